Source: an optimization exercise on an open RTL-to-GDS flow (aim: small area, a short achievable clock period and few clock cycles per item). Production flows keep margins and buffers that such runs may drop. The RTL was checked by simulation tests, not by an equivalence proof against the original design. The runs stand in the order in which they began. Some may have run side by side, so a run need not build on the results above it, and the first need not be the original design. The series may have gaps, and a smaller design here may also do less where the tests do not look.

==> flow/design.v <==
module gc_kconst (
    input  wire [5:0]  t,
    output reg  [31:0] k1,
    output reg  [31:0] k2
);
    always @(*) begin
        case (t)
            6'd0: k1 = 32'h428a2f98;
            6'd1: k1 = 32'h71374491;
            6'd2: k1 = 32'hb5c0fbcf;
            6'd3: k1 = 32'he9b5dba5;
            6'd4: k1 = 32'h3956c25b;
            6'd5: k1 = 32'h59f111f1;
            6'd6: k1 = 32'h923f82a4;
            6'd7: k1 = 32'hab1c5ed5;
            6'd8: k1 = 32'hd807aa98;
            6'd9: k1 = 32'h12835b01;
            6'd10: k1 = 32'h243185be;
            6'd11: k1 = 32'h550c7dc3;
            6'd12: k1 = 32'h72be5d74;
            6'd13: k1 = 32'h80deb1fe;
            6'd14: k1 = 32'h9bdc06a7;
            6'd15: k1 = 32'hc19bf174;
            6'd16: k1 = 32'he49b69c1;
            6'd17: k1 = 32'hefbe4786;
            6'd18: k1 = 32'h0fc19dc6;
            6'd19: k1 = 32'h240ca1cc;
            6'd20: k1 = 32'h2de92c6f;
            6'd21: k1 = 32'h4a7484aa;
            6'd22: k1 = 32'h5cb0a9dc;
            6'd23: k1 = 32'h76f988da;
            6'd24: k1 = 32'h983e5152;
            6'd25: k1 = 32'ha831c66d;
            6'd26: k1 = 32'hb00327c8;
            6'd27: k1 = 32'hbf597fc7;
            6'd28: k1 = 32'hc6e00bf3;
            6'd29: k1 = 32'hd5a79147;
            6'd30: k1 = 32'h06ca6351;
            6'd31: k1 = 32'h14292967;
            6'd32: k1 = 32'h27b70a85;
            6'd33: k1 = 32'h2e1b2138;
            6'd34: k1 = 32'h4d2c6dfc;
            6'd35: k1 = 32'h53380d13;
            6'd36: k1 = 32'h650a7354;
            6'd37: k1 = 32'h766a0abb;
            6'd38: k1 = 32'h81c2c92e;
            6'd39: k1 = 32'h92722c85;
            6'd40: k1 = 32'ha2bfe8a1;
            6'd41: k1 = 32'ha81a664b;
            6'd42: k1 = 32'hc24b8b70;
            6'd43: k1 = 32'hc76c51a3;
            6'd44: k1 = 32'hd192e819;
            6'd45: k1 = 32'hd6990624;
            6'd46: k1 = 32'hf40e3585;
            6'd47: k1 = 32'h106aa070;
            6'd48: k1 = 32'h19a4c116;
            6'd49: k1 = 32'h1e376c08;
            6'd50: k1 = 32'h2748774c;
            6'd51: k1 = 32'h34b0bcb5;
            6'd52: k1 = 32'h391c0cb3;
            6'd53: k1 = 32'h4ed8aa4a;
            6'd54: k1 = 32'h5b9cca4f;
            6'd55: k1 = 32'h682e6ff3;
            6'd56: k1 = 32'h748f82ee;
            6'd57: k1 = 32'h78a5636f;
            6'd58: k1 = 32'h84c87814;
            6'd59: k1 = 32'h8cc70208;
            6'd60: k1 = 32'h90befffa;
            6'd61: k1 = 32'ha4506ceb;
            6'd62: k1 = 32'hbef9a3f7;
            default: k1 = 32'hc67178f2;
        endcase
    end
    always @(*) begin
        case (t)
            6'd0: k2 = 32'hc28a2f98;
            6'd1: k2 = 32'h71374491;
            6'd2: k2 = 32'hb5c0fbcf;
            6'd3: k2 = 32'he9b5dba5;
            6'd4: k2 = 32'h3956c25b;
            6'd5: k2 = 32'h59f111f1;
            6'd6: k2 = 32'h923f82a4;
            6'd7: k2 = 32'hab1c5ed5;
            6'd8: k2 = 32'hd807aa98;
            6'd9: k2 = 32'h12835b01;
            6'd10: k2 = 32'h243185be;
            6'd11: k2 = 32'h550c7dc3;
            6'd12: k2 = 32'h72be5d74;
            6'd13: k2 = 32'h80deb1fe;
            6'd14: k2 = 32'h9bdc06a7;
            6'd15: k2 = 32'hc19bf374;
            6'd16: k2 = 32'h649b69c1;
            6'd17: k2 = 32'hf0fe4786;
            6'd18: k2 = 32'h0fe1edc6;
            6'd19: k2 = 32'h240cf254;
            6'd20: k2 = 32'h4fe9346f;
            6'd21: k2 = 32'h6cc984be;
            6'd22: k2 = 32'h61b9411e;
            6'd23: k2 = 32'h16f988fa;
            6'd24: k2 = 32'hf2c65152;
            6'd25: k2 = 32'ha88e5a6d;
            6'd26: k2 = 32'hb019fc65;
            6'd27: k2 = 32'hb9d99ec7;
            6'd28: k2 = 32'h9a1231c3;
            6'd29: k2 = 32'he70eeaa0;
            6'd30: k2 = 32'hfdb1232b;
            6'd31: k2 = 32'hc7353eb0;
            6'd32: k2 = 32'h3069bad5;
            6'd33: k2 = 32'hcb976d5f;
            6'd34: k2 = 32'h5a0f118f;
            6'd35: k2 = 32'hdc1eeefd;
            6'd36: k2 = 32'h0a35b689;
            6'd37: k2 = 32'hde0b7a04;
            6'd38: k2 = 32'h58f4ca9d;
            6'd39: k2 = 32'he15d5b16;
            6'd40: k2 = 32'h007f3e86;
            6'd41: k2 = 32'h37088980;
            6'd42: k2 = 32'ha507ea32;
            6'd43: k2 = 32'h6fab9537;
            6'd44: k2 = 32'h17406110;
            6'd45: k2 = 32'h0d8cd6f1;
            6'd46: k2 = 32'hcdaa3b6d;
            6'd47: k2 = 32'hc0bbbe37;
            6'd48: k2 = 32'h83613bda;
            6'd49: k2 = 32'hdb48a363;
            6'd50: k2 = 32'h0b02e931;
            6'd51: k2 = 32'h6fd15ca7;
            6'd52: k2 = 32'h521afaca;
            6'd53: k2 = 32'h31338431;
            6'd54: k2 = 32'h6ed41a95;
            6'd55: k2 = 32'h6d437890;
            6'd56: k2 = 32'hc39c91f2;
            6'd57: k2 = 32'h9eccabbd;
            6'd58: k2 = 32'hb5c9a0e6;
            6'd59: k2 = 32'h532fb63c;
            6'd60: k2 = 32'hd2c741c6;
            6'd61: k2 = 32'h07237ea3;
            6'd62: k2 = 32'ha4954b68;
            default: k2 = 32'h4c191d76;
        endcase
    end
endmodule
module grain_chain (
    input  wire         clk,
    input  wire         rst,
    input  wire         in_valid,
    output wire         in_ready,
    input  wire [1:0]   in_op,
    input  wire [31:0]  in_data,
    output reg          done,
    output reg  [1:0]   status,
    output wire [255:0] link,
    output wire [31:0]  seq
);
    localparam OP_KEY    = 2'd0;
    localparam OP_LOAD   = 2'd1;
    localparam OP_APPEND = 2'd2;
    localparam OP_CHECK  = 2'd3;
    localparam ST_OK       = 2'd0;
    localparam ST_VOID     = 2'd1;
    localparam ST_SEQ_GAP  = 2'd2;
    localparam ST_BAD_LINK = 2'd3;
    localparam E_IDLE = 4'd0;
    localparam E_SH   = 4'd1;    
    localparam E_PREP = 4'd2;    
    localparam E_C1   = 4'd3;    
    localparam E_FF1  = 4'd4;    
    localparam E_C2   = 4'd5;    
    localparam E_FF2  = 4'd6;    
    localparam E_CMP  = 4'd7;    
    localparam E_VG   = 4'd8;    
    localparam E_LDW  = 4'd9;    
    localparam [255:0] SHA_IV = {
        32'h6a09e667, 32'hbb67ae85, 32'h3c6ef372, 32'ha54ff53a,
        32'h510e527f, 32'h9b05688c, 32'h1f83d9ab, 32'h5be0cd19};
    function [31:0] bswap;
        input [31:0] x;
        begin
            bswap = {x[7:0], x[15:8], x[23:16], x[31:24]};
        end
    endfunction
    function [31:0] rotr;
        input [31:0] x;
        input [4:0]  n;
        begin
            rotr = (x >> n) | (x << (6'd32 - n));
        end
    endfunction
    function [31:0] csa_s;
        input [31:0] x, y, z;
        begin
            csa_s = x ^ y ^ z;
        end
    endfunction
    function [31:0] csa_c;
        input [31:0] x, y, z;
        begin
            csa_c = {(x[30:0] & y[30:0]) | (x[30:0] & z[30:0]) | (y[30:0] & z[30:0]), 1'b0};
        end
    endfunction
    integer i;
    reg [31:0]  w [0:15];
    reg [31:0]  a, b, c, d, e, f, g, h;
    reg [31:0]  hk;
    reg [255:0] link_r;
    reg [31:0]  seq_r;
    reg [3:0]   eng;
    reg [5:0]   rnd;
    reg [5:0]   ka;          
    reg [1:0]   hop;         
    reg         hvoid;
    reg         zc;          
    reg         fin;         
    reg         fin_key;
    reg         x_full;      
    reg [3:0]   icnt;        
    reg [1:0]   iop;
    reg         ivoid, igap;
    reg         rec_full;    
    assign link = link_r;
    assign seq  = seq_r;
    wire [1:0] cur_op = (icnt == 4'd0) ? in_op : iop;
    wire [3:0] last_word = (cur_op == OP_LOAD)  ? 4'd8 :
                           (cur_op == OP_CHECK) ? 4'd15 : 4'd7;
    wire apnd_pend = (hop == OP_APPEND) && ((eng == E_C2) || (eng == E_FF2));
    wire [31:0] seq_inc = seq_r + 32'd1;
    wire [31:0] seq_eff = (apnd_pend || (fin && !fin_key)) ? seq_inc : seq_r;
    wire up_free = ((eng == E_IDLE) ||
                    (((eng == E_C2) || (eng == E_FF2)) && (hop == OP_APPEND)) ||
                    ((eng == E_CMP) && x_full)) && !rec_full;
    assign in_ready = (icnt < 4'd8) ? up_free :
                      (iop == OP_LOAD) ? (eng == E_LDW) :
                      ((eng == E_VG) ||
                       (((eng == E_C2) || (eng == E_FF2) || (eng == E_CMP)) &&
                        (hop == OP_CHECK) && !x_full));
    wire take = in_valid && in_ready;
    wire [31:0] in_word = ((iop == OP_APPEND) && (icnt == 4'd3)) ? seq_eff : in_data;
    wire [31:0] k1, k2;
    gc_kconst u_k (.t(ka), .k1(k1), .k2(k2));
    wire        in_c1 = (eng == E_C1);
    wire        in_c2 = (eng == E_C2);
    wire        in_ff1 = (eng == E_FF1);
    wire        in_prep = (eng == E_PREP);
    wire [31:0] kc = (in_c2 || in_ff1) ? k2 : k1;
    wire [31:0] wv = in_c1 ? w[1] : in_prep ? w[0] : 32'd0;
    wire [31:0] hk_s = csa_s(g, kc, wv);
    wire [31:0] hk_c = csa_c(g, kc, wv);
    wire [31:0] hk_nx = hk_s + hk_c;
    wire [31:0] s0  = rotr(a, 5'd2) ^ rotr(a, 5'd13) ^ rotr(a, 5'd22);
    wire [31:0] s1  = rotr(e, 5'd6) ^ rotr(e, 5'd11) ^ rotr(e, 5'd25);
    wire [31:0] ch  = (e & f) ^ (~e & g);
    wire [31:0] maj = (a & b) ^ (a & c) ^ (b & c);
    wire [31:0] t1_s = csa_s(hk, s1, ch);
    wire [31:0] t1_c = csa_c(hk, s1, ch);
    wire [31:0] ne_s = csa_s(t1_s, t1_c, d);
    wire [31:0] ne_c = csa_c(t1_s, t1_c, d);
    wire [31:0] e_nx = ne_s + ne_c;
    wire [31:0] na1_s = csa_s(t1_s, t1_c, s0);
    wire [31:0] na1_c = csa_c(t1_s, t1_c, s0);
    wire [31:0] na_s  = csa_s(na1_s, na1_c, maj);
    wire [31:0] na_c  = csa_c(na1_s, na1_c, maj);
    wire [31:0] a_nx  = na_s + na_c;
    wire [31:0] ms0  = rotr(w[1], 5'd7) ^ rotr(w[1], 5'd18) ^ (w[1] >> 3);
    wire [31:0] ms1  = rotr(w[14], 5'd17) ^ rotr(w[14], 5'd19) ^ (w[14] >> 10);
    wire [31:0] nw1_s = csa_s(ms1, w[9], ms0);
    wire [31:0] nw1_c = csa_c(ms1, w[9], ms0);
    wire [31:0] nw_s  = csa_s(nw1_s, nw1_c, w[0]);
    wire [31:0] nw_c  = csa_c(nw1_s, nw1_c, w[0]);
    wire [31:0] w_new = nw_s + nw_c;
    reg [31:0] iv_a, iv_e;
    always @(*) begin
        case (rnd[1:0])
            2'd0: begin iv_a = SHA_IV[159:128]; iv_e = SHA_IV[31:0];   end
            2'd1: begin iv_a = SHA_IV[191:160]; iv_e = SHA_IV[63:32];  end
            2'd2: begin iv_a = SHA_IV[223:192]; iv_e = SHA_IV[95:64];  end
            default: begin iv_a = SHA_IV[255:224]; iv_e = SHA_IV[127:96]; end
        endcase
    end
    wire [31:0] ffa = (in_ff1 ? d : a) + (in_ff1 ? iv_a : w[3]);
    wire [31:0] ffe = (in_ff1 ? h : e) + (in_ff1 ? iv_e : w[7]);
    wire [255:0] lo_words = {w[0], w[1], w[2], w[3], w[4], w[5], w[6], w[7]};
    wire [255:0] up_words = {w[8], w[9], w[10], w[11], w[12], w[13], w[14], w[15]};
    wire         link_eq  = (lo_words == up_words);
    wire [31:0] pad_word = (hop != OP_KEY) ? 32'd0 :
                           (rnd[2:0] == 3'd0) ? 32'h80000000 :
                           (rnd[2:0] == 3'd7) ? 32'd256 : 32'd0;
    wire job_hash = rec_full && ((iop == OP_APPEND) ||
                                 ((iop == OP_CHECK) && !ivoid && !igap));
    wire shift_all = in_c1 || (eng == E_SH);
    wire shift_up  = shift_all || take;
    wire lo_ff     = in_ff1 || (eng == E_FF2) || (in_c2 && (rnd > 6'd60));
    wire lo_link   = (eng == E_CMP) && x_full && !link_eq;
    always @(posedge clk) begin
        if (shift_all) begin
            for (i = 0; i < 8; i = i + 1)
                w[i] <= w[i+1];
        end else if (lo_ff) begin
            w[0] <= ffa;
            w[1] <= w[0];
            w[2] <= w[1];
            w[3] <= w[2];
            w[4] <= ffe;
            w[5] <= w[4];
            w[6] <= w[5];
            w[7] <= w[6];
        end else if (lo_link) begin
            for (i = 0; i < 8; i = i + 1)
                w[i] <= link_r[255-32*i -: 32];
        end
        if (shift_up) begin
            for (i = 8; i < 15; i = i + 1)
                w[i] <= w[i+1];
            if (in_c1)
                w[15] <= w_new;
            else if (eng == E_SH)
                w[15] <= pad_word;
            else
                w[15] <= bswap(in_word);
        end
        hk <= hk_nx;
        if (in_c1 || in_c2) begin
            h <= g;
            g <= f;
            f <= e;
            e <= e_nx;
            d <= c;
            c <= b;
            b <= a;
            a <= a_nx;
        end else if (in_ff1) begin
            h <= g;
            g <= f;
            f <= e;
            e <= ffe;
            d <= c;
            c <= b;
            b <= a;
            a <= ffa;
        end else begin
            {a, b, c, d, e, f, g, h} <= SHA_IV;
            if (!in_prep)
                g <= SHA_IV[31:0];
        end
    end
    reg [5:0] rnd_nx;
    wire sh_end = zc ? rnd[4] : (rnd[2:0] == 3'd7);
    always @(*) begin
        rnd_nx = rnd + 6'd1;
        case (eng)
            E_IDLE:  rnd_nx = job_hash ? 6'd63 : 6'd0;
            E_SH:    if (sh_end) rnd_nx = 6'd63;
            E_PREP:  rnd_nx = 6'd0;
            E_C1:    if (rnd == 6'd63) rnd_nx = 6'd60;
            E_FF1:   if (rnd == 6'd63) rnd_nx = 6'd0;
            E_FF2:   rnd_nx = 6'd63;
            default: ;
        endcase
    end
    always @(posedge clk) begin
        rnd <= rnd_nx;
        ka  <= rnd_nx + 6'd1;
        if (rst) begin
            eng      <= E_SH;
            rnd      <= 6'd0;
            hop      <= OP_LOAD;
            hvoid    <= 1'b0;
            zc       <= 1'b1;
            fin      <= 1'b0;
            fin_key  <= 1'b0;
            x_full   <= 1'b0;
            icnt     <= 4'd0;
            iop      <= OP_KEY;
            ivoid    <= 1'b0;
            igap     <= 1'b0;
            rec_full <= 1'b0;
            seq_r    <= 32'd0;
            done     <= 1'b0;
            status   <= ST_OK;
        end else begin
            done <= 1'b0;
            fin  <= 1'b0;
            if (take) begin
                if (icnt == 4'd0) begin
                    iop   <= in_op;
                    ivoid <= 1'b0;
                    igap  <= 1'b0;
                    if (in_data[7:0] == 8'h00)
                        ivoid <= 1'b1;
                end
                if ((icnt == 4'd3) && (in_data != seq_eff))
                    igap <= 1'b1;
                if (icnt == 4'd7)
                    rec_full <= 1'b1;
                if ((icnt == 4'd15) && (eng != E_VG))
                    x_full <= 1'b1;
                if (icnt == last_word)
                    icnt <= 4'd0;
                else
                    icnt <= icnt + 4'd1;
            end
            if (fin) begin
                link_r <= lo_words;
                seq_r  <= fin_key ? 32'd0 : seq_inc;
                status <= ST_OK;
                done   <= 1'b1;
            end
            case (eng)
                E_IDLE: begin
                    if (rec_full) begin
                        rec_full <= 1'b0;
                        hop      <= iop;
                        hvoid    <= ivoid;
                        if (job_hash)
                            eng <= E_PREP;
                        else if (iop == OP_CHECK)
                            eng <= E_VG;
                        else
                            eng <= E_SH;
                    end
                end
                E_SH: begin
                    if (sh_end) begin
                        if (zc) begin
                            zc     <= 1'b0;
                            link_r <= lo_words;
                            eng    <= E_IDLE;
                        end else if (hop == OP_KEY) begin
                            eng <= E_PREP;
                        end else begin
                            eng <= E_LDW;
                        end
                    end
                end
                E_PREP: eng <= E_C1;
                E_C1: if (rnd == 6'd63) eng <= E_FF1;
                E_FF1: begin
                    if (rnd == 6'd63) begin
                        if (hop == OP_KEY) begin
                            fin     <= 1'b1;
                            fin_key <= 1'b1;
                            eng     <= E_IDLE;
                        end else begin
                            eng <= E_C2;
                        end
                    end
                end
                E_C2: if (rnd == 6'd63) eng <= E_FF2;
                E_FF2: begin
                    if (hop == OP_APPEND) begin
                        fin     <= 1'b1;
                        fin_key <= 1'b0;
                        if (job_hash) begin
                            rec_full <= 1'b0;
                            hop      <= iop;
                            eng      <= E_PREP;
                        end else begin
                            eng <= E_IDLE;
                        end
                    end else begin
                        eng <= E_CMP;
                    end
                end
                E_CMP: begin
                    if (x_full) begin
                        x_full <= 1'b0;
                        done   <= 1'b1;
                        eng    <= E_IDLE;
                        if (link_eq) begin
                            link_r <= lo_words;
                            seq_r  <= seq_inc;
                            status <= ST_OK;
                        end else begin
                            status <= ST_BAD_LINK;
                        end
                    end
                end
                E_VG: begin
                    if (take && (icnt == 4'd15)) begin
                        done   <= 1'b1;
                        status <= hvoid ? ST_VOID : ST_SEQ_GAP;
                        eng    <= E_IDLE;
                    end
                end
                default: begin
                    if (take) begin
                        link_r <= lo_words;
                        seq_r  <= in_data;
                        status <= ST_OK;
                        done   <= 1'b1;
                        eng    <= E_IDLE;
                    end
                end
            endcase
        end
    end
endmodule
==> flow/run.sh <==
#!/bin/bash
# synth_recipe.tcl (not shown) runs the flow's synth.tcl, then flattens the netlist and writes it again
# the make line also repeats each setting of config.mk as NAME=value (left out here)
make -C /OpenROAD-flow-scripts/flow DESIGN_CONFIG=/design/flow/config.mk WORK_HOME=/design/flow/orfs CLKGATE_MAP_FILE= SYNTH_SCRIPT=/design/flow/synth_recipe.tcl finish
==> flow/config.mk <==
export PLATFORM = sky130hd
export DESIGN_NAME = grain_chain
export DESIGN_NICKNAME = grain_chain
export VERILOG_FILES = /design/flow/design.v
export SDC_FILE = /design/flow/constraint.sdc
export NUM_CORES = 4
export LEC_CHECK = 0
export CAP_MARGIN = 40
export CORE_MARGIN = 2
export CORE_UTILIZATION = 40
export PLACE_DENSITY = 0.6
export SLEW_MARGIN = 30
==> flow/constraint.sdc <==
create_clock -name core_clock -period 9.5 [get_ports {clk}]
set_input_delay 1.9000 -clock core_clock [delete_from_list [all_inputs] [get_ports {clk}]]
set_output_delay 1.9000 -clock core_clock [all_outputs]
set_load 0.01 [all_outputs]
==> results of run 1 <==
[cells in the final DEF, fill, tap and decap left out, drive strengths merged, types with 46 or more instances in the layout]
cell	instances
nand2	1004
edfxtp	768
dfxtp	413
xor2	395
xnor2	391
a21oi	357
clkdlybuf4s50	327
nor2	321
o21ai	318
mux2	285
a22oi	273
ha	217
fa	191
clkbuf	185
buf	170
inv	169
nand2b	143
a21o	119
and2	114
nand3	106
nor3	88
nor4	84
o22ai	73
a31oi	65
clkinv	53
o211ai	46
[sequential cells by signal (all words and copies together) (netlist names), 2 cells and up]
name	cells
w	512
link_r	256
a	32
b	32
c	32
d	32
e	32
f	32
g	32
h	32
hk	32
k1	32
k2	32
seq_r	32
rnd	6
eng	4
icnt	4
hop	2
iop	2
status	2
[cell type report]
type                       count  area share [%]
tap                         2340            3.57
antenna                        9          0.0275
timing repair buffer         502            6.00
clock buffer                 182            4.72
clock inverter                71           0.882
sequential                  1181            38.2
inverter                     166           0.769
multi-input combinational   5214            45.8
[critical path: stages, from the launching register on]
cell and delay, ps:
dfxtp_1 460, ha_1 640, ha_1 260, mux2_2 150
and2_1 140, o21ai_1 90, a21oi_1 160, buf_4 240
or2_2 390, ha_1 530, inv_1 420, ha_4 780
inv_2 310, buf_4 360, nand2_1 510, a22oi_1 160
o41ai_1 530, a31oi_1 80, a21oi_1 140
[path summary, 6_finish.rpt]
kind	cells past startpoint	slack, ps	end
worst max-delay path	18	3030	k2[16]
worst min-delay path	1	430	g[15]
worst max register to register	18	3030	k2[16]
worst min register to register	1	430	g[15]
[cells by family after synthesis]
| logic type | share of synthesized area, % |
|---|---|
| flip-flops | 44.0 |
| adder cells (fa/ha/maj) | 9.61 |
| AND/OR/NAND/NOR | 13.4 |
| AO/OA/AOI/OAI | 14.7 |
| multiplexers | 5.13 |
| XOR/XNOR | 9.67 |
| buffers and inverters | 3.53 |
[through the flow]
step	utilization, %	setup WS, ps	hold slack [ps]	cell area, µm²
3_5_place_dp	43.7	3210	423	77100
2_1_floorplan	-	1110	411	71300
4_1_cts	46.3	3170	423	81700
6_report	46.4	3030	433	82000
5_1_grt	46.4	2780	448	82000
3_3_place_gp	43.5	3040	417	76900
[routing by layer]
metal / global-route usage, % / vias to the layer above
met2: 56.8 / 3708
met1: 46.7 / 29800
met3: 7.28 / 763
li1: - / 25600
met5: 0 / -
met4: 25.2 / 8
==> run summary, run 1 <==
* Status: no timing/DRC/antenna violations
* Clock root cell: clkbuf_16
* Final cell count without fillers at 9665
* DRT met1 WL at 130 mm
* Sum Neg Setup Slack at 0 ps
* Routability cong. at 1.06
* Hold bufs inserted after CTS at 0
* Top sig layer: met5
* Largest net degree at the start of global routing at 179
* HP Start: f[15]
* Crit path from: rnd[0]
* Num CTS Buffers at 141
* Area occupied by registers at 31300 µm²
* CP Launch Type: flop
* Worst Tran Pin Value at 1140 ps
* Global-route wire length before repair at 465 mm
* Slew HR at 24.0%
* I/O pin cnt at 329
* Area of the multi-input gates at 37600 µm²
* Seq/Total Area, Yosys at 44.0%
* Area of the die at 182000 µm²
* CTS tree: done
* Max Slew Vio Count at 0
* Clk_skew at 64.1 ps
* Syn-to-layout area delta at 15.0%
* Vias in the first global route at 56.4k
* Most frequent cell after synthesis: nand2_1
* CTS resizes at 0
* First-pass detailed-route iteration total at 12
* Post-DP HPWL at 262 mm
* WL met3 at 31.8 mm
* Setup crit end kind: flop
* Post-route ant nets at 0
* Peak Freq at 154 MHz
* WP data required at 10240 ps
* Worst path arrival time at 7210 ps
* Initial antenna violation count at 21
* Mapped Cells at 7010
* Worst min-delay path class: flop to flop
* Die extent in y at 426 µm
* Synthesized area at 71300 µm²
* RR Startpoint: rnd[0]
* Finish-stage setup viols at 0
* CP max FO at 42
* Cell taking the most area after synthesis: edfxtp_1
* Final net count at 7651
* Yosys top cell area share at 32.4%
* Max H-tree Level at 4
* Post-Place Cells at 9387
* Fraction of registers with async set/reset at 0%
* Crit share post-route at 68.1%
* Max Cap Viol at 0
* Syn_area_per_cell at 10.2 µm²
* Main synth FF type: edfxtp_1
* RSZ-0062 raised after global routing: false
* Met2 routed WL at 153 mm
* Post-route DRC at 0
* Synth unique cells at 102
* Core Region at 176000 µm²
* Yosys Warn Count at 3
* Fin crit period at 6470 ps
* Grt ovf at 0
* Fin. Hold Viols at 0
* EDFF count, synth at 768
* Vias at 59.9k
* Initial Util at 40.4%
* Die Span X at 426 µm
* CP Class: flop to flop
* Drt total wl at 343 mm
* DRT iter0 DRCs at 8398
* Vias per cell at 6.20
* PortBufs at 328
* Global-route total usage across every layer at 36.9%
* Fill count at 16.7k
* Layout cell share with drive strength beyond 1 at 7.59%
* Setup repair bufs after CTS at 0
* FP Rows at 154
* Synth top area cells: edfxtp_1, dfxtp_1, fa_1, nand2_1, xor2_1
* Worst-Skew Late Latency at 810 ps
* CTS Buffer Depth at 3
* Clk sinks at 1181
* Top cells by count, synth: nand2_1, edfxtp_1, dfxtp_1, xor2_1, xnor2_1
* Syn_nets at 7455
* Clk slew on worst S/H paths at 60 ps
* Register bit total from synthesis at 1181
* Wire per inst at 35.5 µm
Testbench counts, summed over its fixed seeds: cycles 42,292, records 320.
Power of run 1 is left out: the tool's default activity adds up to more than one toggle a clock period on the data nets, which glitch-free logic cannot reach.
==> inputs of run 2 (changes only) <==
==> flow/design.v (replaced) <==
module gc_kconst (
    input  wire [6:0]  t,
    output reg  [31:0] k
);
    always @(*) begin
        case (t)
            7'd0: k = 32'h428a2f98;
            7'd1: k = 32'h71374491;
            7'd2: k = 32'hb5c0fbcf;
            7'd3: k = 32'he9b5dba5;
            7'd4: k = 32'h3956c25b;
            7'd5: k = 32'h59f111f1;
            7'd6: k = 32'h923f82a4;
            7'd7: k = 32'hab1c5ed5;
            7'd8: k = 32'hd807aa98;
            7'd9: k = 32'h12835b01;
            7'd10: k = 32'h243185be;
            7'd11: k = 32'h550c7dc3;
            7'd12: k = 32'h72be5d74;
            7'd13: k = 32'h80deb1fe;
            7'd14: k = 32'h9bdc06a7;
            7'd15: k = 32'hc19bf174;
            7'd16: k = 32'he49b69c1;
            7'd17: k = 32'hefbe4786;
            7'd18: k = 32'h0fc19dc6;
            7'd19: k = 32'h240ca1cc;
            7'd20: k = 32'h2de92c6f;
            7'd21: k = 32'h4a7484aa;
            7'd22: k = 32'h5cb0a9dc;
            7'd23: k = 32'h76f988da;
            7'd24: k = 32'h983e5152;
            7'd25: k = 32'ha831c66d;
            7'd26: k = 32'hb00327c8;
            7'd27: k = 32'hbf597fc7;
            7'd28: k = 32'hc6e00bf3;
            7'd29: k = 32'hd5a79147;
            7'd30: k = 32'h06ca6351;
            7'd31: k = 32'h14292967;
            7'd32: k = 32'h27b70a85;
            7'd33: k = 32'h2e1b2138;
            7'd34: k = 32'h4d2c6dfc;
            7'd35: k = 32'h53380d13;
            7'd36: k = 32'h650a7354;
            7'd37: k = 32'h766a0abb;
            7'd38: k = 32'h81c2c92e;
            7'd39: k = 32'h92722c85;
            7'd40: k = 32'ha2bfe8a1;
            7'd41: k = 32'ha81a664b;
            7'd42: k = 32'hc24b8b70;
            7'd43: k = 32'hc76c51a3;
            7'd44: k = 32'hd192e819;
            7'd45: k = 32'hd6990624;
            7'd46: k = 32'hf40e3585;
            7'd47: k = 32'h106aa070;
            7'd48: k = 32'h19a4c116;
            7'd49: k = 32'h1e376c08;
            7'd50: k = 32'h2748774c;
            7'd51: k = 32'h34b0bcb5;
            7'd52: k = 32'h391c0cb3;
            7'd53: k = 32'h4ed8aa4a;
            7'd54: k = 32'h5b9cca4f;
            7'd55: k = 32'h682e6ff3;
            7'd56: k = 32'h748f82ee;
            7'd57: k = 32'h78a5636f;
            7'd58: k = 32'h84c87814;
            7'd59: k = 32'h8cc70208;
            7'd60: k = 32'h90befffa;
            7'd61: k = 32'ha4506ceb;
            7'd62: k = 32'hbef9a3f7;
            7'd63: k = 32'hc67178f2;
            7'd64: k = 32'hc28a2f98;
            7'd65: k = 32'h71374491;
            7'd66: k = 32'hb5c0fbcf;
            7'd67: k = 32'he9b5dba5;
            7'd68: k = 32'h3956c25b;
            7'd69: k = 32'h59f111f1;
            7'd70: k = 32'h923f82a4;
            7'd71: k = 32'hab1c5ed5;
            7'd72: k = 32'hd807aa98;
            7'd73: k = 32'h12835b01;
            7'd74: k = 32'h243185be;
            7'd75: k = 32'h550c7dc3;
            7'd76: k = 32'h72be5d74;
            7'd77: k = 32'h80deb1fe;
            7'd78: k = 32'h9bdc06a7;
            7'd79: k = 32'hc19bf374;
            7'd80: k = 32'h649b69c1;
            7'd81: k = 32'hf0fe4786;
            7'd82: k = 32'h0fe1edc6;
            7'd83: k = 32'h240cf254;
            7'd84: k = 32'h4fe9346f;
            7'd85: k = 32'h6cc984be;
            7'd86: k = 32'h61b9411e;
            7'd87: k = 32'h16f988fa;
            7'd88: k = 32'hf2c65152;
            7'd89: k = 32'ha88e5a6d;
            7'd90: k = 32'hb019fc65;
            7'd91: k = 32'hb9d99ec7;
            7'd92: k = 32'h9a1231c3;
            7'd93: k = 32'he70eeaa0;
            7'd94: k = 32'hfdb1232b;
            7'd95: k = 32'hc7353eb0;
            7'd96: k = 32'h3069bad5;
            7'd97: k = 32'hcb976d5f;
            7'd98: k = 32'h5a0f118f;
            7'd99: k = 32'hdc1eeefd;
            7'd100: k = 32'h0a35b689;
            7'd101: k = 32'hde0b7a04;
            7'd102: k = 32'h58f4ca9d;
            7'd103: k = 32'he15d5b16;
            7'd104: k = 32'h007f3e86;
            7'd105: k = 32'h37088980;
            7'd106: k = 32'ha507ea32;
            7'd107: k = 32'h6fab9537;
            7'd108: k = 32'h17406110;
            7'd109: k = 32'h0d8cd6f1;
            7'd110: k = 32'hcdaa3b6d;
            7'd111: k = 32'hc0bbbe37;
            7'd112: k = 32'h83613bda;
            7'd113: k = 32'hdb48a363;
            7'd114: k = 32'h0b02e931;
            7'd115: k = 32'h6fd15ca7;
            7'd116: k = 32'h521afaca;
            7'd117: k = 32'h31338431;
            7'd118: k = 32'h6ed41a95;
            7'd119: k = 32'h6d437890;
            7'd120: k = 32'hc39c91f2;
            7'd121: k = 32'h9eccabbd;
            7'd122: k = 32'hb5c9a0e6;
            7'd123: k = 32'h532fb63c;
            7'd124: k = 32'hd2c741c6;
            7'd125: k = 32'h07237ea3;
            7'd126: k = 32'ha4954b68;
            default: k = 32'h4c191d76;
        endcase
    end
endmodule
module grain_chain (
    input  wire         clk,
    input  wire         rst,
    input  wire         in_valid,
    output wire         in_ready,
    input  wire [1:0]   in_op,
    input  wire [31:0]  in_data,
    output reg          done,
    output reg  [1:0]   status,
    output wire [255:0] link,
    output wire [31:0]  seq
);
    localparam OP_KEY    = 2'd0;
    localparam OP_LOAD   = 2'd1;
    localparam OP_APPEND = 2'd2;
    localparam OP_CHECK  = 2'd3;
    localparam ST_OK       = 2'd0;
    localparam ST_VOID     = 2'd1;
    localparam ST_SEQ_GAP  = 2'd2;
    localparam ST_BAD_LINK = 2'd3;
    localparam E_IDLE = 0;    
    localparam E_SH   = 1;    
    localparam E_PREP = 2;    
    localparam E_C1   = 3;    
    localparam E_FF1  = 4;    
    localparam E_C2   = 5;    
    localparam E_FF2  = 6;    
    localparam E_CMP  = 7;    
    localparam E_VG   = 8;    
    localparam E_LDW  = 9;    
    localparam [255:0] SHA_IV = {
        32'h6a09e667, 32'hbb67ae85, 32'h3c6ef372, 32'ha54ff53a,
        32'h510e527f, 32'h9b05688c, 32'h1f83d9ab, 32'h5be0cd19};
    function [31:0] bswap;
        input [31:0] x;
        begin
            bswap = {x[7:0], x[15:8], x[23:16], x[31:24]};
        end
    endfunction
    function [31:0] rotr;
        input [31:0] x;
        input [4:0]  n;
        begin
            rotr = (x >> n) | (x << (6'd32 - n));
        end
    endfunction
    function [31:0] csa_s;
        input [31:0] x, y, z;
        begin
            csa_s = x ^ y ^ z;
        end
    endfunction
    function [31:0] csa_c;
        input [31:0] x, y, z;
        begin
            csa_c = {(x[30:0] & y[30:0]) | (x[30:0] & z[30:0]) | (y[30:0] & z[30:0]), 1'b0};
        end
    endfunction
    integer i;
    reg [31:0]  w [0:15];
    reg [31:0]  a, b, c, d, e, f, g, h;
    reg [31:0]  hk;
    reg [255:0] link_r;
    reg [31:0]  seq_r;
    reg [9:0]   st;          
    reg [5:0]   rnd;
    reg [6:0]   ta;          
    reg [1:0]   hop;         
    reg         hvoid;
    reg         zc;          
    reg         x_full;      
    reg         eq_acc;      
    reg         fin;         
    reg         fin_key;     
    reg         fin_bad;     
    reg [3:0]   icnt;        
    reg [1:0]   iop;
    reg         ivoid, igap;
    reg         rec_full;    
    assign link = link_r;
    assign seq  = seq_r;
    wire [1:0] cur_op = (icnt == 4'd0) ? in_op : iop;
    wire [3:0] last_word = (cur_op == OP_LOAD)  ? 4'd8 :
                           (cur_op == OP_CHECK) ? 4'd15 : 4'd7;
    wire apnd_pend = (hop == OP_APPEND) && (st[E_C2] || st[E_FF2]);
    wire [31:0] seq_inc = seq_r + 32'd1;
    wire [31:0] seq_eff = (apnd_pend || (fin && !fin_key && !fin_bad)) ? seq_inc : seq_r;
    wire up_free = (st[E_IDLE] || ((st[E_C2] || st[E_FF2]) && (hop == OP_APPEND))) &&
                   !rec_full;
    assign in_ready = (icnt < 4'd8) ? up_free :
                      (iop == OP_LOAD) ? st[E_LDW] :
                      (st[E_VG] ||
                       ((st[E_C2] || st[E_FF2] || st[E_CMP]) &&
                        (hop == OP_CHECK) && !x_full));
    wire take = in_valid && in_ready;
    wire [31:0] in_word = ((iop == OP_APPEND) && (icnt == 4'd3)) ? seq_eff : in_data;
    wire job_hash = rec_full && ((iop == OP_APPEND) ||
                                 ((iop == OP_CHECK) && !ivoid && !igap));
    reg  [6:0]  ta_nx;
    wire [31:0] kt_nx;
    reg  [31:0] kt;
    gc_kconst u_k (.t(ta_nx), .k(kt_nx));
    wire in_c1   = st[E_C1];
    wire in_c2   = st[E_C2];
    wire in_ff1  = st[E_FF1];
    wire in_prep = st[E_PREP] || st[E_IDLE];
    wire cmp_sh  = st[E_CMP] && x_full;
    wire [31:0] wv = in_c1 ? w[1] : in_prep ? w[0] : 32'd0;
    wire [31:0] hk_s = csa_s(g, kt, wv);
    wire [31:0] hk_c = csa_c(g, kt, wv);
    wire [31:0] hk_nx = hk_s + hk_c;
    wire [31:0] s0  = rotr(a, 5'd2) ^ rotr(a, 5'd13) ^ rotr(a, 5'd22);
    wire [31:0] s1  = rotr(e, 5'd6) ^ rotr(e, 5'd11) ^ rotr(e, 5'd25);
    wire [31:0] ch  = (e & f) ^ (~e & g);
    wire [31:0] maj = (a & b) ^ (a & c) ^ (b & c);
    wire [31:0] t1_s = csa_s(hk, s1, ch);
    wire [31:0] t1_c = csa_c(hk, s1, ch);
    wire [31:0] ne_s = csa_s(t1_s, t1_c, d);
    wire [31:0] ne_c = csa_c(t1_s, t1_c, d);
    wire [31:0] e_nx = ne_s + ne_c;
    wire [31:0] na1_s = csa_s(t1_s, t1_c, s0);
    wire [31:0] na1_c = csa_c(t1_s, t1_c, s0);
    wire [31:0] na_s  = csa_s(na1_s, na1_c, maj);
    wire [31:0] na_c  = csa_c(na1_s, na1_c, maj);
    wire [31:0] a_nx  = na_s + na_c;
    wire [31:0] ms0  = rotr(w[1], 5'd7) ^ rotr(w[1], 5'd18) ^ (w[1] >> 3);
    wire [31:0] ms1  = rotr(w[14], 5'd17) ^ rotr(w[14], 5'd19) ^ (w[14] >> 10);
    wire [31:0] nw1_s = csa_s(ms1, w[9], ms0);
    wire [31:0] nw1_c = csa_c(ms1, w[9], ms0);
    wire [31:0] nw_s  = csa_s(nw1_s, nw1_c, w[0]);
    wire [31:0] nw_c  = csa_c(nw1_s, nw1_c, w[0]);
    wire [31:0] w_new = nw_s + nw_c;
    reg [31:0] iv_a, iv_e;
    always @(*) begin
        case (rnd[1:0])
            2'd0: begin iv_a = SHA_IV[159:128]; iv_e = SHA_IV[31:0];   end
            2'd1: begin iv_a = SHA_IV[191:160]; iv_e = SHA_IV[63:32];  end
            2'd2: begin iv_a = SHA_IV[223:192]; iv_e = SHA_IV[95:64];  end
            default: begin iv_a = SHA_IV[255:224]; iv_e = SHA_IV[127:96]; end
        endcase
    end
    wire [31:0] ffa = (in_ff1 ? d : a) + (in_ff1 ? iv_a : w[3]);
    wire [31:0] ffe = (in_ff1 ? h : e) + (in_ff1 ? iv_e : w[7]);
    wire [255:0] lo_words = {w[0], w[1], w[2], w[3], w[4], w[5], w[6], w[7]};
    wire         word_eq  = (w[0] == w[8]);
    wire [31:0] pad_word = (hop != OP_KEY) ? 32'd0 :
                           (rnd[2:0] == 3'd0) ? 32'h80000000 :
                           (rnd[2:0] == 3'd7) ? 32'd256 : 32'd0;
    wire sh_end = zc ? rnd[4] : (rnd[2:0] == 3'd7);
    reg [9:0] st_nx;
    always @(*) begin
        st_nx = st;
        if (st[E_IDLE] && rec_full) begin
            st_nx = 10'd0;
            if (job_hash)
                st_nx[E_C1] = 1'b1;
            else if (iop == OP_CHECK)
                st_nx[E_VG] = 1'b1;
            else
                st_nx[E_SH] = 1'b1;
        end
        if (st[E_SH] && sh_end) begin
            st_nx = 10'd0;
            if (zc)
                st_nx[E_IDLE] = 1'b1;
            else if (hop == OP_KEY)
                st_nx[E_PREP] = 1'b1;
            else
                st_nx[E_LDW] = 1'b1;
        end
        if (st[E_PREP])
            st_nx = 10'd1 << E_C1;
        if (st[E_C1] && (rnd == 6'd63))
            st_nx = 10'd1 << E_FF1;
        if (st[E_FF1] && (rnd == 6'd63))
            st_nx = (hop == OP_KEY) ? (10'd1 << E_IDLE) : (10'd1 << E_C2);
        if (st[E_C2] && (rnd == 6'd63))
            st_nx = 10'd1 << E_FF2;
        if (st[E_FF2])
            st_nx = (hop == OP_CHECK) ? (10'd1 << E_CMP) :
                    job_hash ? (10'd1 << E_PREP) : (10'd1 << E_IDLE);
        if (cmp_sh && (rnd[2:0] == 3'd7))
            st_nx = 10'd1 << E_IDLE;
        if (st[E_VG] && take && (icnt == 4'd15))
            st_nx = 10'd1 << E_IDLE;
        if (st[E_LDW] && take)
            st_nx = 10'd1 << E_IDLE;
    end
    reg [5:0] rnd_nx;
    always @(*) begin
        rnd_nx = rnd + 6'd1;
        if (st[E_IDLE])
            rnd_nx = rec_full ? 6'd0 : 6'd63;
        if (st[E_SH] && sh_end)
            rnd_nx = 6'd63;
        if (st[E_PREP])
            rnd_nx = 6'd0;
        if (st[E_C1] && (rnd == 6'd63))
            rnd_nx = 6'd60;
        if (st[E_FF1] && (rnd == 6'd63))
            rnd_nx = (hop == OP_KEY) ? 6'd63 : 6'd0;
        if (st[E_FF2])
            rnd_nx = (hop == OP_CHECK) ? 6'd0 : 6'd63;
        if (st[E_CMP])
            rnd_nx = !x_full ? 6'd0 : (rnd[2:0] == 3'd7) ? 6'd63 : rnd + 6'd1;
        if (st[E_VG] || st[E_LDW])
            rnd_nx = 6'd63;
    end
    wire [5:0] ta_inc = ta[5:0] + 6'd1;
    always @(*) begin
        ta_nx = 7'd0;
        if (st[E_PREP] || (st[E_IDLE] && job_hash))
            ta_nx = 7'd1;
        if (st[E_C1])
            ta_nx = (rnd == 6'd63) ? {1'b1, 6'd61} : {1'b0, ta_inc};
        if (st[E_C2] || (st[E_FF1] && !((rnd == 6'd63) && (hop == OP_KEY))))
            ta_nx = {1'b1, ta_inc};
    end
    wire shift_all = in_c1 || st[E_SH] || cmp_sh;
    wire shift_up  = shift_all || take;
    wire lo_ff     = in_ff1 || st[E_FF2] || (in_c2 && (rnd > 6'd60));
    wire lo_link   = fin && fin_bad;
    wire iv_g      = st[E_PREP] || (st[E_IDLE] && job_hash);
    always @(posedge clk) begin
        if (shift_all) begin
            for (i = 0; i < 8; i = i + 1)
                w[i] <= w[i+1];
        end else if (lo_ff) begin
            w[0] <= ffa;
            w[1] <= w[0];
            w[2] <= w[1];
            w[3] <= w[2];
            w[4] <= ffe;
            w[5] <= w[4];
            w[6] <= w[5];
            w[7] <= w[6];
        end else if (lo_link) begin
            for (i = 0; i < 8; i = i + 1)
                w[i] <= link_r[255-32*i -: 32];
        end
        if (shift_up) begin
            for (i = 8; i < 15; i = i + 1)
                w[i] <= w[i+1];
            if (in_c1)
                w[15] <= w_new;
            else if (st[E_SH] || st[E_CMP])
                w[15] <= pad_word;
            else
                w[15] <= bswap(in_word);
        end
        hk <= hk_nx;
        if (in_c1 || in_c2) begin
            h <= g;
            g <= f;
            f <= e;
            e <= e_nx;
            d <= c;
            c <= b;
            b <= a;
            a <= a_nx;
        end else if (in_ff1) begin
            h <= g;
            g <= f;
            f <= e;
            e <= ffe;
            d <= c;
            c <= b;
            b <= a;
            a <= ffa;
        end else begin
            {a, b, c, d, e, f, g, h} <= SHA_IV;
            if (!iv_g)
                g <= SHA_IV[31:0];
        end
    end
    always @(posedge clk) begin
        rnd <= rnd_nx;
        ta  <= ta_nx;
        kt  <= kt_nx;
        if (rst) begin
            st       <= 10'd1 << E_SH;
            rnd      <= 6'd0;
            hop      <= OP_LOAD;
            hvoid    <= 1'b0;
            zc       <= 1'b1;
            x_full   <= 1'b0;
            eq_acc   <= 1'b1;
            fin      <= 1'b0;
            fin_key  <= 1'b0;
            fin_bad  <= 1'b0;
            icnt     <= 4'd0;
            iop      <= OP_KEY;
            ivoid    <= 1'b0;
            igap     <= 1'b0;
            rec_full <= 1'b0;
            seq_r    <= 32'd0;
            done     <= 1'b0;
            status   <= ST_OK;
        end else begin
            st   <= st_nx;
            done <= 1'b0;
            fin  <= 1'b0;
            if (take) begin
                if (icnt == 4'd0) begin
                    iop   <= in_op;
                    ivoid <= 1'b0;
                    igap  <= 1'b0;
                    if (in_data[7:0] == 8'h00)
                        ivoid <= 1'b1;
                end
                if ((icnt == 4'd3) && (in_data != seq_eff))
                    igap <= 1'b1;
                if (icnt == 4'd7)
                    rec_full <= 1'b1;
                if ((icnt == 4'd15) && !st[E_VG])
                    x_full <= 1'b1;
                if (icnt == last_word)
                    icnt <= 4'd0;
                else
                    icnt <= icnt + 4'd1;
            end
            if (fin) begin
                done <= 1'b1;
                if (fin_bad) begin
                    status <= ST_BAD_LINK;
                end else begin
                    status <= ST_OK;
                    link_r <= lo_words;
                    seq_r  <= fin_key ? 32'd0 : seq_inc;
                end
            end
            if ((st[E_IDLE] && rec_full) || (st[E_FF2] && job_hash && (hop == OP_APPEND))) begin
                rec_full <= 1'b0;
                hop      <= iop;
                hvoid    <= ivoid;
            end
            if (st[E_SH] && sh_end && zc) begin
                zc     <= 1'b0;
                link_r <= lo_words;
            end
            if (st[E_FF1] && (rnd == 6'd63) && (hop == OP_KEY)) begin
                fin     <= 1'b1;
                fin_key <= 1'b1;
                fin_bad <= 1'b0;
            end
            if (st[E_FF2] && (hop == OP_APPEND)) begin
                fin     <= 1'b1;
                fin_key <= 1'b0;
                fin_bad <= 1'b0;
            end
            if (cmp_sh) begin
                eq_acc <= eq_acc && word_eq;
                if (rnd[2:0] == 3'd7) begin
                    x_full  <= 1'b0;
                    eq_acc  <= 1'b1;
                    fin     <= 1'b1;
                    fin_key <= 1'b0;
                    fin_bad <= !(eq_acc && word_eq);
                end
            end
            if (st[E_VG] && take && (icnt == 4'd15)) begin
                done   <= 1'b1;
                status <= hvoid ? ST_VOID : ST_SEQ_GAP;
            end
            if (st[E_LDW] && take) begin
                link_r <= lo_words;
                seq_r  <= in_data;
                status <= ST_OK;
                done   <= 1'b1;
            end
        end
    end
endmodule
==> run 2 against run 1 <==
Compared with the run above: critical path type unchanged; maximum frequency increased by 2.8%; still clean on timing, DRC and antenna; routed wire length down 16%; count of clock-buffer cells in the layout shrank 18; critical path depth down 3; clock skew shrank 15 ps; sequential share of layout area increased by 3.3 points; register-to-register slack gained 170 ps.
==> run summary, run 2 <==
* Largest net degree at the start of global routing at 157
* Fin crit period at 6300 ps
* Fin. Hold Viols at 0
* Largest family of logic cells by synthesized area: compound AO/OA/AOI/OAI gates
* Sum Neg Setup Slack at 0 ps
* Routability cong. at 1.01
* Area of the die at 165000 µm²
* Post-synthesis xor/xnor area fraction at 7.75%
* CP max FO at 13
* Largest stage delay, worst path at 640 ps
* Final net count at 6865
* CTS tree: done
* Main synth FF type: edfxtp_1
* Worst min-delay path class: flop to flop
* Wire per inst at 33.2 µm
* Status: no timing/DRC/antenna violations
* Seq/Total Area, Yosys at 47.9%
* Compound-Gate Fraction of Synth Area at 15.8%
* EDFF count, synth at 768
* Syn_nets at 6688
* Most frequent cell after synthesis: edfxtp_1
* I/O pin cnt at 329
* Commonest non-fill, non-tap cells in the layout: edfxtp_1, nor2_1, nand2_1, xnor2_1, dfxtp_1
* Synthesized area at 64600 µm²
* Post-DP HPWL at 221 mm
* Syn_area_per_cell at 10.4 µm²
* Max H-tree Level at 4
* Register bit total from synthesis at 1163
* Synth top area cells: edfxtp_1, dfxtp_1, fa_1, xnor2_1, ha_1
* CP Launch Type: flop
* Drt total wl at 288 mm
* Die extent in y at 406 µm
* CTS resizes at 0
* DRT iter0 DRCs at 7368
* Setup repair bufs after CTS at 0
* Global-route total usage across every layer at 34.3%
* Setup crit end kind: flop
* Finish-stage setup viols at 0
* Worst path arrival time at 6810 ps
* Num CTS Buffers at 133
* CTS Buffer Depth at 3
* Clk_skew at 49.1 ps
* Hold Slack at 407 ps
* Top cells by count, synth: edfxtp_1, nor2_1, nand2_1, xnor2_1, dfxtp_1
* Die Span X at 406 µm
* Crit-path cells: ha_1, clkinv_1, nand2_1, nor2_1, nor2_1, ha_1, a21oi_1, nand2_1, a211oi_1, o311ai_1, nand4_1, o211ai_1, a21oi_1, xnor2_2, o21ai_0
* FP Rows at 147
* Cell taking the most area after synthesis: edfxtp_1
* Fin worst setup slack at 3200 ps
* Critical-path top delay cell: nand2_1
* Most common cell after layout, fill and taps aside: edfxtp_1
* Grt ovf at 0
* Max Cap Viol at 0
* Global-route wire length before repair at 396 mm
* Adder-Cell Fraction of Synth Area at 10.7%
* Post-route DRC at 0
* Largest Register: w
* Clk slew on worst S/H paths at 60 ps
* Synth unique cells at 102
* Mux share of post-synthesis cell area at 1.83%
* Crit share post-route at 66.3%
* Fraction of registers with async set/reset at 0%
* Worst-Skew Late Latency at 810 ps
* First-pass detailed-route iteration total at 8
* Vias per cell at 6.12
* Vias in the first global route at 50.0k
* Syn-to-layout area delta at 15.5%
* Yosys Warn Count at 3
* Yosys top cell area share at 35.7%
* Initial Util at 40.3%
* RSZ-0062 raised after global routing: false
* Post-place instance area at 70200 µm²
* Clk sinks at 1163
* Worst Tran Pin Value at 1000 ps
* Core Region at 161000 µm²
* Mapped Cells at 6238
* Post-route ant nets at 0
* PortBufs at 328
* Layout cell share with drive strength beyond 1 at 7.05%
* Initial antenna violation count at 23
* Vias at 53.1k
* Simple-Gate Fraction of Synth Area at 12.4%
* Peak Freq at 159 MHz
* Max Slew Vio Count at 0
* Place WS at 3340 ps
* Hold bufs inserted after CTS at 0
* Clock root cell: clkbuf_16
* WP data required at 10010 ps
* Design Area, Final at 74600 µm²
* Max reg flops at 512
* CP Class: flop to flop
* Slew HR at 32.9%
* Largest regs: w: 512 flops, link_r: 256 flops
[run 2: changes by cell type after synthesis, moves of 33 or more]
cell,change
nand2_1,-586
nor2_1,+379
xor2_1,-221
a22oi_1,-215
o22ai_1,+183
mux2_1,-180
o21ai_0,+100
nor4_1,-62
mux2_2,-41
a21o_1,-34
a21oi_1,+33
[run 2: path summary, 6_finish.rpt]
| kind | startpoint | end | slack [ps] | cells after the start |
|---|---|---|---|---|
| setup / recovery | rnd[0] | w[4][31] | 3200 | 15 |
| hold / removal | w[12][20] | w[11][20] | 410 | 0 |
| setup reg to reg | rnd[0] | w[4][31] | 3200 | 15 |
| hold reg to reg | w[12][20] | w[11][20] | 410 | 0 |
[run 2: cell families after synthesis]
kind of cell,after synthesis
compound gates,1625
fa+ha+maj,444
simple gates,1728
flops,1163
buf+inv,596
xor+xnor,572
mux,110
[run 2: per-layer routing]
metal | vias to the layer above | GRT usage, % | share of wire, %
met3 | 644 | 7.90 | 11
met4 | 20 | 17.1 | 6.0
met2 | 3355 | 52.1 | 44
met1 | 26200 | 46.0 | 40
met5 | - | 0 | 0.048
li1 | 22800 | - | -
[run 2: final cells by class]
| type | instances | area (µm²) |
|---|---|---|
| flip-flops and latches | 1163 | 31000 |
| clock buffers | 164 | 3540 |
| clock inverters | 64 | 752 |
| multi-input cells | 4479 | 31500 |
| repair buffers | 452 | 4420 |
| diodes | 6 | 15.0 |
| inverters | 186 | 702 |
| fillers | 15000 | 85900 |
| well taps | 2160 | 2700 |
[run 2: metrics by stage]
step           std cells  util, %
2_1_floorplan       6238        -
3_3_place_gp        8413     43.5
3_5_place_dp        8435     43.7
4_1_cts             8663     46.4
5_1_grt             8668     46.5
6_report            8674     46.5
[run 2: critical path: cells and delay by family (launching register included)]
kind	cells	cell delay (ps)
adders and majority gates	2	940
and+or+nand+nor	5	1690
xor gates and xnor gates	1	320
buffers and inverters	1	470
AOI/OAI and AO/OA	6	2080
DFF	1	460
Testbench counts for the RTL of run 2, summed over its fixed seeds: cycles 42,875, records 320.
Power of run 2 is not shown: the default activity estimate is doubtful for this run.
==> inputs of run 3 (changes only) <==
--- a/flow/config.mk
+++ b/flow/config.mk
@@ -7,6 +7,7 @@
 export LEC_CHECK = 0
 export CAP_MARGIN = 40
 export CORE_MARGIN = 2
-export CORE_UTILIZATION = 40
-export PLACE_DENSITY = 0.6
+export CORE_UTILIZATION = 60
+export PLACE_DENSITY = 0.7
+export SETUP_SLACK_MARGIN = 4
 export SLEW_MARGIN = 30
==> run 3 against run 2 <==
Compared with the run above: non-clock buffer count fell by 1; critical path depth is the same; sequential cell count unchanged; still clean; synthesized cell count unchanged; maximum frequency increased by 14%; area after synthesis unchanged; highest routed layer unchanged.
==> run summary, run 3 <==
* Status: no timing/DRC/antenna violations
* Top cells by count, synth: edfxtp_1, nor2_1, nand2_1, xnor2_1, dfxtp_1
* Fill count at 7893
* Clock root cell: clkbuf_16
* Syn-to-layout area delta at 13.5%
* Routability cong. at 1.12
* Cell taking the most area after synthesis: edfxtp_1
* Clk slew on worst S/H paths at 60 ps
* Fin. Hold Viols at 0
* Post-DP HPWL at 197 mm
* Clk sinks at 1163
* CTS tree: done
* Synth unique cells at 102
* Hold bufs inserted after CTS at 0
* Post-route ant nets at 0
* Most common cell after layout, fill and taps aside: edfxtp_1
* CP max FO at 6
* Largest regs: w: 512 flops, link_r: 256 flops
* Worst path arrival time at 6150 ps
* Area of the multi-input gates at 31600 µm²
* EDFF count, synth at 768
* Vias at 55.0k
* Synth top area cells: edfxtp_1, dfxtp_1, fa_1, xnor2_1, ha_1
* Vias in the first global route at 51.2k
* CP Launch Type: flop
* CTS Buffer Depth at 3
* Grt ovf at 0
* RSZ-0062 raised after global routing: false
* Global-route wire length before repair at 370 mm
* Seq/Total Area, Yosys at 47.9%
* Setup crit end kind: flop
* Vias per cell at 6.95
* Syn_area_per_cell at 10.4 µm²
* Max Slew Vio Count at 0
* Main synth FF type: edfxtp_1
* Worst Tran Pin Value at 1090 ps
* Wire per inst at 33.3 µm
* Largest net degree at the start of global routing at 196
* Drt total wl at 263 mm
* DRT iter0 DRCs at 10.1k
* Die Span X at 332 µm
* Crit share post-route at 58.3%
* Crit path from: e[8]
* Yosys top cell area share at 35.7%
* Yosys Warn Count at 3
* Max Cap Viol at 0
* Worst-Skew Late Latency at 760 ps
* RR Startpoint: e[8]
* Core Util, Final at 68.6%
* Area of the die at 110000 µm²
* Mapped Cells at 6238
* Fraction of registers with async set/reset at 0%
* Syn_nets at 6688
* Most frequent cell after synthesis: edfxtp_1
* Hold Slack at 371 ps
* Num CTS Buffers at 115
* Sum Neg Setup Slack at 0 ps
* Initial Util at 60.5%
* Register bit total from synthesis at 1163
* Area occupied by registers at 31000 µm²
* WP data required at 10110 ps
* Fin crit period at 5540 ps
* Max reg flops at 512
* Fin worst setup slack at 3960 ps
* Final net count at 6846
* Largest Register: w
* FP Rows at 120
* PortBufs at 328
* Commonest non-fill, non-tap cells in the layout: edfxtp_1, nor2_1, nand2_1, xnor2_1, dfxtp_1
* Global-route total usage across every layer at 46.6%
* First-pass detailed-route iteration total at 9
* Peak Freq at 180 MHz
* Place WS at 3820 ps
* CP Class: flop to flop
* Layout cell share with drive strength beyond 1 at 7.13%
* Finish-stage setup viols at 0
* HP Start: w[12][25]
* Clk_skew at 60.5 ps
* Max H-tree Level at 3
* Core Region at 107000 µm²
* Worst min-delay path class: flop to flop
* Initial antenna violation count at 14
* Post-route DRC at 0
* I/O pin cnt at 329
* Die extent in y at 332 µm
* Slew HR at 27.5%
* Synthesized area at 64600 µm²
-- run 3: area by class of cell --
class	instances	share of cell area, %
Multi-Input combinational cell	4479	43.1
Antenna cell	8	0.0273
Sequential cell	1163	42.2
Clock inverter	70	1.07
Timing Repair Buffer	451	6.06
Tap cell	1403	2.39
Clock buffer	145	4.19
Inverter	186	0.955
-- run 3: worst max-delay path, stage by stage, from the launching register on --
cell and delay (ps):
dfxtp_1 570, xor2_1 310, xnor2_1 210, fa_1 520, xnor2_1 310, xnor2_1 230
ha_1 300, a211o_1 320, a21oi_1 340, a211oi_1 300, o2111a_1 340, o41ai_2 810
o21ai_0 400, xor2_1 230, nor2_1 130, a31oi_1 70
-- run 3: repair_timing --
action | CTS | global route
setup buffers | 0 | 10
pin swaps | 0 | 0
setup endpoints to repair | 10 | 37
resized for setup | 4 | 17
-- run 3: final timing paths --
check / to / cells after the start / slack, ps
worst max register to register: e[28] / 15 / 3960
worst min register to register: w[11][25] / 0 / 370
worst max-delay path: e[28] / 15 / 3960
worst min-delay path: w[11][25] / 0 / 370
-- run 3: metrics by stage --
| stage | std cells | area (µm²) |
|---|---|---|
| after CTS | 7876 | 73000 |
| after detailed placement | 7661 | 69200 |
| after floorplan | 6238 | 64700 |
| after global placement | 7634 | 68800 |
| final | 7905 | 73400 |
| after global routing | 7897 | 73400 |
-- run 3: layer usage --
metal | share of wire, % | global-route usage, % | up-vias
li1 | - | - | 22800
met1 | 35 | 60.0 | 26300
met2 | 42 | 67.0 | 4814
met3 | 15 | 15.0 | 1008
met4 | 8.7 | 31.8 | 22
met5 | 0.065 | 0 | -
-- run 3: cell families after synthesis --
family | after synthesis | synth area share [%]
adder cells (fa/ha/maj) | 444 | 10.7
multiplexers | 110 | 1.83
buffers and inverters | 596 | 3.59
XOR/XNOR | 572 | 7.75
AND/OR/NAND/NOR | 1728 | 12.4
AO/OA/AOI/OAI | 1625 | 15.8
flip-flops | 1163 | 47.9
Power of run 3 is not shown: the default activity estimate is doubtful for this run.
==> inputs of run 4 (changes only) <==
--- a/flow/design.v
+++ b/flow/design.v
@@ -267,15 +267,11 @@
     wire [31:0] nw_s  = csa_s(nw1_s, nw1_c, w[0]);
     wire [31:0] nw_c  = csa_c(nw1_s, nw1_c, w[0]);
     wire [31:0] w_new = nw_s + nw_c;
-    reg [31:0] iv_a, iv_e;
-    always @(*) begin
-        case (rnd[1:0])
-            2'd0: begin iv_a = SHA_IV[159:128]; iv_e = SHA_IV[31:0];   end
-            2'd1: begin iv_a = SHA_IV[191:160]; iv_e = SHA_IV[63:32];  end
-            2'd2: begin iv_a = SHA_IV[223:192]; iv_e = SHA_IV[95:64];  end
-            default: begin iv_a = SHA_IV[255:224]; iv_e = SHA_IV[127:96]; end
-        endcase
-    end
+    reg  [3:0]  ivs;
+    wire [31:0] iv_a = ({32{ivs[0]}} & SHA_IV[159:128]) | ({32{ivs[1]}} & SHA_IV[191:160]) |
+                       ({32{ivs[2]}} & SHA_IV[223:192]) | ({32{ivs[3]}} & SHA_IV[255:224]);
+    wire [31:0] iv_e = ({32{ivs[0]}} & SHA_IV[31:0])    | ({32{ivs[1]}} & SHA_IV[63:32]) |
+                       ({32{ivs[2]}} & SHA_IV[95:64])   | ({32{ivs[3]}} & SHA_IV[127:96]);
     wire [31:0] ffa = (in_ff1 ? d : a) + (in_ff1 ? iv_a : w[3]);
     wire [31:0] ffe = (in_ff1 ? h : e) + (in_ff1 ? iv_e : w[7]);
     wire [255:0] lo_words = {w[0], w[1], w[2], w[3], w[4], w[5], w[6], w[7]};
@@ -412,6 +408,7 @@
     end
     always @(posedge clk) begin
         rnd <= rnd_nx;
+        ivs <= {ivs[2:0], st[E_C1] && (rnd == 6'd63)};
         ta  <= ta_nx;
         kt  <= kt_nx;
         if (rst) begin
==> flow/flow/run.sh (new file) <==
#!/bin/bash
# The standard layout (standard.sh: standard synthesis, floorplan, place,
# CTS, route, finish), except that the port buffers inserted before global
# placement are the smallest buffer cell rather than the flow's default pick.
# The whole make output goes to standard.log; ORFS keeps each step's log under
# orfs/logs/.
set -euo pipefail
export BUFFER_PORTS_ARGS="-buffer_cell sky130_fd_sc_hd__buf_1"
bash standard.sh > standard.log 2>&1
==> flow/standard.sh (new file) <==
#!/bin/bash
# synth_recipe.tcl (not shown) runs the flow's synth.tcl, then flattens the netlist and writes it again
# the make line also repeats each setting of config.mk as NAME=value (left out here)
make -C /OpenROAD-flow-scripts/flow DESIGN_CONFIG=/design/flow/config.mk WORK_HOME=/design/flow/orfs CLKGATE_MAP_FILE= SYNTH_SCRIPT=/design/flow/synth_recipe.tcl "${@:-finish}"
--- a/flow/config.mk
+++ b/flow/config.mk
@@ -8,6 +8,7 @@
 export CAP_MARGIN = 40
 export CORE_MARGIN = 2
 export CORE_UTILIZATION = 60
+export CTS_BUF_LIST = sky130_fd_sc_hd__clkbuf_8
 export PLACE_DENSITY = 0.7
 export SETUP_SLACK_MARGIN = 4
 export SLEW_MARGIN = 30
removed: flow/run.sh
==> run 4 against run 3 <==
Compared with the run above: area after synthesis shrank 0.53%; routed wire length shrank 2.4%; maximum frequency grew 2.3%; critical endpoint is now w[4][28].
==> run summary, run 4 <==
* Crit path buf inv count at 1
* Largest Register: w
* Main synth FF type: edfxtp_1
* Most frequent CP cell: o21ai_0
* Final net count at 6808
* Vias at 53.8k
* Hold Slack at 410 ps
* Fill count at 8270
* Most common cell after layout, fill and taps aside: nor2_1
* Global-route wire length before repair at 362 mm
* Worst path arrival time at 6000 ps
* Global-route total usage across every layer at 45.9%
* Fin crit period at 5420 ps
* Max Cap Viol at 0
* RSZ-0062 raised after global routing: true
* Post-route DRC at 0
* Slew HR at 23.6%
* Largest regs: w: 512 flops, link_r: 256 flops
* Peak Freq at 185 MHz
* Num CTS Buffers at 189
* Core Region at 107000 µm²
* WP data required at 10080 ps
* Register bit total from synthesis at 1167
* Seq/Total Area, Yosys at 48.3%
* Worst Tran Pin Value at 1150 ps
* Fin. Hold Viols at 0
* CP Launch Type: flop
* Commonest non-fill, non-tap cells in the layout: nor2_1, edfxtp_1, dfxtp_1, xnor2_1, a21oi_1
* EDFF count, synth at 768
* Largest stage delay, worst path at 550 ps
* PortBufs at 328
* Post-route ant nets at 0
* Synth unique cells at 99
* CP Class: flop to flop
* Yosys Warn Count at 3
* Initial Util at 60.3%
* Layout cell share with drive strength beyond 1 at 8.04%
* Routability cong. at 1.06
* Worst-Skew Late Latency at 920 ps
* Sum Neg Setup Slack at 0 ps
* Crit share post-route at 57.0%
* Design Area, Final at 70700 µm²
* Post-DP HPWL at 193 mm
* Largest net degree at the start of global routing at 202
* Clk slew on worst S/H paths at 70 ps
* Die extent in y at 331 µm
* Kind of cell adding the most delay to the critical path: compound AO/OA/AOI/OAI gates
* Finish-stage setup viols at 0
* Area of the multi-input gates at 31300 µm²
* Vias per cell at 6.79
* Area occupied by registers at 31100 µm²
* Hold bufs inserted after CTS at 0
* Final cell count without fillers at 7928
* Critical-path top delay cell: dfxtp_4
* FP Rows at 120
* Clk_skew at 73.6 ps
* Max reg flops at 512
* Clk sinks at 1167
* Max H-tree Level at 4
* Area of the die at 110000 µm²
* Synth top area cells: edfxtp_1, dfxtp_1, fa_1, xnor2_1, nor2_1
* Yosys top cell area share at 35.9%
* Syn_nets at 6586
* Drt total wl at 257 mm
* Syn-to-layout area delta at 10.0%
* I/O pin cnt at 329
* CP max FO at 52
* CTS Buffer Depth at 3
* Post-Place Cells at 7564
* Worst min-delay path class: flop to flop
* Wire per inst at 32.4 µm
* Setup crit end kind: flop
* Fraction of registers with async set/reset at 0%
* Syn_area_per_cell at 10.5 µm²
* Clock root cell: clkbuf_8
* First-pass detailed-route iteration total at 9
* Die Span X at 331 µm
* CTS tree: done
* Most frequent cell after synthesis: nor2_1
* Synthesized area at 64300 µm²
* Status: no timing/DRC/antenna violations
* Crit-path cells: buf_8, nand2b_1, nor3_2, nor2_1, ha_1, fa_1, a211oi_1, o21ai_0, nand3_1, a41oi_1, o221ai_1, o21ai_0, a221o_1, xnor2_1, o21ai_0
* Cell taking the most area after synthesis: edfxtp_1
* Initial antenna violation count at 10
* Vias in the first global route at 50.6k
* Top cells by count, synth: nor2_1, edfxtp_1, dfxtp_1, xnor2_1, a21oi_1
* Grt ovf at 0
* Mapped Cells at 6141
* Max Slew Vio Count at 0
* Post-place instance area at 66700 µm²
* DRT iter0 DRCs at 8969
## run 4: final cells by class
type,count,share of cell area (%)
Antenna cell,6,0.0212
Clock buffer,209,4.07
Clock inverter,138,1.33
Inverter,168,0.904
Multi-Input combinational cell,4408,44.2
Sequential cell,1167,43.9
Tap cell,1403,2.48
Timing Repair Buffer,429,3.07
## run 4: timing repair
item,CTS,global route
gates resized for setup,6,34
setup endpoints to repair,11,23
pin swaps,0,3
endpoints found under the hold margin,0,0
setup buffers,0,8
## run 4: routing by layer
metal / up-vias / share of wire, % / global-route usage [%]
met5: - / 0.016 / 0
met4: 6 / 8.5 / 31.9
met3: 936 / 14 / 13.4
met2: 4364 / 42 / 66.5
met1: 25900 / 36 / 59.4
li1: 22700 / - / -
## run 4: per-stage QoR
step,setup slack (ps),util (%)
floorplan,2140,-
global placement,3660,62.4
detailed placement,3570,62.6
CTS,4020,66.2
global route,3980,66.3
finish,4080,66.4
## run 4: worst register-to-register path, stage by stage, from the launching register on
cell and delay [ps]:
dfxtp_4 550, buf_8 360, nand2b_1 300, nor3_2 360, nor2_1 140, ha_1 250
fa_1 480, a211oi_1 280, o21ai_0 220, nand3_1 190, a41oi_1 210, o221ai_1 370
o21ai_0 240, a221o_1 420, xnor2_1 540, o21ai_0 180
## run 4: kinds of logic after synthesis
family / after synthesis / share of synthesized area [%]
AND/OR/NAND/NOR: 1724 / 12.3
AO/OA/AOI/OAI: 1572 / 15.8
flip-flops: 1167 / 48.3
XOR/XNOR: 567 / 7.72
buffers and inverters: 566 / 3.45
adder cells (fa/ha/maj): 439 / 10.7
multiplexers: 106 / 1.78
## run 4: path summary, 6_finish.rpt
path | from | to | slack [ps] | depth (start not counted)
worst max register to register | st[4] | w[4][28] | 4080 | 15
worst min register to register | w[12][31] | w[11][31] | 410 | 0
worst min-delay path | w[12][31] | w[11][31] | 410 | 0
worst max-delay path | st[4] | w[4][28] | 4080 | 15
Testbench counts for the RTL of run 4, summed over its fixed seeds: cycles 42,875, records 320.
Power of run 4 is not shown: the default activity estimate is doubtful for this run.
==> inputs of run 5 (changes only) <==
--- a/flow/design.v
+++ b/flow/design.v
@@ -193,6 +193,26 @@
             csa_c = {(x[30:0] & y[30:0]) | (x[30:0] & z[30:0]) | (y[30:0] & z[30:0]), 1'b0};
         end
     endfunction
+    function [31:0] add_sk;
+        input [31:0] x, y;
+        reg   [31:0] p, gg, pp, g2, p2;
+        integer j, l;
+        begin
+            p  = x ^ y;
+            gg = x & y;
+            pp = p;
+            for (l = 1; l < 32; l = l * 2) begin
+                g2 = gg; p2 = pp;
+                for (j = 0; j < 32; j = j + 1)
+                    if ((j / l) % 2 == 1) begin
+                        g2[j] = gg[j] | (pp[j] & gg[(j/l)*l - 1]);
+                        p2[j] = pp[j] & pp[(j/l)*l - 1];
+                    end
+                gg = g2; pp = p2;
+            end
+            add_sk = p ^ {gg[30:0], 1'b0};
+        end
+    endfunction
     integer i;
     reg [31:0]  w [0:15];
     reg [31:0]  a, b, c, d, e, f, g, h;
@@ -245,7 +265,7 @@
     wire [31:0] wv = in_c1 ? w[1] : in_prep ? w[0] : 32'd0;
     wire [31:0] hk_s = csa_s(g, kt, wv);
     wire [31:0] hk_c = csa_c(g, kt, wv);
-    wire [31:0] hk_nx = hk_s + hk_c;
+    wire [31:0] hk_nx = add_sk(hk_s, hk_c);
     wire [31:0] s0  = rotr(a, 5'd2) ^ rotr(a, 5'd13) ^ rotr(a, 5'd22);
     wire [31:0] s1  = rotr(e, 5'd6) ^ rotr(e, 5'd11) ^ rotr(e, 5'd25);
     wire [31:0] ch  = (e & f) ^ (~e & g);
@@ -254,19 +274,19 @@
     wire [31:0] t1_c = csa_c(hk, s1, ch);
     wire [31:0] ne_s = csa_s(t1_s, t1_c, d);
     wire [31:0] ne_c = csa_c(t1_s, t1_c, d);
-    wire [31:0] e_nx = ne_s + ne_c;
+    wire [31:0] e_nx = add_sk(ne_s, ne_c);
     wire [31:0] na1_s = csa_s(t1_s, t1_c, s0);
     wire [31:0] na1_c = csa_c(t1_s, t1_c, s0);
     wire [31:0] na_s  = csa_s(na1_s, na1_c, maj);
     wire [31:0] na_c  = csa_c(na1_s, na1_c, maj);
-    wire [31:0] a_nx  = na_s + na_c;
+    wire [31:0] a_nx  = add_sk(na_s, na_c);
     wire [31:0] ms0  = rotr(w[1], 5'd7) ^ rotr(w[1], 5'd18) ^ (w[1] >> 3);
     wire [31:0] ms1  = rotr(w[14], 5'd17) ^ rotr(w[14], 5'd19) ^ (w[14] >> 10);
     wire [31:0] nw1_s = csa_s(ms1, w[9], ms0);
     wire [31:0] nw1_c = csa_c(ms1, w[9], ms0);
     wire [31:0] nw_s  = csa_s(nw1_s, nw1_c, w[0]);
     wire [31:0] nw_c  = csa_c(nw1_s, nw1_c, w[0]);
-    wire [31:0] w_new = nw_s + nw_c;
+    wire [31:0] w_new = add_sk(nw_s, nw_c);
     reg  [3:0]  ivs;
     wire [31:0] iv_a = ({32{ivs[0]}} & SHA_IV[159:128]) | ({32{ivs[1]}} & SHA_IV[191:160]) |
                        ({32{ivs[2]}} & SHA_IV[223:192]) | ({32{ivs[3]}} & SHA_IV[255:224]);
==> flow/config.mk (replaced) <==
export PLATFORM = sky130hd
export DESIGN_NAME = grain_chain
export DESIGN_NICKNAME = grain_chain
export VERILOG_FILES = /design/flow/design.v
export SDC_FILE = /design/flow/constraint.sdc
export NUM_CORES = 4
export LEC_CHECK = 0
export CAP_MARGIN = 20
export CORE_MARGIN = 2
export CORE_UTILIZATION = 55
export CTS_BUF_LIST = sky130_fd_sc_hd__clkbuf_8
export PLACE_DENSITY = 0.62
export SETUP_SLACK_MARGIN = 5
export SLEW_MARGIN = 20
==> run 5 against run 4 <==
Compared with the run above: still clean on timing, DRC and antenna; largest cell class unchanged; critical endpoint is now a[31]; critical path depth rose by 1; clock skew fell by 26 ps; count of clock-buffer cells in the layout rose by 6; utilization fell by 2.8 points.
==> run summary, run 5 <==
* Syn_area_per_cell at 10.6 µm²
* Max H-tree Level at 4
* Core Util, Final at 63.5%
* Register bit total from synthesis at 1167
* Vias at 52.9k
* Finish-stage setup viols at 0
* Syn-to-layout area delta at 14.2%
* Hold Slack at 400 ps
* Area of the multi-input gates at 32000 µm²
* Status: no timing/DRC/antenna violations
* Max Slew Vio Count at 0
* CP Launch Type: flop
* Most common cell after layout, fill and taps aside: edfxtp_1
* Initial Util at 55.6%
* Initial antenna violation count at 18
* Drt total wl at 262 mm
* Clk sinks at 1167
* Most frequent cell after synthesis: edfxtp_1
* Largest Register: w
* RSZ-0062 raised after global routing: true
* Post-DP HPWL at 190 mm
* Final net count at 6822
* Top cells by count, synth: edfxtp_1, nor2_1, dfxtp_1, o21ai_0, xnor2_1
* Area of the die at 119000 µm²
* CTS tree: done
* Setup crit end kind: flop
* Vias in the first global route at 49.4k
* Worst min-delay path class: flop to flop
* CTS Buffer Depth at 3
* Mapped Cells at 6025
* Global-route total usage across every layer at 43.2%
* Sum Neg Setup Slack at 0 ps
* Max reg flops at 512
* Yosys top cell area share at 36.2%
* Worst Tran Pin Value at 1340 ps
* Clk_skew at 47.7 ps
* Fin worst setup slack at 4940 ps
* Grt ovf at 0
* PortBufs at 328
* Synth top area cells: edfxtp_1, dfxtp_1, fa_1, xnor2_1, nor2_1
* Yosys Warn Count at 3
* Fin. Hold Viols at 0
* Die Span X at 345 µm
* Largest regs: w: 512 flops, link_r: 256 flops
* Worst-Skew Late Latency at 980 ps
* FP Rows at 124
* CP max FO at 4
* Wire per inst at 32.6 µm
* Peak Freq at 219 MHz
* Main synth FF type: edfxtp_1
* Clock root cell: clkbuf_8
* Place WS at 3950 ps
* CP Class: flop to flop
* Vias per cell at 6.59
* Area occupied by registers at 31200 µm²
* Commonest non-fill, non-tap cells in the layout: edfxtp_1, nor2_1, dfxtp_1, o21ai_0, buf_1
* WP data required at 10420 ps
* Hold bufs inserted after CTS at 0
* Core Region at 115000 µm²
* Crit share post-route at 48.0%
* Die extent in y at 345 µm
* Max Cap Viol at 0
* Post-route DRC at 0
* DRT iter0 DRCs at 8640
* Syn_nets at 6495
* Seq/Total Area, Yosys at 48.7%
* Synth unique cells at 93
* Cell taking the most area after synthesis: edfxtp_1
* Clk slew on worst S/H paths at 60 ps
* Post-route ant nets at 0
* Num CTS Buffers at 191
* Fill count at 9262
* Routability cong. at 1.05
* Fin crit period at 4560 ps
* Global-route wire length before repair at 362 mm
* R2r setup slk at 4940 ps
* Slew HR at 9.85%
* I/O pin cnt at 329
* EDFF count, synth at 768
* Worst path arrival time at 5480 ps
* Largest net degree at the start of global routing at 175
* First-pass detailed-route iteration total at 9
* Synthesized area at 63800 µm²
* Layout cell share with drive strength beyond 1 at 13.1%
* Fraction of registers with async set/reset at 0%
## run 5: cell types whose count changed in the layout (fill, tap and decap cells not counted), moves of 53 or more
| cell | change |
|---|---|
| buf_4 | +94 |
| xnor2_1 | -93 |
| a21oi_1 | -74 |
| inv_1 | +70 |
| xnor2_2 | +57 |
| nor2_1 | -53 |
## run 5: layer usage
layer | part of all wire, % | track usage [%] | up-vias
met5 | 0.14 | 0.681 | -
met2 | 42 | 62.1 | 4054
met1 | 37 | 57.5 | 25600
met4 | 7.3 | 25.7 | 20
met3 | 14 | 13.3 | 804
li1 | - | - | 22400
## run 5: critical path, stage by stage, from the launching register on
cell	delay, ps
dfxtp_1	580
mux2i_1	180
fa_1	570
fa_1	460
fa_1	510
inv_1	70
ha_1	320
nand2_2	80
nor4_4	310
nand3_4	140
a31oi_4	320
a211oi_4	110
buf_6	160
a21oi_4	140
or3b_4	390
o21ai_2	70
a211o_1	100
## run 5: kinds of logic after synthesis
kind of cell	synth area share [%]
AOI/OAI and AO/OA	15.1
xor gates and xnor gates	7.47
adders and majority gates	11.2
buffers and inverters	3.84
DFF	48.7
muxes	1.82
and+or+nand+nor	11.8
## run 5: path summary, 6_finish.rpt
check / startpoint / to / cells past startpoint
worst max register to register: g[8] / a[31] / 16
worst min register to register: w[13][24] / w[12][24] / 0
worst max-delay path: g[8] / a[31] / 16
worst min-delay path: w[13][24] / w[12][24] / 0
## run 5: metrics by stage
step / cells / instance area (µm²)
after floorplan: 6025 / 63800
after global placement: 7541 / 66100
after detailed placement: 7541 / 66100
after CTS: 7969 / 71300
after global routing: 8015 / 72800
final: 8020 / 72800
## run 5: cell type report
| cell class | instances | area share (%) |
|---|---|---|
| Multi-Input combinational cell | 4228 | 44.0 |
| Tap cell | 1512 | 2.60 |
| Timing Repair inverter | 2 | 0.0137 |
| Antenna cell | 6 | 0.0206 |
| Clock buffer | 215 | 4.06 |
| Timing Repair Buffer | 531 | 4.14 |
| Inverter | 231 | 1.20 |
| Clock inverter | 128 | 1.19 |
| Sequential cell | 1167 | 42.8 |
## run 5: repair_timing
action                     CTS  global route
setup endpoints to repair  376           188
setup buffers               82            43
gates cloned                 3             2
resized for setup          161           220
pin swaps                   52            89
Testbench counts for the RTL of run 5, summed over its fixed seeds: cycles 42,875, records 320.
Power of run 5 is not shown: the default activity estimate is doubtful for this run.
==> inputs of run 6 (changes only) <==
--- a/flow/config.mk
+++ b/flow/config.mk
@@ -10,5 +10,5 @@
 export CORE_UTILIZATION = 55
 export CTS_BUF_LIST = sky130_fd_sc_hd__clkbuf_8
 export PLACE_DENSITY = 0.62
-export SETUP_SLACK_MARGIN = 5
+export SETUP_SLACK_MARGIN = 4
 export SLEW_MARGIN = 20
==> run 6 against run 5 <==
Compared with the run above: worst setup slack got worse by 910 ps; die area is the same; final area fell by 4.0%; largest cell class is now flip-flops and latches.
==> run summary, run 6 <==
* PortBufs at 328
* Post-place instance area at 66200 µm²
* Seq/Total Area, Yosys at 48.7%
* Slew HR at 16.9%
* Synthesized area at 63800 µm²
* Largest Register: w
* Main synth FF type: edfxtp_1
* Drt total wl at 254 mm
* Routability cong. at 1.03
* CTS tree: done
* Syn_nets at 6495
* Vias in the first global route at 48.0k
* DRT iter0 DRCs at 7703
* FP Rows at 124
* CP Launch Type: flop
* Most frequent cell after synthesis: edfxtp_1
* I/O pin cnt at 329
* Syn_area_per_cell at 10.6 µm²
* Hold Crit Endpoint: w[11][20]
* Synth top area cells: edfxtp_1, dfxtp_1, fa_1, xnor2_1, nor2_1
* Post-synthesis xor/xnor area fraction at 7.47%
* Die extent in y at 345 µm
* Design Area, Final at 69900 µm²
* Synth unique cells at 93
* WP data required at 10150 ps
* Initial antenna violation count at 13
* FF-to-FF path depth at 12
* Register bit total from synthesis at 1167
* Num CTS Buffers at 189
* Final net count at 6699
* HP Start: w[12][20]
* Worst path arrival time at 6130 ps
* Syn-to-layout area delta at 9.61%
* Fin. Hold Viols at 0
* Clk_skew at 63.1 ps
* Simple-Gate Fraction of Synth Area at 11.8%
* CTS Buffer Depth at 3
* RSZ-0062 raised after global routing: false
* Most common cell after layout, fill and taps aside: edfxtp_1
* Hold bufs inserted after CTS at 0
* CP max FO at 66
* CP Class: flop to flop
* Initial Util at 55.6%
* Clk slew on worst S/H paths at 70 ps
* Clk sinks at 1167
* Post-route ant nets at 0
* Min-Delay Path Depth at 0
* Yosys top cell area share at 36.2%
* Max Slew Vio Count at 0
* RR Startpoint: st[4]
* Worst Tran Pin Value at 1240 ps
* Core Region at 115000 µm²
* Global-route total usage across every layer at 42.1%
* Vias at 51.8k
* Fraction of registers with async set/reset at 0%
* Wire per inst at 32.2 µm
* Max Cap Viol at 0
* Sum Neg Setup Slack at 0 ps
* Setup crit end kind: flop
* Worst min-delay path class: flop to flop
* Max reg flops at 512
* Mapped Cells at 6025
* First-pass detailed-route iteration total at 8
* Mux share of post-synthesis cell area at 1.82%
* Top cells by count, synth: edfxtp_1, nor2_1, dfxtp_1, o21ai_0, xnor2_1
* Commonest non-fill, non-tap cells in the layout: edfxtp_1, nor2_1, dfxtp_1, o21ai_0, xnor2_1
* Finish-stage setup viols at 0
* Status: no timing/DRC/antenna violations
* Post-DP HPWL at 190 mm
* Area of the die at 119000 µm²
* Vias per cell at 6.56
* Yosys Warn Count at 3
* R2r setup slk at 4020 ps
* EDFF count, synth at 768
* Max H-tree Level at 4
* Grt ovf at 0
* Largest regs: w: 512 flops, link_r: 256 flops
* Fin crit period at 5480 ps
* Cell taking the most area after synthesis: edfxtp_1
* Largest net degree at the start of global routing at 180
* Peak Freq at 183 MHz
* Die Span X at 345 µm
* Adder-Cell Fraction of Synth Area at 11.2%
* Global-route wire length before repair at 353 mm
* Worst-Skew Late Latency at 960 ps
* Post-route DRC at 0
* Largest family of logic cells by synthesized area: compound AO/OA/AOI/OAI gates
* Clock root cell: clkbuf_8
* Layout cell share with drive strength beyond 1 at 7.25%
* Worst R2R End: w[4][13]
* Compound-Gate Fraction of Synth Area at 15.1%
* Crit share post-route at 57.7%
## run 6: cell types whose count changed in the layout (fill, tap and decap cells not counted), sizes merged
cell      change
a31oi         -1
buf         -115
bufbuf        -1
bufinv        +1
clkbuf       -11
clkinv        +8
clkinvlp      -5
diode         +1
inv           -2
## run 6: stage by stage
| step | worst slack [ps] | hold WS, ps | utilization, % | instances |
|---|---|---|---|---|
| 4_1_cts | 4080 | 407 | 60.9 | 7887 |
| 3_3_place_gp | 3890 | 400 | 57.7 | 7548 |
| 5_1_grt | 4000 | 412 | 61.0 | 7890 |
| 2_1_floorplan | 2200 | 329 | - | 6025 |
| 6_report | 4020 | 401 | 61.0 | 7895 |
| 3_5_place_dp | 3870 | 405 | 57.7 | 7549 |
## run 6: how the worst max path moves through the flow
stage,cells after the start,to,slack (ps),startpoint
detailed placement,6,link_r[111],3870,in_valid
finish,12,w[4][13],4020,st[4]
global placement,16,a[31],3890,e[11]
CTS,16,a[31],4080,e[11]
floorplan,5,link_r[0],2200,in_valid
global route,14,w[15][30],4000,w[1][8]
## run 6: final cells by class
cell class / instances / area, µm²
Inverter: 231 / 867
Timing Repair Buffer: 413 / 1920
Antenna cell: 7 / 17.5
Sequential cell: 1167 / 31100
Multi-Input combinational cell: 4227 / 30500
Fill cell: 9514 / 44700
Clock buffer: 206 / 2840
Clock inverter: 132 / 861
Tap cell: 1512 / 1890
## run 6: what timing repair did
action | in CTS | in global routing
setup buffers | 0 | 1
endpoints found under the setup margin | 1 | 8
gates resized for setup | 2 | 2
pin swaps | 0 | 1
## run 6: routing by layer
metal  track usage (%)  up-vias  wire length (µm)
li1                  -    22100                 -
met1              56.9    25200             96300
met2              61.3     3807            108000
met3              12.1      636             33200
met4              22.7       12             16100
met5                 0        -                82
## run 6: worst max-delay path: stages (launching register included)
cell and delay (ps):
dfxtp_4 650, buf_4 770, nand2_1 400, o21ai_0 360
ha_1 390, a2111oi_0 380, o21ai_0 230, a31oi_1 460
nand2b_1 100, a21oi_1 230, o21ai_0 160, xnor2_1 850
o21ai_0 200
## run 6: cell families (layout without fill, tap and decap cells)
family	count (synthesis)	in the layout
other	0	7
multiplexers	108	108
flip-flops	1167	1167
adder cells (fa/ha/maj)	444	444
XOR/XNOR	536	536
AND/OR/NAND/NOR	1641	1641
AO/OA/AOI/OAI	1498	1498
buffers and inverters	631	982
Power of run 6 is not shown: the default activity estimate is doubtful for this run.

-- separate check: timing with driven ports --
How much do the figures lean on ideal ports? The routed layouts below were timed once more, with nothing changed but the port constraints. Step 1 (the two cells are an assumption about what drives the block):
set clk [get_ports {clk}]
set_driving_cell -lib_cell sky130_fd_sc_hd__clkbuf_16 $clk
set_driving_cell -lib_cell sky130_fd_sc_hd__buf_2 [delete_from_list [all_inputs] $clk]
Step 2 moves the port delays by t, midway between the first and last clock arrival at a register: inputs arrive t later, outputs are due t later. That takes back most of the time a late clock gives input paths. Slacks: no drivers / after step 1 / after step 2; pairs: no drivers / after step 1.
run | shift t [ns] | setup WS [ns] | hold slack, ns | worst setup path at the end | worst register clock-pin slew, ns
run 1 | 0.867 | 3.027 / 3.027 / 3.027 | 0.433 / 0.433 / 0.433 | register to register | 0.06 / 0.06
run 2 | 0.867 | 3.200 / 3.200 / 3.200 | 0.407 / 0.407 / 0.407 | register to register | 0.07 / 0.07
run 3 | 0.801 | 3.957 / 3.957 / 3.950 | 0.371 / 0.371 / 0.371 | input to register | 0.07 / 0.07
run 4 | 0.955 | 4.083 / 4.083 / 4.083 | 0.410 / 0.410 / 0.410 | register to register | 0.07 / 0.07
run 5 | 1.030 | 4.936 / 4.936 / 4.722 | 0.400 / 0.400 / 0.400 | input to register | 0.07 / 0.07
run 6 | 1.004 | 4.022 / 4.022 / 3.747 | 0.401 / 0.401 / 0.401 | input to register | 0.07 / 0.07
After both steps setup and hold are still met in every run listed. The setup slack of run 6, which loses most, moves by 0.000 ns with the drivers and by -0.275 ns with both steps.
